This design comes from an exercise in tuning for small area and a short achievable clock period on the open sky130 flow, not from production work. RTL that was checked went through simulation tests only; none was proved equivalent to the original. Order is by start time. A run may have started before the one above it ended, and the first run may already hold edits. Some runs may be left out. An edit can pass the tests and still lose a function that they never use. Only the layout flow was run in runs 3, 5, 6, 9 and 11; the RTL was not checked for function there. Power figures rest on the tool's default switching activity, not on a simulated workload.

==> design.v <==
module fp32_round #(
    parameter W = 48
) (
    input  wire               sign,
    input  wire [W-1:0]       mag,
    input  wire signed [11:0] exp,
    output reg  [31:0]        bits
);
    integer k;
    reg [6:0]         msb;
    reg signed [12:0] eb;         
    reg [W-1:0]       norm;       
    reg [12:0]        sh;         
    reg [W:0]         ext, shifted, lostmask;
    reg [23:0]        mant;
    reg               guard, sticky, up;
    reg [7:0]         efield;
    reg [31:0]        unrounded, rounded;
    always @* begin
        msb = 7'd0;
        for (k = 0; k < W; k = k + 1)
            if (mag[k]) msb = k[6:0];
        norm = mag << (W - 1 - msb);
        eb   = exp + $signed({6'd0, msb}) + 13'sd127;
        if (eb >= 13'sd1) begin
            sh     = 13'd0;
            efield = eb[7:0];
        end else begin
            sh     = 13'd1 - eb;
            efield = 8'd0;
        end
        if (sh > W + 1) sh = W + 1;
        ext      = {norm, 1'b0};
        shifted  = ext >> sh;
        lostmask = ~({(W+1){1'b1}} << sh);
        mant   = shifted[W:W-23];
        guard  = shifted[W-24];
        sticky = (|shifted[W-25:0]) | (|(ext & lostmask));
        up     = guard & (sticky | mant[0]);
        unrounded  = {1'b0, efield, mant[22:0]};
        rounded = unrounded + {31'd0, up};
        if (mag == {W{1'b0}})
            bits = {sign, 31'd0};
        else if (eb >= 13'sd255 || rounded[30:23] == 8'hFF)
            bits = {sign, 8'hFF, 23'd0};
        else
            bits = {sign, rounded[30:0]};
    end
endmodule
module fp32_add (
    input  wire [31:0] a,
    input  wire [31:0] b,
    output reg  [31:0] sum
);
    wire        a_s = a[31];
    wire [7:0]  a_e = a[30:23];
    wire [22:0] a_f = a[22:0];
    wire        b_s = b[31];
    wire [7:0]  b_e = b[30:23];
    wire [22:0] b_f = b[22:0];
    wire a_nan = (a_e == 8'hFF) && (a_f != 23'd0);
    wire a_inf = (a_e == 8'hFF) && (a_f == 23'd0);
    wire b_nan = (b_e == 8'hFF) && (b_f != 23'd0);
    wire b_inf = (b_e == 8'hFF) && (b_f == 23'd0);
    wire        a_big  = (a[30:0] >= b[30:0]);
    wire        big_s  = a_big ? a_s : b_s;
    wire [7:0]  big_e  = a_big ? a_e : b_e;
    wire [23:0] big_m  = a_big ? {a_e != 8'h00, a_f} : {b_e != 8'h00, b_f};
    wire        sml_s  = a_big ? b_s : a_s;
    wire [7:0]  sml_e  = a_big ? b_e : a_e;
    wire [23:0] sml_m  = a_big ? {b_e != 8'h00, b_f} : {a_e != 8'h00, a_f};
    wire [7:0]  big_eu = (big_e == 8'h00) ? 8'd1 : big_e;
    wire [7:0]  sml_eu = (sml_e == 8'h00) ? 8'd1 : sml_e;
    wire [7:0]  ediff  = big_eu - sml_eu;
    integer k;
    reg  [26:0] sml_ext, sml_al;  
    reg  [27:0] sum_m;
    reg         sum_s;
    wire [31:0] rounded;
    always @* begin
        sml_ext = {sml_m, 3'd0};
        if (ediff >= 8'd27)
            sml_al = {26'd0, |sml_ext};
        else begin
            sml_al = sml_ext >> ediff;
            for (k = 0; k < 27; k = k + 1)
                if (k < ediff && sml_ext[k]) sml_al[0] = 1'b1;
        end
        if (big_s == sml_s)
            sum_m = {1'b0, big_m, 3'd0} + {1'b0, sml_al};
        else
            sum_m = {1'b0, big_m, 3'd0} - {1'b0, sml_al};
        if (sum_m == 28'd0)
            sum_s = a_s & b_s;
        else
            sum_s = big_s;
    end
    fp32_round #(.W(28)) u_round (
        .sign (sum_s),
        .mag  (sum_m),
        .exp  ($signed({4'd0, big_eu}) - 12'sd153),
        .bits (rounded)
    );
    always @* begin
        if (a_nan || b_nan || (a_inf && b_inf && (a_s != b_s)))
            sum = 32'h7FC0_0000;
        else if (a_inf)
            sum = a;
        else if (b_inf)
            sum = b;
        else
            sum = rounded;
    end
endmodule
module cpair_add (
    input  wire        clk,
    input  wire        rst,
    input  wire        in_valid,
    input  wire [63:0] in_pair,      
    input  wire [31:0] in_x,
    output reg         out_valid,
    output reg  [63:0] out_pair,
    output reg  [31:0] out_value
);
    localparam [31:0] ZERO = 32'd0;
    wire [31:0] t_w;
    fp32_add u_t (.a(in_pair[31:0]), .b(in_x), .sum(t_w));
    reg [31:0] s1_s, s1_e, s1_x, s1_t;
    reg        s1_plain;             
    always @(posedge clk) begin
        s1_s     <= in_pair[31:0];
        s1_e     <= in_pair[63:32];
        s1_x     <= in_x;
        s1_t     <= t_w;
        s1_plain <= (in_pair[30:23] == 8'hFF) || (in_x[30:23] == 8'hFF) || (t_w[30:23] == 8'hFF);
    end
    wire [31:0] z_w;
    fp32_add u_z (.a(s1_t), .b({~s1_s[31], s1_s[30:0]}), .sum(z_w));
    reg [31:0] s2_s, s2_e, s2_x, s2_t, s2_z;
    reg        s2_plain;
    always @(posedge clk) begin
        s2_s     <= s1_s;
        s2_e     <= s1_e;
        s2_x     <= s1_x;
        s2_t     <= s1_t;
        s2_z     <= z_w;
        s2_plain <= s1_plain;
    end
    wire [31:0] w_w, d_w;
    fp32_add u_w (.a(s2_t), .b({~s2_z[31], s2_z[30:0]}), .sum(w_w));
    fp32_add u_d (.a(s2_x), .b({~s2_z[31], s2_z[30:0]}), .sum(d_w));
    reg [31:0] s3_s, s3_e, s3_t, s3_w, s3_d;
    reg        s3_plain;
    always @(posedge clk) begin
        s3_s     <= s2_s;
        s3_e     <= s2_e;
        s3_t     <= s2_t;
        s3_w     <= w_w;
        s3_d     <= d_w;
        s3_plain <= s2_plain;
    end
    wire [31:0] c_w;
    fp32_add u_c (.a(s3_s), .b({~s3_w[31], s3_w[30:0]}), .sum(c_w));
    reg [31:0] s4_e, s4_t, s4_c, s4_d;
    reg        s4_plain;
    always @(posedge clk) begin
        s4_e     <= s3_e;
        s4_t     <= s3_t;
        s4_c     <= c_w;
        s4_d     <= s3_d;
        s4_plain <= s3_plain;
    end
    wire [31:0] er_w;
    fp32_add u_er (.a(s4_c), .b(s4_d), .sum(er_w));
    reg [31:0] s5_e, s5_t, s5_er;
    reg        s5_plain;
    always @(posedge clk) begin
        s5_e     <= s4_e;
        s5_t     <= s4_t;
        s5_er    <= er_w;
        s5_plain <= s4_plain;
    end
    wire [31:0] en_w;
    fp32_add u_en (.a(s5_e), .b(s5_er), .sum(en_w));
    reg [31:0] s6_t, s6_en;
    always @(posedge clk) begin
        s6_t  <= s5_t;
        s6_en <= s5_plain ? ZERO : en_w;
    end
    wire [31:0] val_w;
    fp32_add u_val (.a(s6_t), .b(s6_en), .sum(val_w));
    always @(posedge clk) begin
        out_pair  <= {s6_en, s6_t};
        out_value <= val_w;
    end
    reg v1, v2, v3, v4, v5, v6;
    always @(posedge clk) begin
        if (rst) begin
            v1 <= 1'b0; v2 <= 1'b0; v3 <= 1'b0; v4 <= 1'b0; v5 <= 1'b0; v6 <= 1'b0;
            out_valid <= 1'b0;
        end else begin
            v1 <= in_valid; v2 <= v1; v3 <= v2; v4 <= v3; v5 <= v4; v6 <= v5;
            out_valid <= v6;
        end
    end
endmodule
==> run.sh <==
#!/bin/bash
# synth_recipe.tcl (not shown) runs the flow's synth.tcl, then flattens the netlist and writes it again
# the make line also repeats each setting of config.mk as NAME=value (left out here)
make -C /OpenROAD-flow-scripts/flow DESIGN_CONFIG=/design/flow/config.mk WORK_HOME=/design/flow/orfs CLKGATE_MAP_FILE= SYNTH_SCRIPT=/design/flow/synth_recipe.tcl finish
==> config.mk <==
export PLATFORM = sky130hd
export DESIGN_NAME = cpair_add
export DESIGN_NICKNAME = cpair_add
export VERILOG_FILES = /design/flow/design.v
export SDC_FILE = /design/flow/constraint.sdc
export NUM_CORES = 4
export LEC_CHECK = 0
export CAP_MARGIN = 20
export CORE_MARGIN = 2
export CORE_UTILIZATION = 30
export SLEW_MARGIN = 20
==> constraint.sdc <==
create_clock -name core_clock -period 22.0 [get_ports {clk}]
set_input_delay 4.4000 -clock core_clock [delete_from_list [all_inputs] [get_ports {clk}]]
set_output_delay 4.4000 -clock core_clock [all_outputs]
set_load 0.01 [all_outputs]
==> impl_metrics.yaml, run 1 <==
worst_setup_path:
  startpoint: "in_x[13]"
  reg2regPathDepth: 73
  crit_type: "in -> reg"
  critPathRequiredTime_ns: 22.68
  max_stage_delay_ns: 0.68
  r2r-start: "s1_t[0]"
  r2r_setup_slack_ns: 1.32
  arrival_ns: 21.49
  crit_path_start_kind: "input port"
  crit_path_max_fanout: 16
  end_kind: "register"
  path_common_cell: "buf_4"
  slowest_stage: "nor4_4"
  worstSetupEndpoint: "s1_t[10]"
  rr_endpoint: "s2_z[15]"
sta:
  post-route-period-util_pct: 94.6
  maxSlewViolCount: 0
  rsz0062_at_grt: "no"
  setup_viol: 0
  worst_pin_slew_ns: 1.18
  tns_ns: 0
  slew_headroom_pct: 20.7
  clock_skew_ns: 0.141
  fin_crit_ns: 20.82
  hold_viol_final: 0
  clock.fmax_mhz: 48.0
floorplanning:
  die_area_sq_um: 449000
  design.core.area_sq_um: 442000
  die_h_microns: 670
  io_pins: 196
  initial_utilization_pct: 30.1
  die_x_microns: 670
  rows: 244
grt:
  grt_usage_pct: 27.4
  antenna_found_initial: 31
  grt_pass1_vias: 149964
  grt_pass1_wl_mm: 976
  grt_overflow: 0
  grt_max_degree: 74
cts:
  max-clock-path-buffers: 4
  cts-buffers-inserted: 95
  cts_sinks: 844
  clockRootBuffer: "clkbuf_16"
  clock_latency_ns: 0.94
  hold_buffers: 0
  path_clk_slew_ns: 0.08
  cts_tree: "built"
  htree_num_levels: 3
synthesis:
  syn_area_sq_um: 133000
  yosys_warnings: 3
  netlist_instances: 19653
  netlist-cell-type-count: 144
  synth.largest_area_cell: "dfxtp_1"
  synthMuxAreaShare_pct: 6.49
  synth.area.top_cells: "dfxtp_1, ha_1, nand2_1"
  synth_xor_area_share_pct: 3.49
  synth_compound_area_share_pct: 34.2
  syn_avg_cell_area_sq_um: 6.77
  synth.top_cell.area_share_pct: 12.7
  yosys.area_share.adder_pct: 8.35
  synth_comb_area_leader: "compound AO/OA/AOI/OAI gates"
  postSynth.asyncResetShare_pct: 0
  synth_edf_count: 0
  ys_seq_elements: 844
  syn-num-nets: 20624
  yosysSeqAreaShare_pct: 12.7
  ys.flop_type: "dfxtp_1"
  yosys.area_share.simple_pct: 28.5
layout:
  top_register: "out_pair"
  syn2layout_area_growth_pct: 12.1
  drive_gt1_share_pct: 9.02
  fin_nets: 20767
  finalInstanceArea_sq_um: 149000
  largest_register_ffs: 64
drt:
  drtPass1Iterations: 7
  drcViolationCount: 0
  via_per_inst: 6.36
  wl_per_cell_microns: 25.5
  antenna_left: 0
  drtIter0Drc: 22119
  wirelength_mm: 657
  vias: 163950
worst_hold_path:
  hp-class: "reg -> reg"
placement:
  dp_hpwl_mm: 520
  placedInstanceArea_sq_um: 146000
  routabilityCongestion: 1.01
  portBuffers: 195
outcome:
  status: "finished clean"
run:
  maxCapViolations: 0
## cell type report
cell class,count,area (sq um)
diodes,8,20.0
clock buffers,130,2740
clock inverters,38,474
fillers,48285,293000
multi-input cells,16670,108000
repair buffers,1179,9540
flip-flops and latches,844,16900
inverters,1006,3780
well taps,5904,7390
## layer usage
metal	global-route usage (%)	wire length, microns
met5	0.0319	219
met2	42.7	283000
met1	37.3	277000
met3	4.61	64900
met4	11.3	31700
## worst min-delay path by stage
stage                     startpoint  endpoint  slack (ns)  cells after the start
after floorplan              s1_e[0]   s2_e[0]        0.31                      0
after global placement      s2_plain  s3_plain        0.31                      0
after detailed placement     s1_e[8]   s2_e[8]        0.31                      0
after CTS                   s3_e[19]  s4_e[19]        0.31                      0
after global routing        s3_e[19]  s4_e[19]        0.32                      0
final                       s3_e[19]  s4_e[19]        0.30                      0
## synthesized netlist by cell type, drive strengths merged (317+ instances only)
cell type,count
inv,985
a21oi,1458
nand2,2196
nor2,1999
clkbuf,867
dfxtp,844
xnor2,350
nor3,724
o21ai,1322
nand3,798
o211ai,350
nand4,373
a21o,317
ha,848
mux2i,540
a211oi,394
## worst max-delay path: cells and delay by family
family / cells / cell delay, ns
adders and majority gates: 8 / 2.31
muxes: 2 / 0.42
and+or+nand+nor: 14 / 3.39
xor gates and xnor gates: 2 / 0.58
buffers and inverters: 22 / 3.32
AOI/OAI and AO/OA: 33 / 7.04
## through the flow
stage                     setup WS (ns)  instances  hold slack [ns]  utilization, %
after floorplan                  0.0717      19653            0.310               -
after global placement           -0.214      25601            0.310            33.0
after detailed placement        -0.0545      25601            0.312            33.0
after CTS                         0.676      25769            0.306            33.7
after global routing             0.0210      25772            0.320            33.8
final                              1.18      25779            0.304            33.8
## cell families (layout without fill, tap and decap cells)
kind of cell	Yosys count	count (layout)
other cells	0	8
xor+xnor	528	528
buf+inv	2140	2353
flops	844	844
fa+ha+maj	874	874
mux	737	737
compound gates	6661	6661
simple gates	7869	7870
## cell usage in the layout, fill, tap and decap left out, types with 101 or more instances in the layout
master	instances
xnor2_1	341
nand3_1	796
o21a_1	134
a21oi_1	1439
mux2_2	107
o211ai_1	348
a221oi_1	135
o221ai_1	138
inv_1	967
mux2i_1	539
o31ai_1	164
and3_1	221
nor3_1	701
a2111oi_0	103
dfxtp_1	844
a32oi_1	121
nor4_1	241
clkdlybuf4s50_1	195
a211o_1	107
o21bai_1	125
o22ai_1	216
nor2_1	1982
nand4_1	371
nor2b_1	152
a22oi_1	158
o21ai_0	1259
a211oi_1	382
and2_1	251
or3_1	170
a31oi_1	284
nand2b_1	200
ha_1	838
a21o_1	317
xor2_1	172
buf_4	967
o2111ai_1	101
nand2_1	2186
or2_2	127
## timing repair
action                                  in CTS  in global routing
gates resized for setup                      0                 17
setup buffers                                0                  0
endpoints found under the setup margin       0                131
Power of run 1 is left out: the tool's default activity adds up to more than one toggle a clock period on the data nets, which glitch-free logic cannot reach.
==> inputs of run 2 (changes only) <==
==> design.v (replaced) <==
module cp_lzc #(
    parameter W  = 32,
    parameter LW = 5
) (
    input  wire [W-1:0]  x,
    output wire [LW-1:0] n
);
    localparam P = 1 << LW;
    wire [P-1:0] xp = {x, {(P-W){1'b1}}};
    genvar l, i;
    generate
        for (l = 1; l <= LW; l = l + 1) begin : lv
            wire [(P>>l)-1:0]   v;
            wire [(P>>l)*l-1:0] c;
        end
        for (i = 0; i < P / 2; i = i + 1) begin : l1
            assign lv[1].v[i] = xp[2*i+1] | xp[2*i];
            assign lv[1].c[i] = ~xp[2*i+1];
        end
        for (l = 2; l <= LW; l = l + 1) begin : lvl
            for (i = 0; i < (P >> l); i = i + 1) begin : nd
                wire         vh = lv[l-1].v[2*i+1];
                wire         vl = lv[l-1].v[2*i];
                wire [l-2:0] ch = lv[l-1].c[(2*i+1)*(l-1) +: (l-1)];
                wire [l-2:0] cl = lv[l-1].c[(2*i)*(l-1) +: (l-1)];
                assign lv[l].v[i] = vh | vl;
                assign lv[l].c[i*l +: l] = vh ? {1'b0, ch} : {1'b1, cl};
            end
        end
    endgenerate
    assign n = lv[LW].c;
endmodule
module cp_pipe #(
    parameter W = 1,
    parameter R = 1
) (
    input  wire         clk,
    input  wire [W-1:0] d,
    output wire [W-1:0] q
);
    generate
        if (R) begin : g_reg
            reg [W-1:0] r;
            always @(posedge clk) r <= d;
            assign q = r;
        end else begin : g_wire
            assign q = d;
        end
    endgenerate
endmodule
module fp32_add #(
    parameter       CW  = 1,
    parameter [4:0] CUT = 5'b00000
) (
    input  wire          clk,
    input  wire [31:0]   a,
    input  wire [31:0]   b,
    input  wire [CW-1:0] ci,
    output wire [31:0]   sum,
    output wire [CW-1:0] co
);
    wire        a_big = (a[30:0] >= b[30:0]);
    wire [31:0] big   = a_big ? a : b;
    wire [31:0] sml   = a_big ? b : a;
    wire        bz    = (big[30:23] == 8'd0);
    wire        sz    = (sml[30:23] == 8'd0);
    wire [7:0]  eb    = {big[30:24], big[23] | bz};
    wire [7:0]  es    = {sml[30:24], sml[23] | sz};
    wire [7:0]  d     = eb - es;
    wire a_nan = (a[30:23] == 8'hFF) && (a[22:0] != 23'd0);
    wire b_nan = (b[30:23] == 8'hFF) && (b[22:0] != 23'd0);
    wire a_inf = (a[30:23] == 8'hFF) && (a[22:0] == 23'd0);
    wire b_inf = (b[30:23] == 8'hFF) && (b[22:0] == 23'd0);
    wire nan   = a_nan || b_nan || (a_inf && b_inf && (a[31] != b[31]));
    wire inf   = (big[30:23] == 8'hFF);
    wire zs    = a[31] & b[31];
    wire [CW+66:0] b1d = {ci, big[31], eb, ~bz, big[22:0], ~sz, sml[22:0], big[31] ^ sml[31],
                          (d >= 8'd27), d[4:0], nan, inf, zs};
    wire [CW+66:0] b1q;
    cp_pipe #(.W(CW+67), .R(CUT[0])) p1 (.clk(clk), .d(b1d), .q(b1q));
    wire [CW-1:0] c2;
    wire        s2, sub2, dbig2, nan2, inf2, zs2;
    wire [7:0]  eb2;
    wire [23:0] mb2, ms2;
    wire [4:0]  d2;
    assign {c2, s2, eb2, mb2, ms2, sub2, dbig2, d2, nan2, inf2, zs2} = b1q;
    wire [26:0] sh    = {ms2, 3'd0} >> d2;
    reg  [23:0] lost;
    integer k;
    always @* for (k = 0; k < 24; k = k + 1) lost[k] = (k + 3 < d2);
    wire        stk   = |(ms2 & lost);
    wire [26:0] al    = dbig2 ? {26'd0, |ms2} : {sh[26:1], sh[0] | stk};
    wire [CW+63:0] b2d = {c2, s2, eb2, mb2, al, sub2, nan2, inf2, zs2};
    wire [CW+63:0] b2q;
    cp_pipe #(.W(CW+64), .R(CUT[1])) p2 (.clk(clk), .d(b2d), .q(b2q));
    wire [CW-1:0] c3;
    wire        s3, sub3, nan3, inf3, zs3;
    wire [7:0]  eb3;
    wire [23:0] mb3;
    wire [26:0] al3;
    assign {c3, s3, eb3, mb3, al3, sub3, nan3, inf3, zs3} = b2q;
    wire [27:0] S     = sub3 ? ({1'b0, mb3, 3'd0} - {1'b0, al3}) : ({1'b0, mb3, 3'd0} + {1'b0, al3});
    wire [CW+39:0] b3d = {c3, s3, eb3, S, nan3, inf3, zs3};
    wire [CW+39:0] b3q;
    cp_pipe #(.W(CW+40), .R(CUT[2])) p3 (.clk(clk), .d(b3d), .q(b3q));
    wire [CW-1:0] c4;
    wire        s4, nan4, inf4, zs4;
    wire [7:0]  eb4;
    wire [27:0] S4;
    assign {c4, s4, eb4, S4, nan4, inf4, zs4} = b3q;
    wire [31:0] mark  = (eb4 < 8'd28) ? (32'h8000_0000 >> eb4) : 32'd0;
    wire [4:0]  L;
    cp_lzc #(.W(28), .LW(5)) u_lz (.x(S4 | mark[31:4]), .n(L));
    wire [CW+45:0] b4d = {c4, s4, eb4, S4, L, nan4, inf4, zs4, S4 == 28'd0};
    wire [CW+45:0] b4q;
    cp_pipe #(.W(CW+46), .R(CUT[3])) p4 (.clk(clk), .d(b4d), .q(b4q));
    wire [CW-1:0] c5;
    wire        s5, nan5, inf5, zsx5, z5;
    wire [7:0]  eb5;
    wire [27:0] S5;
    wire [4:0]  L5;
    assign {c5, s5, eb5, S5, L5, nan5, inf5, zsx5, z5} = b4q;
    wire [27:0] N     = S5 << L5;
    wire [7:0]  eL    = eb5 - {3'd0, L5};
    wire [CW+40:0] b5d = {c5, s5, eL, N, nan5, inf5, zsx5, z5};
    wire [CW+40:0] b5q;
    cp_pipe #(.W(CW+41), .R(CUT[4])) p5 (.clk(clk), .d(b5d), .q(b5q));
    wire [CW-1:0] c6;
    wire        s6, nan6, inf6, zsx6, z6;
    wire [7:0]  eL6;
    wire [27:0] N6;
    assign {c6, s6, eL6, N6, nan6, inf6, zsx6, z6} = b5q;
    wire        up    = N6[3] & ((|N6[2:0]) | N6[4]);
    wire [31:0] r     = {1'b0, eL6, 23'd0} + {8'd0, N6[27:4]} + {31'd0, up};
    assign sum = nan6 ? 32'h7FC0_0000 :
                 inf6 ? {s6, 8'hFF, 23'd0} :
                 z6 ? {zsx6, 31'd0} :
                 (r[31] || r[30:23] == 8'hFF) ? {s6, 8'hFF, 23'd0} :
                 {s6, r[30:0]};
    assign co = c6;
endmodule
module cp_twosum #(
    parameter       CW  = 1,
    parameter [6:0] CUT = 7'b0000000
) (
    input  wire          clk,
    input  wire [31:0]   a,
    input  wire [31:0]   b,
    input  wire [CW-1:0] ci,
    output wire [31:0]   t,
    output wire [31:0]   er,
    output wire          plain,
    output wire [CW-1:0] co
);
    wire        a_big = (a[30:0] >= b[30:0]);
    wire [31:0] big   = a_big ? a : b;
    wire [31:0] sml   = a_big ? b : a;
    wire        bz    = (big[30:23] == 8'd0);
    wire        sz    = (sml[30:23] == 8'd0);
    wire [7:0]  eb    = {big[30:24], big[23] | bz};
    wire [7:0]  es    = {sml[30:24], sml[23] | sz};
    wire [7:0]  d     = eb - es;
    wire        far   = (d >= 8'd26);
    wire a_nan = (a[30:23] == 8'hFF) && (a[22:0] != 23'd0);
    wire b_nan = (b[30:23] == 8'hFF) && (b[22:0] != 23'd0);
    wire a_inf = (a[30:23] == 8'hFF) && (a[22:0] == 23'd0);
    wire b_inf = (b[30:23] == 8'hFF) && (b[22:0] == 23'd0);
    wire nonfin = (a[30:23] == 8'hFF) || (b[30:23] == 8'hFF);
    wire tnan  = a_nan || b_nan || (a_inf && b_inf && (a[31] != b[31]));
    wire tinfs = a_inf ? a[31] : b[31];
    wire zx    = (b[30:0] == 31'h7F7F_FFFF);
    wire [8:0]  ef    = {sml[31], es};
    wire [6:0]  spec  = {nonfin, tnan, tinfs, zx, b[31], a[31] & b[31], far};
    wire [CW+78:0] b1d = {ci, big[31], eb, ~bz, big[22:0], ~sz, sml[22:0], d[4:0],
                           ~far & (big[31] ^ sml[31]), ef, spec};
    wire [CW+78:0] b1q;
    cp_pipe #(.W(CW+79), .R(CUT[0])) p1 (.clk(clk), .d(b1d), .q(b1q));
    wire [CW-1:0] c2;
    wire        s2, sub2;
    wire [7:0]  eb2;
    wire [23:0] mb2, ms2;
    wire [4:0]  d2;
    wire [8:0]  ef2;
    wire [6:0]  sp2;
    assign {c2, s2, eb2, mb2, ms2, d2, sub2, ef2, sp2} = b1q;
    wire [48:0] bs    = {25'd0, ms2} << (sp2[0] ? 5'd0 : 5'd25 - d2);
    wire [CW+98:0] b2d = {c2, s2, eb2, mb2, bs, sub2, ef2, sp2};
    wire [CW+98:0] b2q;
    cp_pipe #(.W(CW+99), .R(CUT[1])) p2 (.clk(clk), .d(b2d), .q(b2q));
    wire [CW-1:0] c3;
    wire        s3, sub3;
    wire [7:0]  eb3;
    wire [23:0] mb3;
    wire [48:0] bs3;
    wire [8:0]  ef3;
    wire [6:0]  sp3;
    assign {c3, s3, eb3, mb3, bs3, sub3, ef3, sp3} = b2q;
    wire [49:0] S     = sub3 ? ({1'b0, mb3, 25'd0} - {1'b0, bs3}) : ({1'b0, mb3, 25'd0} + {1'b0, bs3});
    wire [CW+74:0] b3d = {c3, s3, eb3, S, ef3, sp3};
    wire [CW+74:0] b3q;
    cp_pipe #(.W(CW+75), .R(CUT[2])) p3 (.clk(clk), .d(b3d), .q(b3q));
    wire [CW-1:0] c4;
    wire        s4;
    wire [7:0]  eb4;
    wire [49:0] S4;
    wire [8:0]  ef4;
    wire [6:0]  sp4;
    assign {c4, s4, eb4, S4, ef4, sp4} = b3q;
    wire [31:0] mark  = (eb4 < 8'd26) ? (32'h8000_0000 >> eb4) : 32'd0;
    wire [4:0]  L;
    cp_lzc #(.W(26), .LW(5)) u_lz (.x(S4[49:24] | mark[31:6]), .n(L));
    wire [CW+80:0] b4d = {c4, s4, eb4, S4, L, ef4, sp4, S4 == 50'd0};
    wire [CW+80:0] b4q;
    cp_pipe #(.W(CW+81), .R(CUT[3])) p4 (.clk(clk), .d(b4d), .q(b4q));
    wire [CW-1:0] c5;
    wire        s5, z5;
    wire [7:0]  eb5;
    wire [49:0] S5;
    wire [4:0]  L5;
    wire [8:0]  ef5;
    wire [6:0]  sp5;
    assign {c5, s5, eb5, S5, L5, ef5, sp5, z5} = b4q;
    wire [49:0] N     = (L5 == 5'd0) ? S5 :
                        (L5 == 5'd1) ? {S5[48:0], 1'b0} :
                        (L5 == 5'd2) ? {S5[47:0], 2'b0} :
                        {S5[49:24] << L5, 24'd0};
    wire [7:0]  eL    = eb5 - {3'd0, L5};
    wire [CW+75:0] b5d = {c5, s5, eL, N, ef5, sp5, z5};
    wire [CW+75:0] b5q;
    cp_pipe #(.W(CW+76), .R(CUT[4])) p5 (.clk(clk), .d(b5d), .q(b5q));
    wire [CW-1:0] c6;
    wire        s6, z6;
    wire [7:0]  eL6;
    wire [49:0] N6;
    wire [8:0]  ef6;
    wire        nonfin6, tnan6, tinfs6, zx6, xs6, zs6, far6;
    assign {c6, s6, eL6, N6, ef6, nonfin6, tnan6, tinfs6, zx6, xs6, zs6, far6, z6} = b5q;
    wire        up    = N6[25] & ((|N6[24:0]) | N6[26]);
    wire [31:0] r     = {1'b0, eL6, 23'd0} + {8'd0, N6[49:26]} + {31'd0, up};
    wire        ovf   = r[31] | (r[30:23] == 8'hFF);
    wire [31:0] t6    = nonfin6 ? (tnan6 ? 32'h7FC0_0000 : {tinfs6, 8'hFF, 23'd0}) :
                        ovf ? {s6, 8'hFF, 23'd0} :
                        z6 ? {zs6, 31'd0} : {s6, r[30:0]};
    wire [25:0] emag  = up ? (26'd0 - N6[25:0]) : N6[25:0];
    wire [7:0]  eLe   = far6 ? ef6[7:0] + 8'd24 : eL6;
    wire        esg   = far6 ? ef6[8] : s6 ^ up;
    wire [CW+69:0] b6d = {c6, t6, nonfin6 | ovf, emag, eLe, esg, zx6, xs6};
    wire [CW+69:0] b6q;
    cp_pipe #(.W(CW+70), .R(CUT[5])) p6 (.clk(clk), .d(b6d), .q(b6q));
    wire [CW-1:0] c7;
    wire [31:0] t7;
    wire        pl7, es7, zx7, xs7;
    wire [25:0] emag7;
    wire [7:0]  eL7;
    assign {c7, t7, pl7, emag7, eL7, es7, zx7, xs7} = b6q;
    wire [4:0]  lz2;
    cp_lzc #(.W(26), .LW(5)) u_lz2 (.x(emag7), .n(lz2));
    wire signed [9:0] f = $signed({2'd0, eL7}) - 10'sd23 - $signed({5'd0, lz2});
    wire [CW+77:0] b7d = {c7, t7, pl7, emag7, lz2, f, es7, zx7, xs7, emag7 == 26'd0};
    wire [CW+77:0] b7q;
    cp_pipe #(.W(CW+78), .R(CUT[6])) p7 (.clk(clk), .d(b7d), .q(b7q));
    wire [CW-1:0] c8;
    wire [31:0] t8;
    wire        pl8, es8, zx8, xs8, ez8;
    wire [25:0] emag8;
    wire [4:0]  lz28;
    wire [9:0]  f8;
    assign {c8, t8, pl8, emag8, lz28, f8, es8, zx8, xs8, ez8} = b7q;
    wire [25:0] en    = emag8 << lz28;
    wire [9:0]  rs    = 10'd1 - f8;
    wire [25:0] esub  = en >> rs[4:0];
    wire [31:0] err   = ez8 ? 32'd0 :
                        $signed(f8) >= 10'sd1 ? {es8, f8[7:0], en[24:2]} : {es8, 8'd0, esub[24:2]};
    wire        zovf  = zx8 && (err[30:0] == 31'h7300_0000) && (err[31] != xs8);
    assign t     = t8;
    assign er    = pl8 ? 32'd0 : zovf ? 32'h7FC0_0000 : err;
    assign plain = pl8;
    assign co    = c8;
endmodule
module cpair_add (
    input  wire        clk,
    input  wire        rst,
    input  wire        in_valid,
    input  wire [63:0] in_pair,      
    input  wire [31:0] in_x,
    output reg         out_valid,
    output reg  [63:0] out_pair,
    output reg  [31:0] out_value
);
    localparam [6:0] TS_CUT = 7'b1010101;
    localparam [4:0] E_CUT  = 5'b10101;
    localparam [4:0] V_CUT  = 5'b10101;
    localparam NREG = 2 + 1 + 1 + TS_CUT[0] + TS_CUT[1] + TS_CUT[2] + TS_CUT[3] + TS_CUT[4] + TS_CUT[5] + TS_CUT[6]
                    + E_CUT[0] + E_CUT[1] + E_CUT[2] + E_CUT[3] + E_CUT[4]
                    + V_CUT[0] + V_CUT[1] + V_CUT[2] + V_CUT[3] + V_CUT[4];
    reg [31:0] s0, e0, x0;
    always @(posedge clk) begin
        s0 <= in_pair[31:0];
        e0 <= in_pair[63:32];
        x0 <= in_x;
    end
    wire [31:0] t1, er1, e1;
    wire        pl1;
    cp_twosum #(.CW(32), .CUT(TS_CUT)) u_ts (
        .clk(clk), .a(s0), .b(x0), .ci(e0), .t(t1), .er(er1), .plain(pl1), .co(e1));
    reg [31:0] t2, er2, e2;
    always @(posedge clk) begin
        t2  <= t1;
        er2 <= er1;
        e2  <= pl1 ? 32'd0 : e1;
    end
    wire [31:0] en3, t3;
    fp32_add #(.CW(32), .CUT(E_CUT)) u_e (.clk(clk), .a(e2), .b(er2), .ci(t2), .sum(en3), .co(t3));
    reg [31:0] t4, en4;
    always @(posedge clk) begin
        t4  <= t3;
        en4 <= en3;
    end
    wire [31:0] val5;
    wire [63:0] pair5;
    fp32_add #(.CW(64), .CUT(V_CUT)) u_v (.clk(clk), .a(t4), .b(en4), .ci({en4, t4}), .sum(val5), .co(pair5));
    always @(posedge clk) begin
        out_pair  <= pair5;
        out_value <= val5;
    end
    reg [NREG-2:0] vp;
    always @(posedge clk) begin
        if (rst) begin
            vp        <= {(NREG-1){1'b0}};
            out_valid <= 1'b0;
        end else begin
            vp        <= {vp[NREG-3:0], in_valid};
            out_valid <= vp[NREG-2];
        end
    end
endmodule
--- a/config.mk
+++ b/config.mk
@@ -9,3 +9,5 @@
 export CORE_MARGIN = 2
-export CORE_UTILIZATION = 30
+export CORE_UTILIZATION = 55
+export CTS_CLUSTER_DIAMETER = 80
+export CTS_CLUSTER_SIZE = 30
 export SLEW_MARGIN = 20
==> impl_metrics.yaml, run 2 <==
worst_setup_path:
  r2r-start: "x0[25]"
  crit_path_max_fanout: 19
  arrival_ns: 6.81
  end_kind: "register"
  critPathRequiredTime_ns: 22.58
  crit_type: "reg -> reg"
  startpoint: "x0[25]"
  crit_path_start_kind: "register"
layout:
  largest_register_ffs: 131
  finalInstanceArea_sq_um: 67800
  top_register: "u_v.p1.g_reg.r"
  layout_common_cells: "dfxtp_1, nand2_1, nor2_1"
  layoutNonFillerInstCount: 8271
  fin_nets: 7125
  antenna_cells: 0
  syn2layout_area_growth_pct: 8.54
  reg.largest.list: "u_v.p1.g_reg.r: 131 flops, u_ts.p1.g_reg.r: 111 flops, u_ts.p7.g_reg.r: 110 flops"
  final_common_cell: "dfxtp_1"
  drive_gt1_share_pct: 6.54
synthesis:
  netlist_instances: 6732
  postSynth.asyncResetShare_pct: 0
  synth_edf_count: 0
  syn-num-nets: 7121
  netlist-cell-type-count: 102
  yosys-top-cells-count: "dfxtp_1, nand2_1, nor2_1"
  synth.area.top_cells: "dfxtp_1, ha_1, mux2i_1"
  synth.largest_area_cell: "dfxtp_1"
  synth.most_common_cell: "dfxtp_1"
  ys_seq_elements: 1386
  yosysSeqAreaShare_pct: 44.4
  syn_avg_cell_area_sq_um: 9.28
  ys.flop_type: "dfxtp_1"
  syn_area_sq_um: 62500
  synth.top_cell.area_share_pct: 44.4
  yosys_warnings: 13
floorplanning:
  die_x_microns: 341
  design.core.area_sq_um: 112000
  rows: 123
  die_h_microns: 341
  initial_utilization_pct: 55.5
  die_area_sq_um: 116000
  io_pins: 196
sta:
  tns_ns: 0
  maxSlewViolCount: 0
  post-route-period-util_pct: 28.3
  holdWs_ns: 0.317
  rsz0062_at_grt: "no"
  clock.fmax_mhz: 161
  worst_pin_slew_ns: 1.11
  setup_viol: 0
  clock_skew_ns: 0.0350
  fin_crit_ns: 6.23
  slew_headroom_pct: 25.7
  hold_viol_final: 0
drt:
  drtIter0Drc: 4406
  vias: 49451
  antenna_left: 0
  wl_per_cell_microns: 20.4
  wl_met3_mm: 10.2
  wirelength_mm: 169
  via_per_inst: 5.98
  top_layer: "met5"
  wl_met1_mm: 74.2
  drtPass1Iterations: 6
  drcViolationCount: 0
  wl_met2_mm: 77.6
cts:
  hold_buffers: 0
  cts_sinks: 1386
  max-clock-path-buffers: 3
  clock_latency_ns: 0.69
  cts-resized-gates: 0
  cts_tree: "built"
  htree_num_levels: 3
  path_clk_slew_ns: 0.10
  post_cts_buffers: 0
  clockRootBuffer: "clkbuf_16"
  cts-buffers-inserted: 68
power_and_ir_drop:
  p_per_area_nw_per_um2: 161
  clkPwrFrac_pct: 13.7
  p_seq_share_pct: 38.8
  p_switching_w: 0.00472
  finalPower_w: 0.0109
  p_comb_share_pct: 47.5
  p_int_w: 0.00621
  leakage_nw: 28.3
  ir_drop_uv: 99.1
  sw_frac_of_total_pct: 43.1
grt:
  grt_pass1_vias: 46362
  grt_pass1_wl_mm: 264
  grt_usage_pct: 28.2
  grt_overflow: 0
  grt_max_degree: 85
  antenna_found_initial: 3
worst_hold_path:
  hp-class: "reg -> reg"
  hold_start: "u_v.p3.g_reg.r[2]"
placement:
  placedInstanceArea_sq_um: 65500
  portBuffers: 195
  dp_hpwl_mm: 130
  routabilityCongestion: 0.985
  placed_cells: 8166
run:
  maxCapViolations: 0
outcome:
  status: "finished clean"
==> run 2: per-stage QoR <==
stage                     util [%]  setup WS (ns)
after global routing          60.3          15.29
after floorplan                  -          16.41
after global placement        58.2          16.06
after CTS                     60.3          15.92
final                         60.3          15.77
after detailed placement      58.2          15.97
==> run 2: cells by family (layout without fill, tap and decap cells) <==
logic type	Yosys count	after routing	share of synthesized area (%)
simple gates	2109	2109	16.3
compound gates	1489	1489	15.5
flops	1386	1386	44.4
buf+inv	684	723	4.24
mux	523	523	10.2
fa+ha+maj	290	290	5.89
xor+xnor	251	251	3.52
==> run 2: per-layer routing <==
layer | track usage [%] | vias to the layer above
met5 | 0 | -
met4 | 10.4 | 2
met3 | 3.93 | 335
met2 | 46.3 | 1781
met1 | 38.0 | 23421
li1 | - | 23912
==> run 2: worst paths after layout <==
kind	to	slack (ns)	cells past startpoint
setup / recovery	u_ts.p1.g_reg.r[16]	15.77	22
hold / removal	u_v.p5.g_reg.r[3]	0.32	0
setup reg to reg	u_ts.p1.g_reg.r[16]	15.77	22
hold reg to reg	u_v.p5.g_reg.r[3]	0.32	0
==> run 2: critical path, stage by stage (launching register included) <==
cell and delay, ns:
dfxtp_1 0.43, inv_1 0.10, ha_1 0.46, nand2_1 0.12, or4_1 0.51, nor3_1 0.27, inv_1 0.08, a31oi_1 0.62
nor3_2 0.33, nand2_1 0.17, o21ai_0 0.13, nor4_1 0.51, nand4_1 0.21, nand2_1 0.13, ha_1 0.18, inv_1 0.05
ha_1 0.18, and2_1 0.15, a2111oi_0 0.89, nor4_1 0.14, a31oi_1 0.20, nand3_1 0.11, and3_1 0.18
==> run 2: final cells by class <==
| class | instances | area [sq um] |
|---|---|---|
| Inverter | 373 | 1400 |
| Timing Repair Buffer | 245 | 2330 |
| Fill cell | 9826 | 44700 |
| Clock buffer | 71 | 1730 |
| Clock inverter | 34 | 571 |
| Tap cell | 1500 | 1880 |
| Multi-Input combinational cell | 4662 | 32100 |
| Sequential cell | 1386 | 27800 |
==> run 2: power groups by stage <==
| stage | Clock, W | Sequential (W) | Combinational [W] |
|---|---|---|---|
| finish | 0.00150 | 0.00424 | 0.00519 |
| global route | 0.00164 | 0.00434 | 0.00567 |
| CTS | 0.00155 | 0.00423 | 0.00512 |
| detailed placement | 0 | 0.00429 | 0.00509 |
| global placement | 0 | 0.00427 | 0.00509 |
| floorplan | 0 | 0.00396 | 0.00371 |
==> inputs of run 3 (changes only) <==
--- a/design.v
+++ b/design.v
@@ -50,2 +50,31 @@
 endmodule
+module cp_cmpge #(
+    parameter W  = 31,
+    parameter LW = 5
+) (
+    input  wire [W-1:0] a,
+    input  wire [W-1:0] b,
+    output wire         ge
+);
+    localparam P = 1 << LW;
+    wire [P-1:0] ap = {{(P-W){1'b0}}, a};
+    wire [P-1:0] bp = {{(P-W){1'b0}}, b};
+    genvar l, i;
+    generate
+        for (l = 0; l <= LW; l = l + 1) begin : lv
+            wire [(P>>l)-1:0] g, e;
+        end
+        for (i = 0; i < P; i = i + 1) begin : l0
+            assign lv[0].g[i] = ap[i] & ~bp[i];
+            assign lv[0].e[i] = ~(ap[i] ^ bp[i]);
+        end
+        for (l = 1; l <= LW; l = l + 1) begin : lvl
+            for (i = 0; i < (P >> l); i = i + 1) begin : nd
+                assign lv[l].g[i] = lv[l-1].g[2*i+1] | (lv[l-1].e[2*i+1] & lv[l-1].g[2*i]);
+                assign lv[l].e[i] = lv[l-1].e[2*i+1] & lv[l-1].e[2*i];
+            end
+        end
+    endgenerate
+    assign ge = lv[LW].g[0] | lv[LW].e[0];
+endmodule
 module fp32_add #(
@@ -59,3 +88,4 @@
     output wire [31:0]   sum,
-    output wire [CW-1:0] co
+    output wire [CW-1:0] co,
+    output wire [63:0]   abo         
 );
@@ -76,6 +106,6 @@
     wire zs    = a[31] & b[31];
-    wire [CW+66:0] b1d = {ci, big[31], eb, ~bz, big[22:0], ~sz, sml[22:0], big[31] ^ sml[31],
-                          (d >= 8'd27), d[4:0], nan, inf, zs};
-    wire [CW+66:0] b1q;
-    cp_pipe #(.W(CW+67), .R(CUT[0])) p1 (.clk(clk), .d(b1d), .q(b1q));
+    wire [CW+75:0] b1d = {ci, a_big, sml[30:23], big[31], eb, ~bz, big[22:0], ~sz, sml[22:0],
+                          big[31] ^ sml[31], (d >= 8'd27), d[4:0], nan, inf, zs};
+    wire [CW+75:0] b1q;
+    cp_pipe #(.W(CW+76), .R(CUT[0])) p1 (.clk(clk), .d(b1d), .q(b1q));
     wire [CW-1:0] c2;
@@ -85,3 +115,6 @@
     wire [4:0]  d2;
-    assign {c2, s2, eb2, mb2, ms2, sub2, dbig2, d2, nan2, inf2, zs2} = b1q;
+    wire        ab2;
+    wire [7:0]  es2;
+    assign {c2, ab2, es2, s2, eb2, mb2, ms2, sub2, dbig2, d2, nan2, inf2, zs2} = b1q;
+    wire [32:0] so2   = {ab2, s2 ^ sub2, es2, ms2[22:0]};
     wire [26:0] sh    = {ms2, 3'd0} >> d2;
@@ -92,5 +125,5 @@
     wire [26:0] al    = dbig2 ? {26'd0, |ms2} : {sh[26:1], sh[0] | stk};
-    wire [CW+63:0] b2d = {c2, s2, eb2, mb2, al, sub2, nan2, inf2, zs2};
-    wire [CW+63:0] b2q;
-    cp_pipe #(.W(CW+64), .R(CUT[1])) p2 (.clk(clk), .d(b2d), .q(b2q));
+    wire [CW+96:0] b2d = {c2, so2, s2, eb2, mb2, al, sub2, nan2, inf2, zs2};
+    wire [CW+96:0] b2q;
+    cp_pipe #(.W(CW+97), .R(CUT[1])) p2 (.clk(clk), .d(b2d), .q(b2q));
     wire [CW-1:0] c3;
@@ -100,7 +133,10 @@
     wire [26:0] al3;
-    assign {c3, s3, eb3, mb3, al3, sub3, nan3, inf3, zs3} = b2q;
+    wire [32:0] so3;
+    assign {c3, so3, s3, eb3, mb3, al3, sub3, nan3, inf3, zs3} = b2q;
+    wire [31:0] big3  = {s3, mb3[23] ? eb3 : 8'd0, mb3[22:0]};
+    wire [63:0] ab3   = so3[32] ? {so3[31:0], big3} : {big3, so3[31:0]};
     wire [27:0] S     = sub3 ? ({1'b0, mb3, 3'd0} - {1'b0, al3}) : ({1'b0, mb3, 3'd0} + {1'b0, al3});
-    wire [CW+39:0] b3d = {c3, s3, eb3, S, nan3, inf3, zs3};
-    wire [CW+39:0] b3q;
-    cp_pipe #(.W(CW+40), .R(CUT[2])) p3 (.clk(clk), .d(b3d), .q(b3q));
+    wire [CW+103:0] b3d = {c3, ab3, s3, eb3, S, nan3, inf3, zs3};
+    wire [CW+103:0] b3q;
+    cp_pipe #(.W(CW+104), .R(CUT[2])) p3 (.clk(clk), .d(b3d), .q(b3q));
     wire [CW-1:0] c4;
@@ -109,3 +145,4 @@
     wire [27:0] S4;
-    assign {c4, s4, eb4, S4, nan4, inf4, zs4} = b3q;
+    wire [63:0] ab4;
+    assign {c4, ab4, s4, eb4, S4, nan4, inf4, zs4} = b3q;
     wire [31:0] mark  = (eb4 < 8'd28) ? (32'h8000_0000 >> eb4) : 32'd0;
@@ -113,5 +150,5 @@
     cp_lzc #(.W(28), .LW(5)) u_lz (.x(S4 | mark[31:4]), .n(L));
-    wire [CW+45:0] b4d = {c4, s4, eb4, S4, L, nan4, inf4, zs4, S4 == 28'd0};
-    wire [CW+45:0] b4q;
-    cp_pipe #(.W(CW+46), .R(CUT[3])) p4 (.clk(clk), .d(b4d), .q(b4q));
+    wire [CW+109:0] b4d = {c4, ab4, s4, eb4, S4, L, nan4, inf4, zs4, S4 == 28'd0};
+    wire [CW+109:0] b4q;
+    cp_pipe #(.W(CW+110), .R(CUT[3])) p4 (.clk(clk), .d(b4d), .q(b4q));
     wire [CW-1:0] c5;
@@ -121,8 +158,9 @@
     wire [4:0]  L5;
-    assign {c5, s5, eb5, S5, L5, nan5, inf5, zsx5, z5} = b4q;
+    wire [63:0] ab5;
+    assign {c5, ab5, s5, eb5, S5, L5, nan5, inf5, zsx5, z5} = b4q;
     wire [27:0] N     = S5 << L5;
     wire [7:0]  eL    = eb5 - {3'd0, L5};
-    wire [CW+40:0] b5d = {c5, s5, eL, N, nan5, inf5, zsx5, z5};
-    wire [CW+40:0] b5q;
-    cp_pipe #(.W(CW+41), .R(CUT[4])) p5 (.clk(clk), .d(b5d), .q(b5q));
+    wire [CW+104:0] b5d = {c5, ab5, s5, eL, N, nan5, inf5, zsx5, z5};
+    wire [CW+104:0] b5q;
+    cp_pipe #(.W(CW+105), .R(CUT[4])) p5 (.clk(clk), .d(b5d), .q(b5q));
     wire [CW-1:0] c6;
@@ -131,3 +169,4 @@
     wire [27:0] N6;
-    assign {c6, s6, eL6, N6, nan6, inf6, zsx6, z6} = b5q;
+    wire [63:0] ab6;
+    assign {c6, ab6, s6, eL6, N6, nan6, inf6, zsx6, z6} = b5q;
     wire        up    = N6[3] & ((|N6[2:0]) | N6[4]);
@@ -139,3 +178,4 @@
                  {s6, r[30:0]};
-    assign co = c6;
+    assign co  = c6;
+    assign abo = ab6;
 endmodule
@@ -154,11 +194,4 @@
 );
-    wire        a_big = (a[30:0] >= b[30:0]);
-    wire [31:0] big   = a_big ? a : b;
-    wire [31:0] sml   = a_big ? b : a;
-    wire        bz    = (big[30:23] == 8'd0);
-    wire        sz    = (sml[30:23] == 8'd0);
-    wire [7:0]  eb    = {big[30:24], big[23] | bz};
-    wire [7:0]  es    = {sml[30:24], sml[23] | sz};
-    wire [7:0]  d     = eb - es;
-    wire        far   = (d >= 8'd26);
+    wire        a_big;
+    cp_cmpge #(.W(31), .LW(5)) u_cmp (.a(a[30:0]), .b(b[30:0]), .ge(a_big));
     wire a_nan = (a[30:23] == 8'hFF) && (a[22:0] != 23'd0);
@@ -171,5 +204,23 @@
     wire zx    = (b[30:0] == 31'h7F7F_FFFF);
+    wire [CW+68:0] b0d = {ci, a, b, a_big, nonfin, tnan, tinfs, zx};
+    wire [CW+68:0] b0q;
+    cp_pipe #(.W(CW+69), .R(1)) p0 (.clk(clk), .d(b0d), .q(b0q));
+    wire [CW-1:0] c1;
+    wire [31:0] a1, bb1;
+    wire        ab1, nonfin1, tnan1, tinfs1, zx1;
+    assign {c1, a1, bb1, ab1, nonfin1, tnan1, tinfs1, zx1} = b0q;
+    wire [7:0]  ea1   = {a1[30:24], a1[23] | (a1[30:23] == 8'd0)};
+    wire [7:0]  eb1   = {bb1[30:24], bb1[23] | (bb1[30:23] == 8'd0)};
+    wire [7:0]  d0    = ab1 ? ea1 - eb1 : eb1 - ea1;
+    wire        far   = (d0 >= 8'd26);
+    wire [4:0]  d     = d0[4:0];
+    wire [31:0] big   = ab1 ? a1 : bb1;
+    wire [31:0] sml   = ab1 ? bb1 : a1;
+    wire        bz    = (big[30:23] == 8'd0);
+    wire        sz    = (sml[30:23] == 8'd0);
+    wire [7:0]  eb    = {big[30:24], big[23] | bz};
+    wire [7:0]  es    = {sml[30:24], sml[23] | sz};
     wire [8:0]  ef    = {sml[31], es};
-    wire [6:0]  spec  = {nonfin, tnan, tinfs, zx, b[31], a[31] & b[31], far};
-    wire [CW+78:0] b1d = {ci, big[31], eb, ~bz, big[22:0], ~sz, sml[22:0], d[4:0],
+    wire [6:0]  spec  = {nonfin1, tnan1, tinfs1, zx1, bb1[31], a1[31] & bb1[31], far};
+    wire [CW+78:0] b1d = {c1, big[31], eb, ~bz, big[22:0], ~sz, sml[22:0], d,
                            ~far & (big[31] ^ sml[31]), ef, spec};
@@ -258,5 +309,6 @@
     wire signed [9:0] f = $signed({2'd0, eL7}) - 10'sd23 - $signed({5'd0, lz2});
-    wire [CW+77:0] b7d = {c7, t7, pl7, emag7, lz2, f, es7, zx7, xs7, emag7 == 26'd0};
-    wire [CW+77:0] b7q;
-    cp_pipe #(.W(CW+78), .R(CUT[6])) p7 (.clk(clk), .d(b7d), .q(b7q));
+    wire [7:0]  rs    = 8'd48 - eL7;
+    wire [CW+83:0] b7d = {c7, t7, pl7, emag7, lz2, f, rs[5:0], es7, zx7, xs7, emag7 == 26'd0};
+    wire [CW+83:0] b7q;
+    cp_pipe #(.W(CW+84), .R(CUT[6])) p7 (.clk(clk), .d(b7d), .q(b7q));
     wire [CW-1:0] c8;
@@ -267,9 +319,9 @@
     wire [9:0]  f8;
-    assign {c8, t8, pl8, emag8, lz28, f8, es8, zx8, xs8, ez8} = b7q;
+    wire [5:0]  rs8;
+    assign {c8, t8, pl8, emag8, lz28, f8, rs8, es8, zx8, xs8, ez8} = b7q;
     wire [25:0] en    = emag8 << lz28;
-    wire [9:0]  rs    = 10'd1 - f8;
-    wire [25:0] esub  = en >> rs[4:0];
+    wire [49:0] esub  = {emag8, 24'd0} >> rs8;
     wire [31:0] err   = ez8 ? 32'd0 :
                         $signed(f8) >= 10'sd1 ? {es8, f8[7:0], en[24:2]} : {es8, 8'd0, esub[24:2]};
-    wire        zovf  = zx8 && (err[30:0] == 31'h7300_0000) && (err[31] != xs8);
+    wire        zovf  = zx8 && !ez8 && (f8 == 10'd230) && (en[24:2] == 23'd0) && (es8 != xs8);
     assign t     = t8;
@@ -289,5 +341,5 @@
 );
-    localparam [6:0] TS_CUT = 7'b1010101;
-    localparam [4:0] E_CUT  = 5'b10101;
-    localparam [4:0] V_CUT  = 5'b10101;
+    localparam [6:0] TS_CUT = 7'b0101010;
+    localparam [4:0] E_CUT  = 5'b01010;
+    localparam [4:0] V_CUT  = 5'b01010;
     localparam NREG = 2 + 1 + 1 + TS_CUT[0] + TS_CUT[1] + TS_CUT[2] + TS_CUT[3] + TS_CUT[4] + TS_CUT[5] + TS_CUT[6]
@@ -295,8 +347,2 @@
                     + V_CUT[0] + V_CUT[1] + V_CUT[2] + V_CUT[3] + V_CUT[4];
-    reg [31:0] s0, e0, x0;
-    always @(posedge clk) begin
-        s0 <= in_pair[31:0];
-        e0 <= in_pair[63:32];
-        x0 <= in_x;
-    end
     wire [31:0] t1, er1, e1;
@@ -304,3 +350,3 @@
     cp_twosum #(.CW(32), .CUT(TS_CUT)) u_ts (
-        .clk(clk), .a(s0), .b(x0), .ci(e0), .t(t1), .er(er1), .plain(pl1), .co(e1));
+        .clk(clk), .a(in_pair[31:0]), .b(in_x), .ci(in_pair[63:32]), .t(t1), .er(er1), .plain(pl1), .co(e1));
     reg [31:0] t2, er2, e2;
@@ -312,3 +358,3 @@
     wire [31:0] en3, t3;
-    fp32_add #(.CW(32), .CUT(E_CUT)) u_e (.clk(clk), .a(e2), .b(er2), .ci(t2), .sum(en3), .co(t3));
+    fp32_add #(.CW(32), .CUT(E_CUT)) u_e (.clk(clk), .a(e2), .b(er2), .ci(t2), .sum(en3), .co(t3), .abo());
     reg [31:0] t4, en4;
@@ -320,3 +366,3 @@
     wire [63:0] pair5;
-    fp32_add #(.CW(64), .CUT(V_CUT)) u_v (.clk(clk), .a(t4), .b(en4), .ci({en4, t4}), .sum(val5), .co(pair5));
+    fp32_add #(.CW(1), .CUT(V_CUT)) u_v (.clk(clk), .a(t4), .b(en4), .ci(1'b0), .sum(val5), .co(), .abo(pair5));
     always @(posedge clk) begin
==> flow/run.sh (new file) <==
#!/bin/bash
set -euo pipefail
cd "$(dirname "$0")/.."
TARGET_NS=5.7
MARGIN=$(python3 -c "print(round(${FLOW_PERIOD_NS:-22.0} - ${TARGET_NS}, 3))")
bash standard.sh "SETUP_SLACK_MARGIN=${MARGIN}" \
    "BUFFER_PORTS_ARGS=-buffer_cell sky130_fd_sc_hd__buf_4" finish > make.log 2>&1
==> standard.sh (new file) <==
#!/bin/bash
# synth_recipe.tcl (not shown) runs the flow's synth.tcl, then flattens the netlist and writes it again
# the make line also repeats each setting of config.mk as NAME=value (left out here)
make -C /OpenROAD-flow-scripts/flow DESIGN_CONFIG=/design/flow/config.mk WORK_HOME=/design/flow/orfs CLKGATE_MAP_FILE= SYNTH_SCRIPT=/design/flow/synth_recipe.tcl "${@:-finish}"
--- a/config.mk
+++ b/config.mk
@@ -9,3 +9,3 @@
 export CORE_MARGIN = 2
-export CORE_UTILIZATION = 55
+export CORE_UTILIZATION = 70
 export CTS_CLUSTER_DIAMETER = 80
removed: run.sh
==> impl_metrics.yaml, run 3 <==
outcome:
  status: "finished clean"
synthesis:
  ys.flop_type: "dfxtp_1"
  synth.most_common_cell: "dfxtp_1"
  netlist_instances: 6523
  yosys_warnings: 11
  synth.largest_area_cell: "dfxtp_1"
  netlist-cell-type-count: 119
  syn_avg_cell_area_sq_um: 8.95
  syn_area_sq_um: 58400
  yosys-top-cells-count: "dfxtp_1, nor2_1, nand2_1"
  yosysSeqAreaShare_pct: 37.5
  syn-num-nets: 6922
  synth.top_cell.area_share_pct: 37.5
  synth_edf_count: 0
  postSynth.asyncResetShare_pct: 0
  synth.area.top_cells: "dfxtp_1, ha_1, mux4_2"
  ys_seq_elements: 1095
drt:
  drtPass1Iterations: 7
  wirelength_mm: 163
  drtIter0Drc: 5766
  antenna_left: 0
  via_per_inst: 6.58
  vias: 50104
  wl_per_cell_microns: 21.4
  drcViolationCount: 0
layout:
  finalInstanceArea_sq_um: 62800
  drive_gt1_share_pct: 12.5
  final_common_cell: "dfxtp_1"
  fin_util_pct: 76.3
  layout_common_cells: "dfxtp_1, nor2_1, nand2_1"
  reg.largest.list: "u_ts.p2.g_reg.r: 131 flops, u_ts.p4.g_reg.r: 113 flops, u_v.p4.g_reg.r: 110 flops"
  top_register: "u_ts.p2.g_reg.r"
  fin_nets: 6917
  syn2layout_area_growth_pct: 7.56
  largest_register_ffs: 131
worst_setup_path:
  cp.buffers_inverters: 2
  critPathRequiredTime_ns: 22.55
  cpLargestDelayFamily: "compound AO/OA/AOI/OAI gates"
  crit_path_max_fanout: 2
  crit_chain: "buf_8 -> inv_4 -> ha_4 -> o21a_1 -> o21a_1 -> o21a_1 -> o21a_1 -> o21a_1 -> o21a_1 -> o21ai_1 -> nand2b_1 -> a211oi_2 -> o21bai_1 -> a21oi_1 -> o21ai_1 -> a21o_1"
  r2r_setup_slack_ns: 16.21
  r2r-start: "en4[28]"
  crit_path_start_kind: "input port"
  crit_cells: 16
  end_kind: "register"
  startpoint: "in_x[0]"
  max_stage_delay_ns: 0.19
  rr_endpoint: "u_v.p2.g_reg.r[4]"
  slowest_stage: "a211oi_2"
  crit_type: "in -> reg"
  arrival_ns: 6.53
  reg2regPathDepth: 24
  path_common_cell: "o21a_1"
  worstSetupEndpoint: "u_ts.p0.g_reg.r[4]"
placement:
  dp_hpwl_mm: 123
  portBuffers: 195
  placedInstanceArea_sq_um: 60200
  routabilityCongestion: 1.02
grt:
  use_met1_pct: 49.2
  grt_usage_pct: 36.4
  grtUsageMet2_pct: 57.5
  met3_usage_pct: 6.36
  grt_pass1_vias: 46134
  grt-busiest-layer: "met2"
  antenna_found_initial: 3
  grt_pass1_wl_mm: 253
  grt_overflow: 0
  grt_max_degree: 92
sta:
  maxSlewViolCount: 0
  tns_ns: 0
  holdWs_ns: 0.299
  clock.fmax_mhz: 167
  worst_pin_slew_ns: 1.02
  slew_headroom_pct: 32.1
  rsz0062_at_grt: "yes"
  clock_skew_ns: 0.0336
  post-route-period-util_pct: 27.2
  setup_viol: 0
  hold_viol_final: 0
  fin_crit_ns: 5.98
floorplanning:
  rows: 105
  die_area_sq_um: 85800
  design.core.area_sq_um: 82400
  die_h_microns: 293
  die_x_microns: 293
  io_pins: 196
  initial_utilization_pct: 70.9
cts:
  cts-buffers-inserted: 51
  cts_sinks: 1095
  hold_buffers: 0
  clock_latency_ns: 0.66
  path_clk_slew_ns: 0.11
  max-clock-path-buffers: 3
  htree_num_levels: 2
  clockRootBuffer: "clkbuf_16"
  cts_tree: "built"
worst_hold_path:
  hp-class: "reg -> reg"
  hold_start: "u_ts.p4.g_reg.r[4]"
run:
  maxCapViolations: 0
==> run 3: timing repair <==
action                     4_1_cts  5_1_grt
setup endpoints to repair       86      128
gates cloned                     2        3
resized for setup               48       84
setup buffers                    3       21
pin swaps                        4       18
==> run 3: cells by family after synthesis <==
group	share of synthesized area (%)
AO/OA/AOI/OAI	16.6
XOR/XNOR	3.66
adder cells (fa/ha/maj)	6.56
buffers and inverters	5.18
flip-flops	37.5
multiplexers	13.5
AND/OR/NAND/NOR	16.9
==> run 3: layer usage <==
metal	wire, microns	share of wire (%)
met1	66600	41
met2	72800	45
met3	15700	9.6
met4	7900	4.8
met5	106	0.065
==> run 3: area by class of cell <==
cell class / instances / area (sq um)
Multi-Input combinational cell: 4682 / 34000
Antenna cell: 1 / 2.50
Fill cell: 5893 / 19500
Clock inverter: 22 / 343
Tap cell: 1070 / 1340
Timing Repair inverter: 1 / 5.00
Inverter: 410 / 1560
Timing Repair Buffer: 277 / 2280
Sequential cell: 1095 / 22000
Clock buffer: 56 / 1350
==> run 3: worst register-to-register path, delay by kind of cell (launching register included) <==
kind | cells | cell delay, ns
compound gates | 8 | 1.51
flops | 1 | 0.38
mux | 1 | 0.29
fa+ha+maj | 3 | 0.85
simple gates | 7 | 1.98
buf+inv | 5 | 0.67
==> run 3: worst min path at each step <==
stage / end / slack [ns] / depth (start not counted)
finish: u_ts.p6.g_reg.r[1] / 0.30 / 0
global route: u_ts.p6.g_reg.r[1] / 0.31 / 0
CTS: u_ts.p6.g_reg.r[1] / 0.30 / 0
detailed placement: out_pair[28] / 0.31 / 0
global placement: u_ts.p4.g_reg.r[89] / 0.31 / 0
floorplan: out_pair[0] / 0.31 / 0
==> run 3: per-stage QoR <==
step / instances / worst slack [ns]
2_1_floorplan: 6523 / 15.54
3_3_place_gp: 7504 / 15.24
3_5_place_dp: 7504 / 15.23
4_1_cts: 7587 / 16.05
5_1_grt: 7613 / 15.86
6_report: 7614 / 16.02
Power of run 3 is not shown: the default activity estimate is doubtful for this run.
==> inputs of run 4 (changes only) <==
--- a/design.v
+++ b/design.v
@@ -118,3 +118,5 @@
     assign {c2, ab2, es2, s2, eb2, mb2, ms2, sub2, dbig2, d2, nan2, inf2, zs2} = b1q;
-    wire [32:0] so2   = {ab2, s2 ^ sub2, es2, ms2[22:0]};
+    wire [31:0] big2  = {s2, mb2[23] ? eb2 : 8'd0, mb2[22:0]};
+    wire [31:0] sml2  = {s2 ^ sub2, es2, ms2[22:0]};
+    wire [63:0] ab    = ab2 ? {sml2, big2} : {big2, sml2};
     wire [26:0] sh    = {ms2, 3'd0} >> d2;
@@ -125,5 +127,5 @@
     wire [26:0] al    = dbig2 ? {26'd0, |ms2} : {sh[26:1], sh[0] | stk};
-    wire [CW+96:0] b2d = {c2, so2, s2, eb2, mb2, al, sub2, nan2, inf2, zs2};
-    wire [CW+96:0] b2q;
-    cp_pipe #(.W(CW+97), .R(CUT[1])) p2 (.clk(clk), .d(b2d), .q(b2q));
+    wire [CW+127:0] b2d = {c2, ab, s2, eb2, mb2, al, sub2, nan2, inf2, zs2};
+    wire [CW+127:0] b2q;
+    cp_pipe #(.W(CW+128), .R(CUT[1])) p2 (.clk(clk), .d(b2d), .q(b2q));
     wire [CW-1:0] c3;
@@ -133,6 +135,4 @@
     wire [26:0] al3;
-    wire [32:0] so3;
-    assign {c3, so3, s3, eb3, mb3, al3, sub3, nan3, inf3, zs3} = b2q;
-    wire [31:0] big3  = {s3, mb3[23] ? eb3 : 8'd0, mb3[22:0]};
-    wire [63:0] ab3   = so3[32] ? {so3[31:0], big3} : {big3, so3[31:0]};
+    wire [63:0] ab3;
+    assign {c3, ab3, s3, eb3, mb3, al3, sub3, nan3, inf3, zs3} = b2q;
     wire [27:0] S     = sub3 ? ({1'b0, mb3, 3'd0} - {1'b0, al3}) : ({1'b0, mb3, 3'd0} + {1'b0, al3});
--- a/config.mk
+++ b/config.mk
@@ -9,3 +9,3 @@
 export CORE_MARGIN = 2
-export CORE_UTILIZATION = 70
+export CORE_UTILIZATION = 60
 export CTS_CLUSTER_DIAMETER = 80
==> impl_metrics.yaml, run 4 <==
floorplanning:
  io_pins: 196
  design.core.area_sq_um: 97000
  die_area_sq_um: 101000
  rows: 114
  die_x_microns: 317
  initial_utilization_pct: 60.7
  die_h_microns: 317
grt:
  grt_overflow: 0
  grt_pass1_vias: 45306
  grt_usage_pct: 32.3
  grt_pass1_wl_mm: 258
  antenna_found_initial: 6
  grt_max_degree: 88
sta:
  clock.fmax_mhz: 176
  worst_pin_slew_ns: 1.12
  fin_crit_ns: 5.70
  clock_skew_ns: 0.0451
  post-route-period-util_pct: 25.9
  maxSlewViolCount: 0
  setup_viol: 0
  tns_ns: 0
  hold_viol_final: 0
  slew_headroom_pct: 25.0
  rsz0062_at_grt: "yes"
cts:
  hold_buffers: 0
  htree_num_levels: 2
  max-clock-path-buffers: 3
  path_clk_slew_ns: 0.10
  cts_sinks: 1126
  clock_latency_ns: 0.72
  clockRootBuffer: "clkbuf_16"
  cts-buffers-inserted: 53
  cts_tree: "built"
worst_setup_path:
  arrival_ns: 6.31
  startpoint: "in_x[0]"
  crit_path_max_fanout: 4
  r2r-start: "u_ts.p4.g_reg.r[19]"
  crit_path_start_kind: "input port"
  path_common_cell: "o21a_1"
  end_kind: "register"
  slowest_stage: "ha_4"
  critPathRequiredTime_ns: 22.61
  max_stage_delay_ns: 0.18
  rr_endpoint: "u_ts.p6.g_reg.r[69]"
  r2r_setup_slack_ns: 16.37
  worstSetupEndpoint: "u_ts.p0.g_reg.r[4]"
  reg2regPathDepth: 14
  crit_type: "in -> reg"
  crit_chain: "buf_4 -> inv_6 -> ha_4 -> o21a_1 -> o21a_1 -> o21a_1 -> o21a_1 -> o21a_1 -> o21a_1 -> o21ai_1 -> nand2b_1 -> a21oi_1 -> nor2b_1 -> o21ai_1 -> a31oi_1"
synthesis:
  netlist_instances: 6559
  yosys_warnings: 11
  netlist-cell-type-count: 97
  postSynth.asyncResetShare_pct: 0
  ys_seq_elements: 1126
  syn-num-nets: 6958
  synth.top_cell.area_share_pct: 38.3
  synth.largest_area_cell: "dfxtp_1"
  syn_avg_cell_area_sq_um: 8.97
  synth_edf_count: 0
  yosys-top-cells-count: "dfxtp_1, nand2_1, nor2_1"
  synth.most_common_cell: "dfxtp_1"
  ys.flop_type: "dfxtp_1"
  yosysSeqAreaShare_pct: 38.3
  synth.area.top_cells: "dfxtp_1, ha_1, mux4_2"
  syn_area_sq_um: 58800
worst_hold_path:
  hp-class: "reg -> reg"
drt:
  drcViolationCount: 0
  wirelength_mm: 168
  antenna_left: 0
  drtIter0Drc: 5379
  vias: 49176
  drtPass1Iterations: 7
  via_per_inst: 6.30
  wl_per_cell_microns: 21.6
placement:
  portBuffers: 195
  routabilityCongestion: 1.02
  dp_hpwl_mm: 129
layout:
  fin_nets: 6901
  top_register: "u_ts.p2.g_reg.r"
  final_common_cell: "dfxtp_1"
  drive_gt1_share_pct: 12.1
  largest_register_ffs: 131
  layout_common_cells: "dfxtp_1, nand2_1, nor2_1"
  fillCellCount: 8103
  reg.largest.list: "u_ts.p2.g_reg.r: 131 flops, u_v.p2.g_reg.r: 128 flops, u_ts.p4.g_reg.r: 113 flops"
  syn2layout_area_growth_pct: 7.84
outcome:
  status: "finished clean"
run:
  maxCapViolations: 0
-- run 4: area by class of cell --
| cell class | instances | area, sq um | area share [%] |
|---|---|---|---|
| well taps | 1276 | 1600 | 2.52 |
| multi-input cells | 4654 | 33800 | 53.2 |
| clock inverters | 23 | 404 | 0.637 |
| inverters | 384 | 1500 | 2.36 |
| flip-flops and latches | 1126 | 22600 | 35.6 |
| clock buffers | 57 | 1340 | 2.11 |
| repair buffers | 281 | 2250 | 3.54 |
| diodes | 1 | 2.50 | 0.00394 |
| repair inverters | 2 | 11.3 | 0.0177 |
-- run 4: kinds of logic (layout without fill, tap and decap cells) --
family / after synthesis / count (layout) / share of synthesized area, %
adder cells (fa/ha/maj): 300 / 300 / 6.49
other: 0 / 1 / 0
multiplexers: 561 / 561 / 12.8
AO/OA/AOI/OAI: 1545 / 1545 / 17.0
AND/OR/NAND/NOR: 2012 / 2015 / 16.7
buffers and inverters: 782 / 747 / 5.20
XOR/XNOR: 233 / 233 / 3.47
flip-flops: 1126 / 1126 / 38.3
-- run 4: repair_timing --
item | in CTS | in global routing
setup buffers | 10 | 21
pin swaps | 7 | 12
cloned | 4 | 4
resized for setup | 66 | 71
setup endpoints to repair | 91 | 168
-- run 4: routing by layer --
layer | vias up | track usage [%] | share of wire (%)
li1 | 23371 | - | -
met1 | 23272 | 44.6 | 43
met2 | 2169 | 51.9 | 45
met3 | 360 | 4.24 | 8.1
met5 | - | 0 | 0.013
met4 | 4 | 12.0 | 4.1
-- run 4: metrics by stage --
| step | hold slack, ns | cells | area [sq um] | utilization (%) | setup slack, ns |
|---|---|---|---|---|---|
| after floorplan | 0.310 | 6559 | 58900 | - | 15.84 |
| after global placement | 0.310 | 7684 | 60800 | 62.7 | 14.45 |
| after detailed placement | 0.312 | 7684 | 60800 | 62.7 | 14.31 |
| after CTS | 0.316 | 7778 | 62900 | 64.9 | 16.26 |
| after global routing | 0.317 | 7803 | 63400 | 65.4 | 16.22 |
| final | 0.311 | 7804 | 63400 | 65.4 | 16.30 |
-- run 4: worst max-delay path: cells and delay by family --
family	cells	cell delay (ns)
AOI/OAI and AO/OA	10	1.40
buffers and inverters	2	0.19
adders and majority gates	1	0.18
and+or+nand+nor	2	0.13
-- run 4: worst min path at each step --
stage | cells after the start | slack, ns | end | from
after floorplan | 0 | 0.31 | out_pair[0] | u_v.p4.g_reg.r[46]
after global placement | 0 | 0.31 | u_ts.p4.g_reg.r[85] | u_ts.p2.g_reg.r[103]
after detailed placement | 0 | 0.31 | t2[16] | u_ts.p6.g_reg.r[54]
after CTS | 0 | 0.32 | out_pair[35] | u_v.p4.g_reg.r[81]
after global routing | 0 | 0.32 | out_pair[35] | u_v.p4.g_reg.r[81]
final | 0 | 0.31 | out_pair[35] | u_v.p4.g_reg.r[81]
Power of run 4 is not shown: the default activity estimate is doubtful for this run.
==> inputs of run 5 (changes only) <==
--- a/design.v
+++ b/design.v
@@ -50,31 +50,2 @@
 endmodule
-module cp_cmpge #(
-    parameter W  = 31,
-    parameter LW = 5
-) (
-    input  wire [W-1:0] a,
-    input  wire [W-1:0] b,
-    output wire         ge
-);
-    localparam P = 1 << LW;
-    wire [P-1:0] ap = {{(P-W){1'b0}}, a};
-    wire [P-1:0] bp = {{(P-W){1'b0}}, b};
-    genvar l, i;
-    generate
-        for (l = 0; l <= LW; l = l + 1) begin : lv
-            wire [(P>>l)-1:0] g, e;
-        end
-        for (i = 0; i < P; i = i + 1) begin : l0
-            assign lv[0].g[i] = ap[i] & ~bp[i];
-            assign lv[0].e[i] = ~(ap[i] ^ bp[i]);
-        end
-        for (l = 1; l <= LW; l = l + 1) begin : lvl
-            for (i = 0; i < (P >> l); i = i + 1) begin : nd
-                assign lv[l].g[i] = lv[l-1].g[2*i+1] | (lv[l-1].e[2*i+1] & lv[l-1].g[2*i]);
-                assign lv[l].e[i] = lv[l-1].e[2*i+1] & lv[l-1].e[2*i];
-            end
-        end
-    endgenerate
-    assign ge = lv[LW].g[0] | lv[LW].e[0];
-endmodule
 module fp32_add #(
@@ -118,5 +89,3 @@
     assign {c2, ab2, es2, s2, eb2, mb2, ms2, sub2, dbig2, d2, nan2, inf2, zs2} = b1q;
-    wire [31:0] big2  = {s2, mb2[23] ? eb2 : 8'd0, mb2[22:0]};
-    wire [31:0] sml2  = {s2 ^ sub2, es2, ms2[22:0]};
-    wire [63:0] ab    = ab2 ? {sml2, big2} : {big2, sml2};
+    wire [32:0] so2   = {ab2, s2 ^ sub2, es2, ms2[22:0]};
     wire [26:0] sh    = {ms2, 3'd0} >> d2;
@@ -127,5 +96,5 @@
     wire [26:0] al    = dbig2 ? {26'd0, |ms2} : {sh[26:1], sh[0] | stk};
-    wire [CW+127:0] b2d = {c2, ab, s2, eb2, mb2, al, sub2, nan2, inf2, zs2};
-    wire [CW+127:0] b2q;
-    cp_pipe #(.W(CW+128), .R(CUT[1])) p2 (.clk(clk), .d(b2d), .q(b2q));
+    wire [CW+96:0] b2d = {c2, so2, s2, eb2, mb2, al, sub2, nan2, inf2, zs2};
+    wire [CW+96:0] b2q;
+    cp_pipe #(.W(CW+97), .R(CUT[1])) p2 (.clk(clk), .d(b2d), .q(b2q));
     wire [CW-1:0] c3;
@@ -135,4 +104,6 @@
     wire [26:0] al3;
-    wire [63:0] ab3;
-    assign {c3, ab3, s3, eb3, mb3, al3, sub3, nan3, inf3, zs3} = b2q;
+    wire [32:0] so3;
+    assign {c3, so3, s3, eb3, mb3, al3, sub3, nan3, inf3, zs3} = b2q;
+    wire [31:0] big3  = {s3, mb3[23] ? eb3 : 8'd0, mb3[22:0]};
+    wire [63:0] ab3   = so3[32] ? {so3[31:0], big3} : {big3, so3[31:0]};
     wire [27:0] S     = sub3 ? ({1'b0, mb3, 3'd0} - {1'b0, al3}) : ({1'b0, mb3, 3'd0} + {1'b0, al3});
@@ -194,19 +165,27 @@
 );
-    wire        a_big;
-    cp_cmpge #(.W(31), .LW(5)) u_cmp (.a(a[30:0]), .b(b[30:0]), .ge(a_big));
-    wire a_nan = (a[30:23] == 8'hFF) && (a[22:0] != 23'd0);
-    wire b_nan = (b[30:23] == 8'hFF) && (b[22:0] != 23'd0);
-    wire a_inf = (a[30:23] == 8'hFF) && (a[22:0] == 23'd0);
-    wire b_inf = (b[30:23] == 8'hFF) && (b[22:0] == 23'd0);
-    wire nonfin = (a[30:23] == 8'hFF) || (b[30:23] == 8'hFF);
-    wire tnan  = a_nan || b_nan || (a_inf && b_inf && (a[31] != b[31]));
-    wire tinfs = a_inf ? a[31] : b[31];
-    wire zx    = (b[30:0] == 31'h7F7F_FFFF);
-    wire [CW+68:0] b0d = {ci, a, b, a_big, nonfin, tnan, tinfs, zx};
-    wire [CW+68:0] b0q;
-    cp_pipe #(.W(CW+69), .R(1)) p0 (.clk(clk), .d(b0d), .q(b0q));
+    wire [3:0]  pg, pe;
+    assign pg[3] = a[30:23] > b[30:23];
+    assign pe[3] = a[30:23] == b[30:23];
+    assign pg[2] = a[22:15] > b[22:15];
+    assign pe[2] = a[22:15] == b[22:15];
+    assign pg[1] = a[14:7] > b[14:7];
+    assign pe[1] = a[14:7] == b[14:7];
+    assign pg[0] = a[6:0] >= b[6:0];
+    assign pe[0] = 1'b0;
+    wire [CW+71:0] b0d = {ci, a, b, pg, pe};
+    wire [CW+71:0] b0q;
+    cp_pipe #(.W(CW+72), .R(1)) p0 (.clk(clk), .d(b0d), .q(b0q));
     wire [CW-1:0] c1;
     wire [31:0] a1, bb1;
-    wire        ab1, nonfin1, tnan1, tinfs1, zx1;
-    assign {c1, a1, bb1, ab1, nonfin1, tnan1, tinfs1, zx1} = b0q;
+    wire [3:0]  pg1, pe1;
+    assign {c1, a1, bb1, pg1, pe1} = b0q;
+    wire        ab1   = pg1[3] | pe1[3] & (pg1[2] | pe1[2] & (pg1[1] | pe1[1] & pg1[0]));
+    wire a_nan = (a1[30:23] == 8'hFF) && (a1[22:0] != 23'd0);
+    wire b_nan = (bb1[30:23] == 8'hFF) && (bb1[22:0] != 23'd0);
+    wire a_inf = (a1[30:23] == 8'hFF) && (a1[22:0] == 23'd0);
+    wire b_inf = (bb1[30:23] == 8'hFF) && (bb1[22:0] == 23'd0);
+    wire nonfin1 = (a1[30:23] == 8'hFF) || (bb1[30:23] == 8'hFF);
+    wire tnan1 = a_nan || b_nan || (a_inf && b_inf && (a1[31] != bb1[31]));
+    wire tinfs1 = a_inf ? a1[31] : bb1[31];
+    wire zx1   = (bb1[30:0] == 31'h7F7F_FFFF);
     wire [7:0]  ea1   = {a1[30:24], a1[23] | (a1[30:23] == 8'd0)};
--- a/flow/run.sh
+++ b/flow/run.sh
@@ -3,3 +3,3 @@
 cd "$(dirname "$0")/.."
-TARGET_NS=5.7
+TARGET_NS=5.5
 MARGIN=$(python3 -c "print(round(${FLOW_PERIOD_NS:-22.0} - ${TARGET_NS}, 3))")
--- a/config.mk
+++ b/config.mk
@@ -9,3 +9,3 @@
 export CORE_MARGIN = 2
-export CORE_UTILIZATION = 60
+export CORE_UTILIZATION = 70
 export CTS_CLUSTER_DIAMETER = 80
==> impl_metrics.yaml, run 5 <==
layout:
  drive_gt1_share_pct: 15.6
  layoutNonFillerInstCount: 7760
  fillCellCount: 5471
  multi_input_area_sq_um: 34100
  reg.largest.list: "u_ts.p2.g_reg.r: 131 flops, u_ts.p4.g_reg.r: 113 flops, u_v.p4.g_reg.r: 110 flops"
  largest_register_ffs: 131
  final_common_cell: "dfxtp_1"
  layout_common_cells: "dfxtp_1, nand2_1, nor2_1"
  register_area_sq_um: 22200
  fin_nets: 7061
  syn2layout_area_growth_pct: 11.2
  top_register: "u_ts.p2.g_reg.r"
synthesis:
  synth.largest_area_cell: "dfxtp_1"
  synth.top_cell.area_share_pct: 37.9
  synth_edf_count: 0
  syn-num-nets: 6983
  yosys-top-cells-count: "dfxtp_1, nand2_1, nor2_1"
  synth.area.top_cells: "dfxtp_1, ha_1, mux2i_1"
  ys_seq_elements: 1097
  netlist-cell-type-count: 91
  syn_avg_cell_area_sq_um: 8.81
  syn_area_sq_um: 58000
  synth.most_common_cell: "dfxtp_1"
  yosysSeqAreaShare_pct: 37.9
  yosys_warnings: 11
  postSynth.asyncResetShare_pct: 0
  ys.flop_type: "dfxtp_1"
  netlist_instances: 6582
floorplanning:
  rows: 105
  initial_utilization_pct: 70.7
  die_x_microns: 292
  design.core.area_sq_um: 82000
  die_h_microns: 292
  io_pins: 196
  die_area_sq_um: 85100
cts:
  path_clk_slew_ns: 0.10
  max-clock-path-buffers: 3
  cts-buffers-inserted: 50
  cts_sinks: 1097
  htree_num_levels: 2
  clock_latency_ns: 0.67
  cts_tree: "built"
  hold_buffers: 0
  clockRootBuffer: "clkbuf_16"
worst_setup_path:
  slowest_stage: "dfxtp_1"
  crit_type: "reg -> reg"
  end_kind: "register"
  path_common_cell: "buf_6"
  crit_path_max_fanout: 8
  crit_path_start_kind: "register"
  max_stage_delay_ns: 0.42
  critPathRequiredTime_ns: 22.56
  arrival_ns: 6.17
grt:
  grt_max_degree: 84
  antenna_found_initial: 8
  grt_pass1_wl_mm: 261
  grt_overflow: 0
  grt_pass1_vias: 47514
  grt_usage_pct: 37.8
sta:
  maxSlewViolCount: 0
  post-route-period-util_pct: 25.5
  tns_ns: 0
  setup_viol: 0
  clock.fmax_mhz: 178
  clock_skew_ns: 0.0391
  slew_headroom_pct: 27.7
  rsz0062_at_grt: "yes"
  worst_pin_slew_ns: 1.07
  fin_crit_ns: 5.60
  hold_viol_final: 0
drt:
  via_per_inst: 6.67
  drtIter0Drc: 6818
  drcViolationCount: 0
  vias: 51743
  wl_per_cell_microns: 22.3
  antenna_left: 0
  wirelength_mm: 173
  drtPass1Iterations: 8
run:
  maxCapViolations: 0
placement:
  routabilityCongestion: 1.02
  dp_hpwl_mm: 123
  placed_cells: 7560
  portBuffers: 195
worst_hold_path:
  hp-class: "reg -> reg"
outcome:
  status: "finished clean"
run 5: per-layer routing:
layer / GRT usage, % / vias to the layer above / share of wire (%)
li1: - / 23604 / -
met1: 50.7 / 24192 / 39
met2: 60.7 / 3285 / 45
met3: 6.13 / 654 / 10
met4: 15.8 / 8 / 5.3
met5: 0.340 / - / 0.044
run 5: what timing repair did:
action / CTS / global route
gates cloned: 9 / 16
setup buffers: 28 / 65
setup endpoints to repair: 206 / 288
resized for setup: 250 / 224
pin swaps: 24 / 54
run 5: cell families (layout without fill, tap and decap cells):
family                   count (synthesis)  in the layout  synth area share, %
AND/OR/NAND/NOR                       2084           2086                 17.4
other                                    0              6                    0
buffers and inverters                  762            856                 5.02
multiplexers                           606            606                 13.0
adder cells (fa/ha/maj)                302            302                 6.63
XOR/XNOR                               237            237                 3.58
AO/OA/AOI/OAI                         1494           1500                 16.5
flip-flops                            1097           1097                 37.9
run 5: cell type report:
type                            count  area share (%)
Sequential cell                  1097            34.4
Timing Repair Buffer              351            5.24
Antenna cell                        6          0.0233
Multi-Input combinational cell   4731            53.0
Tap cell                         1070            2.08
Clock inverter                     21           0.590
Inverter                          426            2.59
Timing Repair inverter              3          0.0233
Clock buffer                       55            2.08
run 5: metrics by stage:
stage | util (%) | setup WS (ns) | hold WS (ns) | instance area (sq um)
finish | 78.6 | 16.40 | 0.319 | 64500
global route | 78.6 | 16.17 | 0.326 | 64500
CTS | 76.8 | 16.43 | 0.322 | 63000
detailed placement | 73.2 | 15.14 | 0.312 | 60000
global placement | 73.2 | 15.39 | 0.310 | 60000
floorplan | - | 16.30 | 0.310 | 58200
run 5: critical path, delay by kind of cell, from the launching register on:
kind | cells | cell delay (ns)
mux | 4 | 0.99
compound gates | 4 | 0.88
simple gates | 9 | 1.39
flops | 1 | 0.42
buf+inv | 11 | 1.15
fa+ha+maj | 3 | 0.66
run 5: final timing paths:
kind	from	endpoint	slack, ns	depth (start not counted)
max	er2[2]	u_e.p2.g_reg.r[20]	16.40	31
min	u_ts.p4.g_reg.r[4]	u_ts.p6.g_reg.r[1]	0.32	0
max reg2reg	er2[2]	u_e.p2.g_reg.r[20]	16.40	31
min reg2reg	u_ts.p4.g_reg.r[4]	u_ts.p6.g_reg.r[1]	0.32	0
Power of run 5 is not shown: the default activity estimate is doubtful for this run.
==> inputs of run 6 (changes only) <==
--- a/design.v
+++ b/design.v
@@ -69,3 +69,8 @@
     wire [7:0]  es    = {sml[30:24], sml[23] | sz};
-    wire [7:0]  d     = eb - es;
+    wire [7:0]  ea0   = {a[30:24], a[23] | (a[30:23] == 8'd0)};
+    wire [7:0]  eb0   = {b[30:24], b[23] | (b[30:23] == 8'd0)};
+    wire [7:0]  dab   = ea0 - eb0;
+    wire [7:0]  dba   = eb0 - ea0;
+    wire [7:0]  d     = a_big ? dab : dba;
+    wire        dbig  = a_big ? (dab >= 8'd27) : (dba >= 8'd27);
     wire a_nan = (a[30:23] == 8'hFF) && (a[22:0] != 23'd0);
@@ -78,3 +83,3 @@
     wire [CW+75:0] b1d = {ci, a_big, sml[30:23], big[31], eb, ~bz, big[22:0], ~sz, sml[22:0],
-                          big[31] ^ sml[31], (d >= 8'd27), d[4:0], nan, inf, zs};
+                          big[31] ^ sml[31], dbig, d[4:0], nan, inf, zs};
     wire [CW+75:0] b1q;
==> impl_metrics.yaml, run 6 <==
floorplanning:
  io_pins: 196
  design.core.area_sq_um: 85000
  die_h_microns: 297
  die_area_sq_um: 88100
  die_x_microns: 297
  rows: 107
  initial_utilization_pct: 70.6
worst_setup_path:
  end_kind: "primary output"
  crit_path_max_fanout: 1
  crit_chain: "buf_6"
  crit_path_start_kind: "register"
  slowest_stage: "dfxtp_2"
  cpLargestDelayFamily: "flip-flops"
  crit_type: "reg -> out"
  cp.buffers_inverters: 1
  arrival_ns: 1.15
  critPathRequiredTime_ns: 17.60
  max_stage_delay_ns: 0.36
drt:
  vias: 54042
  wirelength_mm: 187
  antenna_left: 0
  drtIter0Drc: 6852
  drtPass1Iterations: 9
  wl_per_cell_microns: 23.5
  drcViolationCount: 0
  via_per_inst: 6.77
outcome:
  status: "finished clean"
sta:
  slew_headroom_pct: 20.5
  tns_ns: 0
  post-route-period-util_pct: 25.2
  fin_crit_ns: 5.55
  maxSlewViolCount: 0
  clock_skew_ns: 0.0347
  clock.fmax_mhz: 180
  hold_viol_final: 0
  worst_pin_slew_ns: 1.18
  rsz0062_at_grt: "yes"
  holdWs_ns: 0.328
  setup_viol: 0
layout:
  largest_register_ffs: 131
  layout_common_cells: "dfxtp_1, nand2_1, nor2_1"
  drive_gt1_share_pct: 12.4
  reg.largest.list: "u_ts.p2.g_reg.r: 131 flops, u_ts.p4.g_reg.r: 113 flops, u_v.p4.g_reg.r: 110 flops"
  fillCellCount: 5977
  final_common_cell: "dfxtp_1"
  syn2layout_area_growth_pct: 7.54
  top_register: "u_ts.p2.g_reg.r"
  fin_nets: 7221
cts:
  path_clk_slew_ns: 0.11
  cts_sinks: 1097
  cts_tree: "built"
  clockRootBuffer: "clkbuf_16"
  htree_num_levels: 2
  clock_latency_ns: 0.68
  max-clock-path-buffers: 3
  cts-buffers-inserted: 51
placement:
  routabilityCongestion: 1.06
  dp_hpwl_mm: 138
  portBuffers: 195
grt:
  antenna_found_initial: 3
  grt_pass1_vias: 51299
  grt_pass1_wl_mm: 288
  grt_usage_pct: 40.5
  grt_max_degree: 89
  grt_overflow: 0
synthesis:
  syn_area_sq_um: 60000
  ys_seq_elements: 1097
  yosys-top-cells-count: "dfxtp_1, nand2_1, nor2_1"
  netlist-cell-type-count: 118
  yosysSeqAreaShare_pct: 36.6
  netlist_instances: 6848
  synth.most_common_cell: "dfxtp_1"
  synth_edf_count: 0
  syn_avg_cell_area_sq_um: 8.76
  synth.area.top_cells: "dfxtp_1, ha_1, mux2i_1"
  ys.flop_type: "dfxtp_1"
  yosys_warnings: 11
  syn-num-nets: 7264
  postSynth.asyncResetShare_pct: 0
  synth.largest_area_cell: "dfxtp_1"
  synth.top_cell.area_share_pct: 36.6
worst_hold_path:
  hp-class: "reg -> reg"
run:
  maxCapViolations: 0
[run 6: cell count changes after synthesis, moves of 17 or more]
cell	before	now
o21ai_0	351	368
nor4_1	98	78
nand2_1	602	623
o22ai_1	42	71
o211ai_1	52	75
a41o_1	3	20
mux2i_1	356	291
a22oi_1	41	15
inv_1	418	438
a21o_1	73	102
xnor2_1	150	189
a311oi_1	7	26
buf_2	18	49
[run 6: metal layers]
metal | GRT usage, % | routed length, microns | vias up
met5 | 0 | 13 | -
met4 | 21.0 | 11200 | 2
met3 | 6.39 | 19300 | 747
met2 | 65.5 | 84900 | 3613
met1 | 52.4 | 72000 | 25338
li1 | - | - | 24342
[run 6: cells by family (layout without fill, tap and decap cells)]
group                      Yosys count  in the layout  synth area share, %
DFF                               1097           1097                 36.6
adders and majority gates          317            317                 6.77
AOI/OAI and AO/OA                 1693           1694                 18.7
xor gates and xnor gates           271            271                 3.96
muxes                              539            539                 11.3
other                                0              3                    0
and+or+nand+nor                   2112           2113                 17.1
buffers and inverters              819            801                 5.52
[run 6: metrics by stage]
stage               setup slack (ns)  utilization (%)  std cells  cell area (sq um)
floorplan                      16.30                -       6848              60000
global placement               14.73             72.8       7878              61900
detailed placement             14.61             72.8       7878              61900
CTS                            16.45             75.6       7968              64300
global route                   16.44             75.9       7976              64500
finish                         16.45             75.9       7979              64500
[run 6: path summary, 6_finish.rpt]
path                                        start                   to  slack [ns]  depth (start not counted)
worst max-delay path                  out_pair[2]          out_pair[2]       16.45                          1
worst min-delay path                       t2[24]  u_e.p2.g_reg.r[121]        0.33                          0
worst min register to register             t2[24]  u_e.p2.g_reg.r[121]        0.33                          0
worst max register to register  u_v.p4.g_reg.r[4]         out_value[5]       16.67                         13
[run 6: final cells by class]
type                       instances  area (sq um)  share of cell area (%)
antenna                            3          7.51                  0.0116
clock buffer                      55          1300                    2.02
clock inverter                    25           433                   0.671
inverter                         448          1730                    2.67
multi-input combinational       4934         35100                    54.4
sequential                      1097         22100                    34.2
tap                             1144          1430                    2.22
timing repair buffer             271          2440                    3.79
timing repair inverter             2          10.0                  0.0155
[run 6: repair_timing]
item,in CTS,in global routing
setup buffers,8,6
cloned,2,2
setup endpoints to repair,147,231
hold buffers,0,0
pin swaps,6,12
gates resized for setup,200,61
Power of run 6 is not shown: the default activity estimate is doubtful for this run.
==> inputs of run 7 (changes only) <==
--- a/design.v
+++ b/design.v
@@ -113,3 +113,3 @@
     wire [63:0] ab3   = so3[32] ? {so3[31:0], big3} : {big3, so3[31:0]};
-    wire [27:0] S     = sub3 ? ({1'b0, mb3, 3'd0} - {1'b0, al3}) : ({1'b0, mb3, 3'd0} + {1'b0, al3});
+    wire [27:0] S     = {1'b0, mb3, 3'd0} + ({1'b0, al3} ^ {28{sub3}}) + {27'd0, sub3};
     wire [CW+103:0] b3d = {c3, ab3, s3, eb3, S, nan3, inf3, zs3};
@@ -232,3 +232,3 @@
     assign {c3, s3, eb3, mb3, bs3, sub3, ef3, sp3} = b2q;
-    wire [49:0] S     = sub3 ? ({1'b0, mb3, 25'd0} - {1'b0, bs3}) : ({1'b0, mb3, 25'd0} + {1'b0, bs3});
+    wire [49:0] S     = {1'b0, mb3, 25'd0} + ({1'b0, bs3} ^ {50{sub3}}) + {49'd0, sub3};
     wire [CW+74:0] b3d = {c3, s3, eb3, S, ef3, sp3};
@@ -278,3 +278,3 @@
                         z6 ? {zs6, 31'd0} : {s6, r[30:0]};
-    wire [25:0] emag  = up ? (26'd0 - N6[25:0]) : N6[25:0];
+    wire [25:0] emag  = (N6[25:0] ^ {26{up}}) + {25'd0, up};
     wire [7:0]  eLe   = far6 ? ef6[7:0] + 8'd24 : eL6;
--- a/flow/run.sh
+++ b/flow/run.sh
@@ -3,3 +3,3 @@
 cd "$(dirname "$0")/.."
-TARGET_NS=5.5
+TARGET_NS=5.7
 MARGIN=$(python3 -c "print(round(${FLOW_PERIOD_NS:-22.0} - ${TARGET_NS}, 3))")
==> impl_metrics.yaml, run 7 <==
worst_setup_path:
  cp.buffers_inverters: 1
  crit_path_max_fanout: 1
  cpLargestDelayFamily: "flip-flops"
  end_kind: "primary output"
  arrival_ns: 1.26
  crit_type: "reg -> out"
  crit_chain: "buf_4"
  slowest_stage: "dfxtp_1"
  critPathRequiredTime_ns: 17.60
  crit_path_start_kind: "register"
  max_stage_delay_ns: 0.44
layout:
  top_register: "u_ts.p2.g_reg.r"
  drive_gt1_share_pct: 11.4
  fillCellCount: 5797
  final_common_cell: "dfxtp_1"
  syn2layout_area_growth_pct: 6.92
  largest_register_ffs: 131
  reg.largest.list: "u_ts.p2.g_reg.r: 131 flops, u_ts.p4.g_reg.r: 113 flops, u_v.p4.g_reg.r: 110 flops"
  layoutNonFillerInstCount: 7407
  layout_common_cells: "dfxtp_1, nand2_1, nor2_1"
  fin_nets: 6663
cts:
  path_clk_slew_ns: 0.10
  cts-buffers-inserted: 50
  htree_num_levels: 2
  hold_buffers: 0
  clockRootBuffer: "clkbuf_16"
  max-clock-path-buffers: 3
  cts_tree: "built"
  clock_latency_ns: 0.67
  cts_sinks: 1097
drt:
  via_per_inst: 6.59
  vias: 48791
  drcViolationCount: 0
  drtPass1Iterations: 9
  drtIter0Drc: 5579
  antenna_left: 0
  wl_per_cell_microns: 22.1
  wirelength_mm: 164
sta:
  post-route-period-util_pct: 25.7
  setup_viol: 0
  rsz0062_at_grt: "no"
  slew_headroom_pct: 26.0
  tns_ns: 0
  hold_viol_final: 0
  clock.fmax_mhz: 177
  maxSlewViolCount: 0
  fin_crit_ns: 5.66
  worst_pin_slew_ns: 1.10
  clock_skew_ns: 0.0421
synthesis:
  yosys-top-cells-count: "dfxtp_1, nand2_1, nor2_1"
  syn-num-nets: 6657
  yosys_warnings: 11
  synth.area.top_cells: "dfxtp_1, ha_1, mux2i_1"
  ys_seq_elements: 1097
  synth.most_common_cell: "dfxtp_1"
  yosysSeqAreaShare_pct: 38.7
  synth.largest_area_cell: "dfxtp_1"
  synth_edf_count: 0
  synth.top_cell.area_share_pct: 38.7
  syn_avg_cell_area_sq_um: 8.98
  ys.flop_type: "dfxtp_1"
  syn_area_sq_um: 56700
  postSynth.asyncResetShare_pct: 0
  netlist_instances: 6312
  netlist-cell-type-count: 114
floorplanning:
  initial_utilization_pct: 70.5
  die_h_microns: 289
  io_pins: 196
  die_x_microns: 289
  die_area_sq_um: 83300
  rows: 104
  design.core.area_sq_um: 80400
outcome:
  status: "finished clean"
grt:
  grt_pass1_wl_mm: 255
  grt_overflow: 0
  grt_pass1_vias: 46199
  grt_usage_pct: 38.3
  grt_max_degree: 108
  antenna_found_initial: 1
placement:
  placed_cells: 7314
  dp_hpwl_mm: 124
  routabilityCongestion: 1.03
  portBuffers: 195
worst_hold_path:
  hp-class: "reg -> reg"
run:
  maxCapViolations: 0
-- run 7: timing repair --
item	in CTS	in global routing
gates resized for setup	4	25
setup buffers	1	9
gates cloned	0	1
pin swaps	0	1
endpoints found under the setup margin	32	112
-- run 7: cell families after synthesis --
logic type	synth area share, %
compound gates	16.2
xor+xnor	5.27
fa+ha+maj	5.56
buf+inv	4.29
flops	38.7
mux	12.0
simple gates	17.9
-- run 7: metal layers --
metal	GRT usage [%]	wire, microns
met1	48.2	63400
met2	64.1	76800
met3	6.41	14500
met4	18.1	9080
met5	0	0
-- run 7: path summary, 6_finish.rpt --
path                       start  slack (ns)  depth (start not counted)                 to
max                out_value[21]       16.34                          1      out_value[21]
min reg2reg    u_e.p2.g_reg.r[2]        0.31                          0  u_e.p4.g_reg.r[3]
max reg2reg  u_ts.p6.g_reg.r[13]       16.57                         19            er2[23]
min            u_e.p2.g_reg.r[2]        0.31                          0  u_e.p4.g_reg.r[3]
-- run 7: worst register-to-register path: stages (launching register included) --
cell,delay (ns)
dfxtp_1,0.38
nor4_1,0.43
nand2_1,0.18
or3_1,0.38
a311o_1,0.41
a31oi_4,0.33
inv_4,0.24
fa_1,0.48
a21o_1,0.18
a21oi_1,0.23
xor2_1,0.23
nand3_1,0.14
nor4_1,0.28
nand2_1,0.13
nor4_4,0.25
nand4_1,0.14
a221oi_1,0.22
nand3_1,0.20
nor4_2,0.35
o21bai_1,0.18
-- run 7: area by class of cell --
cell class | count | area [sq um] | area share [%]
multi-input cells | 4619 | 32500 | 53.6
flip-flops and latches | 1097 | 22000 | 36.2
repair buffers | 255 | 1950 | 3.22
well taps | 1060 | 1330 | 2.19
clock buffers | 53 | 1270 | 2.10
inverters | 294 | 1130 | 1.86
clock inverters | 27 | 452 | 0.745
repair inverters | 1 | 5.00 | 0.00825
diodes | 1 | 2.50 | 0.00413
-- run 7: through the flow --
step                hold WS (ns)  worst slack (ns)  instance area (sq um)  utilization, %
floorplan                  0.310             16.30                  56700               -
global placement           0.310             16.07                  58700            73.0
detailed placement         0.312             15.90                  58700            73.0
CTS                        0.310             16.19                  60400            75.2
global route               0.320             16.30                  60600            75.4
finish                     0.313             16.34                  60600            75.4
Power of run 7 is left out: the tool's default activity adds up to more than one toggle a clock period on the data nets, which glitch-free logic cannot reach.
==> inputs of run 8 (changes only) <==
--- a/flow/run.sh
+++ b/flow/run.sh
@@ -3,3 +3,3 @@
 cd "$(dirname "$0")/.."
-TARGET_NS=5.7
+TARGET_NS=5.5
 MARGIN=$(python3 -c "print(round(${FLOW_PERIOD_NS:-22.0} - ${TARGET_NS}, 3))")
==> impl_metrics.yaml, run 8 <==
worst_setup_path:
  startpoint: "out_value[13]"
  slowest_stage: "dfxtp_2"
  r2r-start: "t4[12]"
  reg2regPathDepth: 15
  crit_chain: "buf_6"
  crit_type: "reg -> out"
  end_kind: "primary output"
  cp.buffers_inverters: 1
  crit_path_max_fanout: 1
  cpLargestDelayFamily: "flip-flops"
  r2r_setup_slack_ns: 16.67
  crit_path_start_kind: "register"
  critPathRequiredTime_ns: 17.60
  max_stage_delay_ns: 0.34
  arrival_ns: 1.14
  rr_endpoint: "u_v.p2.g_reg.r[4]"
synthesis:
  netlist_instances: 6312
  ys_seq_elements: 1097
  synth.area.top_cells: "dfxtp_1, ha_1, mux2i_1"
  synth.top_cell.area_share_pct: 38.7
  syn-num-nets: 6657
  synth.largest_area_cell: "dfxtp_1"
  postSynth.asyncResetShare_pct: 0
  yosys_warnings: 11
  yosys-top-cells-count: "dfxtp_1, nand2_1, nor2_1"
  synth.most_common_cell: "dfxtp_1"
  syn_avg_cell_area_sq_um: 8.98
  syn_area_sq_um: 56700
  synth_edf_count: 0
  netlist-cell-type-count: 114
  ys.flop_type: "dfxtp_1"
  yosysSeqAreaShare_pct: 38.7
sta:
  tns_ns: 0
  rsz0062_at_grt: "yes"
  post-route-period-util_pct: 25.2
  hold_viol_final: 0
  clock_skew_ns: 0.0409
  slew_headroom_pct: 13.9
  setup_viol: 0
  worst_pin_slew_ns: 1.28
  fin_crit_ns: 5.54
  maxSlewViolCount: 0
  clock.fmax_mhz: 181
grt:
  grt_max_degree: 108
  grt_overflow: 0
  antenna_found_initial: 5
  grt_pass1_vias: 45936
  grt_usage_pct: 38.3
  grt_pass1_wl_mm: 254
layout:
  top_register: "u_ts.p2.g_reg.r"
  drive_gt1_share_pct: 13.1
  largest_register_ffs: 131
  finalInstanceArea_sq_um: 61200
  fin_nets: 6668
  final_common_cell: "dfxtp_1"
  layout_common_cells: "dfxtp_1, nand2_1, nor2_1"
  antenna_cells: 0
  reg.largest.list: "u_ts.p2.g_reg.r: 131 flops, u_ts.p4.g_reg.r: 113 flops, u_v.p4.g_reg.r: 110 flops"
  syn2layout_area_growth_pct: 8.01
worst_hold_path:
  hp-class: "reg -> reg"
  holdPathEnd: "t4[9]"
  hold_start: "u_e.p4.g_reg.r[119]"
  min_path_cells: 0
floorplanning:
  rows: 104
  design.core.area_sq_um: 80400
  die_h_microns: 289
  initial_utilization_pct: 70.5
  io_pins: 196
  die_x_microns: 289
  die_area_sq_um: 83300
placement:
  dp_hpwl_mm: 124
  portBuffers: 195
  routabilityCongestion: 1.01
  placedInstanceArea_sq_um: 58700
drt:
  antenna_left: 0
  via_per_inst: 6.61
  drcViolationCount: 0
  drtIter0Drc: 5979
  wirelength_mm: 166
  drtPass1Iterations: 7
  wl_per_cell_microns: 22.4
  vias: 48952
run:
  maxCapViolations: 0
cts:
  clockRootBuffer: "clkbuf_16"
  max-clock-path-buffers: 3
  path_clk_slew_ns: 0.11
  hold_buffers: 0
  cts_sinks: 1097
  clock_latency_ns: 0.66
  cts-buffers-inserted: 49
  cts_tree: "built"
  htree_num_levels: 2
outcome:
  status: "finished clean"
==> run 8: area by class of cell <==
| type | count | area, sq um |
|---|---|---|
| flip-flops and latches | 1097 | 22100 |
| well taps | 1060 | 1330 |
| clock buffers | 52 | 1280 |
| multi-input cells | 4619 | 32600 |
| clock inverters | 20 | 355 |
| inverters | 294 | 1140 |
| fillers | 5699 | 19200 |
| repair buffers | 262 | 2440 |
==> run 8: how the worst max path moves through the flow <==
stage,end,cells after the start
after floorplan,u_ts.p0.g_reg.r[6],12
after global placement,u_ts.p6.g_reg.r[40],20
after detailed placement,u_ts.p6.g_reg.r[40],20
after CTS,out_value[22],1
after global routing,out_value[13],1
final,out_value[13],1
==> run 8: what timing repair did <==
item                                    in CTS  in global routing
cloned                                       0                  1
endpoints found under the setup margin     164                232
gates resized for setup                    170                 69
setup buffers                                2                 11
pin swaps                                    1                  1
==> run 8: layer usage <==
metal	global-route usage, %	wire [microns]	vias up
met5	0	43	-
met4	18.8	9660	6
met3	6.24	15000	597
met2	64.0	76900	2778
met1	48.4	64100	22976
li1	-	-	22595
==> run 8: worst reg2reg max path, delay by kind of cell, from the launching register on <==
family	cells	cell delay, ns
adders and majority gates	1	0.31
muxes	3	1.45
buffers and inverters	1	0.63
DFF	1	0.51
AOI/OAI and AO/OA	7	1.76
and+or+nand+nor	3	0.46
==> run 8: cell families (layout without fill, tap and decap cells) <==
family	count (synthesis)	count (layout)	synth area share [%]
buf+inv	596	628	4.29
compound gates	1426	1426	16.2
fa+ha+maj	246	246	5.56
xor+xnor	341	341	5.27
simple gates	2082	2082	17.9
mux	524	524	12.0
flops	1097	1097	38.7
==> run 8: metrics by stage <==
step / hold slack (ns) / cells / setup WS [ns] / util (%)
floorplan: 0.310 / 6312 / 16.30 / -
global placement: 0.310 / 7317 / 15.86 / 73.0
detailed placement: 0.312 / 7317 / 15.63 / 73.0
CTS: 0.325 / 7391 / 16.46 / 75.7
global route: 0.328 / 7404 / 16.44 / 76.2
finish: 0.323 / 7404 / 16.46 / 76.2
Power of run 8 is not shown: the default activity estimate is doubtful for this run.
==> inputs of run 9 (changes only) <==
--- a/design.v
+++ b/design.v
@@ -257,6 +257,7 @@
     assign {c5, s5, eb5, S5, L5, ef5, sp5, z5} = b4q;
-    wire [49:0] N     = (L5 == 5'd0) ? S5 :
-                        (L5 == 5'd1) ? {S5[48:0], 1'b0} :
-                        (L5 == 5'd2) ? {S5[47:0], 2'b0} :
-                        {S5[49:24] << L5, 24'd0};
+    wire [27:0] nh    = S5[49:22] << L5;
+    wire [49:0] N     = {nh[27:2],
+                         (L5 == 5'd0) ? S5[23:0] :
+                         (L5 == 5'd1) ? {S5[22:0], 1'b0} :
+                         (L5 == 5'd2) ? {S5[21:0], 2'b0} : 24'd0};
     wire [7:0]  eL    = eb5 - {3'd0, L5};
--- a/config.mk
+++ b/config.mk
@@ -13 +13,2 @@
 export SLEW_MARGIN = 20
+export TNS_END_PERCENT = 5
==> impl_metrics.yaml, run 9 <==
placement:
  routabilityCongestion: 1.01
  dp_hpwl_mm: 129
  portBuffers: 195
layout:
  top_register: "u_ts.p2.g_reg.r"
  syn2layout_area_growth_pct: 6.85
  multi_input_area_sq_um: 34000
  fin_nets: 6868
  layout_common_cells: "dfxtp_1, nand2_1, nor2_1"
  largest_register_ffs: 131
  fillCellCount: 5816
  register_area_sq_um: 22000
  drive_gt1_share_pct: 11.1
  antenna_cells: 0
  reg.largest.list: "u_ts.p2.g_reg.r: 131 flops, u_ts.p4.g_reg.r: 113 flops, u_v.p4.g_reg.r: 110 flops"
  final_common_cell: "dfxtp_1"
synthesis:
  synthMuxAreaShare_pct: 12.0
  syn-num-nets: 6874
  synth_compound_area_share_pct: 17.0
  yosysSeqAreaShare_pct: 37.6
  synth_comb_area_leader: "simple AND/OR/NAND/NOR gates"
  synth.area.top_cells: "dfxtp_1, mux4_2, ha_1"
  postSynth.asyncResetShare_pct: 0
  netlist_instances: 6529
  synth.top_cell.area_share_pct: 37.6
  synth_xor_area_share_pct: 5.17
  syn_area_sq_um: 58400
  yosys.area_share.simple_pct: 18.1
  synth.largest_area_cell: "dfxtp_1"
  syn_avg_cell_area_sq_um: 8.94
  yosys_warnings: 11
  ys.flop_type: "dfxtp_1"
  yosys-top-cells-count: "dfxtp_1, nand2_1, nor2_1"
  synth_edf_count: 0
  ys_seq_elements: 1097
  synth.most_common_cell: "dfxtp_1"
  netlist-cell-type-count: 113
  yosys.area_share.adder_pct: 5.40
cts:
  path_clk_slew_ns: 0.10
  clockRootBuffer: "clkbuf_16"
  htree_num_levels: 2
  clock_latency_ns: 0.68
  hold_buffers: 0
  cts-buffers-inserted: 51
  cts_tree: "built"
  max-clock-path-buffers: 3
  cts_sinks: 1097
sta:
  holdWs_ns: 0.326
  hold_viol_final: 0
  setup_viol: 0
  rsz0062_at_grt: "yes"
  fin_crit_ns: 5.57
  clock_skew_ns: 0.0377
  slew_headroom_pct: 27.8
  clock.fmax_mhz: 180
  tns_ns: 0
  worst_pin_slew_ns: 1.07
  post-route-period-util_pct: 25.3
  maxSlewViolCount: 0
floorplanning:
  die_x_microns: 293
  die_h_microns: 293
  die_area_sq_um: 85700
  io_pins: 196
  rows: 105
  initial_utilization_pct: 70.9
  design.core.area_sq_um: 82400
run:
  maxCapViolations: 0
grt:
  grt_pass1_vias: 48168
  grt_pass1_wl_mm: 263
  grt_max_degree: 88
  antenna_found_initial: 5
  grt_overflow: 0
  grt_usage_pct: 38.1
worst_setup_path:
  crit_type: "reg -> out"
  cpLargestDelayFamily: "flip-flops"
  crit_chain: "buf_4"
  slowest_stage: "dfxtp_1"
  max_stage_delay_ns: 0.37
  end_kind: "primary output"
  critPathRequiredTime_ns: 17.60
  arrival_ns: 1.17
  crit_path_start_kind: "register"
  cp.buffers_inverters: 1
  crit_path_max_fanout: 1
drt:
  wirelength_mm: 170
  wl_per_cell_microns: 22.2
  drtIter0Drc: 5800
  drtPass1Iterations: 8
  antenna_left: 0
  via_per_inst: 6.67
  vias: 50813
  drcViolationCount: 0
outcome:
  status: "finished clean"
worst_hold_path:
  hp-class: "reg -> reg"
[run 9: area by class of cell]
type	count	area share [%]
Clock buffer	53	2.07
Multi-Input combinational cell	4779	54.5
Inverter	322	1.99
Tap cell	1070	2.15
Clock inverter	28	0.712
Sequential cell	1097	35.2
Timing Repair Buffer	271	3.37
Timing Repair inverter	1	0.00802
[run 9: cell families after synthesis]
family                   count (synthesis)
adder cells (fa/ha/maj)                246
flip-flops                            1097
buffers and inverters                  653
AND/OR/NAND/NOR                       2159
multiplexers                           504
XOR/XNOR                               344
AO/OA/AOI/OAI                         1526
[run 9: metrics by stage]
step	std cells	instance area [sq um]	util [%]	setup slack, ns
final	7621	62400	75.7	16.43
after global routing	7621	62400	75.7	16.37
after CTS	7604	62100	75.4	16.42
after detailed placement	7521	60300	73.2	14.24
after global placement	7520	60300	73.1	14.75
after floorplan	6529	58400	-	16.30
[run 9: path summary, 6_finish.rpt]
check	cells after the start	endpoint	from	slack (ns)
hold / removal	0	u_v.p4.g_reg.r[2]	u_v.p2.g_reg.r[1]	0.33
hold reg to reg	0	u_v.p4.g_reg.r[2]	u_v.p2.g_reg.r[1]	0.33
setup / recovery	1	out_value[17]	out_value[17]	16.43
setup reg to reg	15	u_e.p2.g_reg.r[4]	er2[13]	16.54
[run 9: metal layers]
layer	track usage (%)	vias to the layer above	share of wire (%)
li1	-	23544	-
met1	47.3	23930	39
met2	63.3	2736	47
met3	7.16	595	8.8
met4	19.5	8	5.8
met5	0	-	0.028
[run 9: timing repair]
action | in CTS | in global routing
gates cloned | 1 | 0
setup buffers | 1 | 17
pin swaps | 1 | 5
endpoints found under the setup margin | 162 | 218
gates resized for setup | 28 | 19
Power of run 9 is not shown: the default activity estimate is doubtful for this run.
==> inputs of run 10 (changes only) <==
--- a/design.v
+++ b/design.v
@@ -257,7 +257,6 @@
     assign {c5, s5, eb5, S5, L5, ef5, sp5, z5} = b4q;
-    wire [27:0] nh    = S5[49:22] << L5;
-    wire [49:0] N     = {nh[27:2],
-                         (L5 == 5'd0) ? S5[23:0] :
-                         (L5 == 5'd1) ? {S5[22:0], 1'b0} :
-                         (L5 == 5'd2) ? {S5[21:0], 2'b0} : 24'd0};
+    wire [49:0] N     = (L5 == 5'd0) ? S5 :
+                        (L5 == 5'd1) ? {S5[48:0], 1'b0} :
+                        (L5 == 5'd2) ? {S5[47:0], 2'b0} :
+                        {S5[49:24] << L5, 24'd0};
     wire [7:0]  eL    = eb5 - {3'd0, L5};
==> impl_metrics.yaml, run 10 <==
placement:
  dp_hpwl_mm: 121
  placedInstanceArea_sq_um: 58700
  placed_cells: 7313
  routabilityCongestion: 1.06
  portBuffers: 195
grt:
  grt_pass1_vias: 45021
  antenna_found_initial: 2
  grt_usage_pct: 36.8
  grt_overflow: 0
  grt_max_degree: 107
  grt_pass1_wl_mm: 246
layout:
  final_common_cell: "dfxtp_1"
  syn2layout_area_growth_pct: 6.95
  fillCellCount: 5875
  finalInstanceArea_sq_um: 60600
  drive_gt1_share_pct: 11.5
  reg.largest.list: "u_ts.p2.g_reg.r: 131 flops, u_ts.p4.g_reg.r: 113 flops, u_v.p4.g_reg.r: 110 flops"
  fin_util_pct: 75.4
  top_register: "u_ts.p2.g_reg.r"
  layout_common_cells: "dfxtp_1, nand2_1, nor2_1"
  layoutNonFillerInstCount: 7397
  fin_nets: 6658
  largest_register_ffs: 131
synthesis:
  ys.flop_type: "dfxtp_1"
  syn_avg_cell_area_sq_um: 8.98
  netlist_instances: 6312
  synth.top_cell.area_share_pct: 38.7
  synth.area.top_cells: "dfxtp_1, ha_1, mux2i_1"
  yosysSeqAreaShare_pct: 38.7
  yosys_warnings: 11
  syn_area_sq_um: 56700
  ys_seq_elements: 1097
  netlist-cell-type-count: 114
  syn-num-nets: 6657
  synth.largest_area_cell: "dfxtp_1"
  postSynth.asyncResetShare_pct: 0
  synth_edf_count: 0
  yosys-top-cells-count: "dfxtp_1, nand2_1, nor2_1"
  synth.most_common_cell: "dfxtp_1"
worst_setup_path:
  cpLargestDelayFamily: "flip-flops"
  crit_type: "reg -> out"
  end_kind: "primary output"
  crit_path_start_kind: "register"
  critPathRequiredTime_ns: 17.60
  arrival_ns: 1.19
  slowest_stage: "dfxtp_2"
  max_stage_delay_ns: 0.41
  crit_chain: "buf_6"
  cp.buffers_inverters: 1
  crit_path_max_fanout: 1
sta:
  post-route-period-util_pct: 25.4
  rsz0062_at_grt: "yes"
  clock.fmax_mhz: 179
  setup_viol: 0
  fin_crit_ns: 5.59
  hold_viol_final: 0
  maxSlewViolCount: 0
  clock_skew_ns: 0.0322
  slew_headroom_pct: 14.2
  worst_pin_slew_ns: 1.27
  tns_ns: 0
cts:
  cts_tree: "built"
  htree_num_levels: 2
  max-clock-path-buffers: 3
  path_clk_slew_ns: 0.11
  clock_latency_ns: 0.67
  cts_sinks: 1097
  hold_buffers: 0
  cts-buffers-inserted: 50
  clockRootBuffer: "clkbuf_16"
drt:
  drtPass1Iterations: 7
  antenna_left: 0
  wl_per_cell_microns: 21.4
  wirelength_mm: 158
  via_per_inst: 6.54
  vias: 48362
  drcViolationCount: 0
  drtIter0Drc: 5300
floorplanning:
  rows: 104
  initial_utilization_pct: 70.5
  die_x_microns: 289
  die_h_microns: 289
  io_pins: 196
  design.core.area_sq_um: 80400
  die_area_sq_um: 83300
worst_hold_path:
  hp-class: "reg -> reg"
run:
  maxCapViolations: 0
outcome:
  status: "finished clean"
[run 10: changes by cell type in the layout (fill, tap and decap cells not counted), sizes merged, moves of 20 or more]
| cell | before | now |
|---|---|---|
| buf | 271 | 251 |
| inv | 332 | 298 |
| mux2 | 107 | 146 |
| mux4 | 146 | 112 |
| nand3 | 160 | 124 |
| nor2 | 520 | 492 |
| o211ai | 71 | 34 |
[run 10: area by class of cell]
class	instances	area [sq um]	area share, %
clock buffers	52	1280	2.11
diodes	1	2.50	0.00413
inverters	294	1130	1.86
repair buffers	251	2000	3.29
clock inverters	23	389	0.642
flip-flops and latches	1097	22000	36.3
multi-input cells	4619	32500	53.6
well taps	1060	1330	2.19
[run 10: path summary, 6_finish.rpt]
kind / endpoint / from / slack, ns / cells after the start
setup / recovery: out_value[17] / out_value[17] / 16.41 / 1
hold / removal: u_e.p2.g_reg.r[125] / t2[28] / 0.31 / 0
setup reg to reg: u_ts.p6.g_reg.r[40] / u_ts.p4.g_reg.r[17] / 16.61 / 19
hold reg to reg: u_e.p2.g_reg.r[125] / t2[28] / 0.31 / 0
[run 10: cells by family (layout without fill, tap and decap cells)]
family	count (synthesis)	after routing	share of synthesized area [%]
AOI/OAI and AO/OA	1426	1426	16.2
and+or+nand+nor	2082	2082	17.9
DFF	1097	1097	38.7
other	0	1	0
muxes	524	524	12.0
xor gates and xnor gates	341	341	5.27
buffers and inverters	596	620	4.29
adders and majority gates	246	246	5.56
[run 10: per-stage QoR]
step	hold WS, ns	setup slack, ns
after floorplan	0.310	16.30
after global placement	0.310	16.04
after detailed placement	0.312	15.92
after CTS	0.292	16.43
after global routing	0.302	16.29
final	0.312	16.41
[run 10: layer usage]
metal	share of wire, %	up-vias	global-route usage [%]
met2	46	2589	60.6
met5	0.0082	-	0
met3	9.1	510	5.98
li1	-	22575	-
met1	39	22686	47.2
met4	5.4	2	18.0
[run 10: timing repair]
item / in CTS / in global routing
gates resized for setup: 37 / 24
pin swaps: 0 / 4
setup endpoints to repair: 132 / 240
setup buffers: 1 / 6
Power of run 10 is not shown: default switching activity piles up to over one toggle a cycle in this logic, so the estimate is an artifact.
==> inputs of run 11 (changes only) <==
--- a/design.v
+++ b/design.v
@@ -50,2 +50,52 @@
 endmodule
+module cp_bkadd #(
+    parameter W  = 28,
+    parameter LW = 5
+) (
+    input  wire [W-1:0] a,
+    input  wire [W-1:0] b,
+    input  wire         ci,
+    output wire [W-1:0] s
+);
+    localparam P = 1 << LW;
+    wire [P-1:0] ap = {{(P-W){1'b0}}, a};
+    wire [P-1:0] bp = {{(P-W){1'b0}}, b};
+    wire [P-1:0] hp = ap ^ bp;
+    genvar l, i;
+    generate
+        for (l = 0; l <= 2 * LW - 1; l = l + 1) begin : lv
+            wire [P-1:0] g, p;
+        end
+        assign lv[0].g[0] = (ap[0] & bp[0]) | (hp[0] & ci);
+        assign lv[0].p[0] = 1'b0;
+        for (i = 1; i < P; i = i + 1) begin : l0
+            assign lv[0].g[i] = ap[i] & bp[i];
+            assign lv[0].p[i] = hp[i];
+        end
+        for (l = 1; l <= LW; l = l + 1) begin : up
+            for (i = 0; i < P; i = i + 1) begin : nd
+                if ((i % (1 << l)) == (1 << l) - 1) begin : c
+                    assign lv[l].g[i] = lv[l-1].g[i] | (lv[l-1].p[i] & lv[l-1].g[i - (1 << (l-1))]);
+                    assign lv[l].p[i] = lv[l-1].p[i] & lv[l-1].p[i - (1 << (l-1))];
+                end else begin : w
+                    assign lv[l].g[i] = lv[l-1].g[i];
+                    assign lv[l].p[i] = lv[l-1].p[i];
+                end
+            end
+        end
+        for (l = LW + 1; l <= 2 * LW - 1; l = l + 1) begin : dn
+            for (i = 0; i < P; i = i + 1) begin : nd
+                if (((i + 1) % (1 << (2*LW-l))) == (1 << (2*LW-1-l)) && (i + 1) > (1 << (2*LW-l))) begin : c
+                    assign lv[l].g[i] = lv[l-1].g[i] | (lv[l-1].p[i] & lv[l-1].g[i - (1 << (2*LW-1-l))]);
+                    assign lv[l].p[i] = lv[l-1].p[i] & lv[l-1].p[i - (1 << (2*LW-1-l))];
+                end else begin : w
+                    assign lv[l].g[i] = lv[l-1].g[i];
+                    assign lv[l].p[i] = lv[l-1].p[i];
+                end
+            end
+        end
+    endgenerate
+    wire [P-1:0] cin = {lv[2*LW-1].g[P-2:0], ci};
+    assign s = hp[W-1:0] ^ cin[W-1:0];
+endmodule
 module fp32_add #(
@@ -113,3 +163,4 @@
     wire [63:0] ab3   = so3[32] ? {so3[31:0], big3} : {big3, so3[31:0]};
-    wire [27:0] S     = {1'b0, mb3, 3'd0} + ({1'b0, al3} ^ {28{sub3}}) + {27'd0, sub3};
+    wire [27:0] S;
+    cp_bkadd #(.W(28), .LW(5)) u_add (.a({1'b0, mb3, 3'd0}), .b({1'b0, al3} ^ {28{sub3}}), .ci(sub3), .s(S));
     wire [CW+103:0] b3d = {c3, ab3, s3, eb3, S, nan3, inf3, zs3};
@@ -257,6 +308,7 @@
     assign {c5, s5, eb5, S5, L5, ef5, sp5, z5} = b4q;
-    wire [49:0] N     = (L5 == 5'd0) ? S5 :
-                        (L5 == 5'd1) ? {S5[48:0], 1'b0} :
-                        (L5 == 5'd2) ? {S5[47:0], 2'b0} :
-                        {S5[49:24] << L5, 24'd0};
+    wire [27:0] nh    = S5[49:22] << L5;
+    wire [49:0] N     = {nh[27:2],
+                         (L5 == 5'd0) ? S5[23:0] :
+                         (L5 == 5'd1) ? {S5[22:0], 1'b0} :
+                         (L5 == 5'd2) ? {S5[21:0], 2'b0} : 24'd0};
     wire [7:0]  eL    = eb5 - {3'd0, L5};
==> impl_metrics.yaml, run 11 <==
synthesis:
  yosys-top-cells-count: "dfxtp_1, nand2_1, nor2_1"
  postSynth.asyncResetShare_pct: 0
  synth.most_common_cell: "dfxtp_1"
  syn_avg_cell_area_sq_um: 8.90
  yosys_warnings: 11
  ys.flop_type: "dfxtp_1"
  syn_area_sq_um: 58100
  synth.largest_area_cell: "dfxtp_1"
  synth_edf_count: 0
  synth.top_cell.area_share_pct: 37.8
  ys_seq_elements: 1097
  netlist-cell-type-count: 110
  yosysSeqAreaShare_pct: 37.8
  synth.area.top_cells: "dfxtp_1, mux4_2, ha_1"
  syn-num-nets: 6891
  netlist_instances: 6522
floorplanning:
  rows: 105
  initial_utilization_pct: 70.7
  die_area_sq_um: 85300
  die_x_microns: 292
  io_pins: 196
  die_h_microns: 292
  design.core.area_sq_um: 82100
run:
  maxCapViolations: 0
drt:
  drcViolationCount: 0
  via_per_inst: 6.75
  antenna_left: 0
  drtPass1Iterations: 11
  wirelength_mm: 176
  vias: 51302
  drtIter0Drc: 6468
  wl_per_cell_microns: 23.1
layout:
  drive_gt1_share_pct: 11.4
  fin_nets: 6873
  reg.largest.list: "u_ts.p2.g_reg.r: 131 flops, u_ts.p4.g_reg.r: 113 flops, u_v.p4.g_reg.r: 110 flops"
  final_common_cell: "dfxtp_1"
  layout_common_cells: "dfxtp_1, nand2_1, nor2_1"
  largest_register_ffs: 131
  top_register: "u_ts.p2.g_reg.r"
  syn2layout_area_growth_pct: 7.05
grt:
  grt_pass1_wl_mm: 270
  grt_usage_pct: 39.6
  grt_overflow: 0
  grt_max_degree: 90
  grt_pass1_vias: 47997
  antenna_found_initial: 10
cts:
  clock_latency_ns: 0.68
  hold_buffers: 0
  clockRootBuffer: "clkbuf_16"
  max-clock-path-buffers: 3
  htree_num_levels: 2
  path_clk_slew_ns: 0.11
  cts-buffers-inserted: 50
  cts_tree: "built"
  cts_sinks: 1097
worst_setup_path:
  max_stage_delay_ns: 0.80
  critPathRequiredTime_ns: 22.45
  end_kind: "register"
  crit_path_max_fanout: 29
  crit_chain: "buf_4 -> xor2_1 -> ha_1 -> a31o_2 -> a21o_1 -> a21oi_1 -> o21ai_0 -> a41o_1 -> a21oi_1 -> o21ai_0 -> a41oi_1 -> o21a_1 -> o21a_1 -> fa_1 -> xor2_1 -> nand2_1 -> nor3_1 -> nand3_1 -> nor4_1"
  slowest_stage: "nor4_1"
  reg2regPathDepth: 19
  arrival_ns: 6.07
  crit_type: "reg -> reg"
  crit_path_start_kind: "register"
sta:
  worst_pin_slew_ns: 1.03
  rsz0062_at_grt: "yes"
  setup_viol: 0
  hold_viol_final: 0
  post-route-period-util_pct: 25.5
  slew_headroom_pct: 30.6
  clock.fmax_mhz: 178
  clock_skew_ns: 0.0476
  fin_crit_ns: 5.62
  tns_ns: 0
  maxSlewViolCount: 0
placement:
  dp_hpwl_mm: 133
  routabilityCongestion: 1.05
  portBuffers: 195
worst_hold_path:
  hp-class: "reg -> reg"
  min_path_cells: 0
outcome:
  status: "finished clean"
-- run 11: logic make-up after synthesis --
| family | share of synthesized area [%] |
|---|---|
| and+or+nand+nor | 18.0 |
| adders and majority gates | 6.26 |
| AOI/OAI and AO/OA | 17.0 |
| buffers and inverters | 4.90 |
| DFF | 37.8 |
| xor gates and xnor gates | 4.63 |
| muxes | 11.4 |
-- run 11: stage by stage --
step | instance area (sq um) | util (%) | hold WS (ns) | instances | setup WS (ns)
6_report | 62200 | 75.7 | 0.325 | 7600 | 16.38
5_1_grt | 62200 | 75.7 | 0.325 | 7598 | 16.22
4_1_cts | 61800 | 75.3 | 0.320 | 7585 | 16.44
3_5_place_dp | 60000 | 73.1 | 0.312 | 7507 | 15.09
3_3_place_gp | 60000 | 73.1 | 0.310 | 7507 | 15.44
2_1_floorplan | 58100 | - | 0.310 | 6522 | 16.30
-- run 11: path summary, 6_finish.rpt --
path | startpoint | end | slack (ns)
max | u_e.p2.g_reg.r[3] | u_e.p4.g_reg.r[0] | 16.38
min | u_ts.p2.g_reg.r[10] | u_ts.p4.g_reg.r[11] | 0.33
max reg2reg | u_e.p2.g_reg.r[3] | u_e.p4.g_reg.r[0] | 16.38
min reg2reg | u_ts.p2.g_reg.r[10] | u_ts.p4.g_reg.r[11] | 0.33
-- run 11: area by class of cell --
class / instances / area, sq um
Clock buffer: 56 / 1310
Timing Repair inverter: 1 / 5.00
Antenna cell: 2 / 5.00
Multi-Input combinational cell: 4720 / 33700
Clock inverter: 20 / 342
Sequential cell: 1097 / 22000
Fill cell: 5770 / 19900
Timing Repair Buffer: 266 / 2060
Tap cell: 1070 / 1340
Inverter: 368 / 1440
-- run 11: per-layer routing --
layer | GRT usage, % | part of all wire, % | up-vias
met1 | 51.1 | 39 | 24129
met2 | 63.6 | 45 | 3197
li1 | - | - | 23342
met5 | 0 | 0.030 | -
met3 | 8.02 | 10 | 624
met4 | 19.6 | 5.8 | 10
-- run 11: what timing repair did --
item                                    4_1_cts  5_1_grt
pin swaps                                     0        8
resized for setup                            27       45
endpoints found under the setup margin      139      223
cloned                                        1        3
setup buffers                                 1        9
-- run 11: critical path: cells and delay by family, from the launching register on --
family	cells	cell delay, ns
fa+ha+maj	2	0.47
buf+inv	1	0.40
compound gates	10	2.44
xor+xnor	2	0.52
simple gates	4	1.25
flops	1	0.32
Power of run 11 is not shown: the default activity estimate is doubtful for this run.

[separate check: timing with driven ports]
The flow's constraints put no driver on any port. The routed layouts listed below were extracted and timed again, unchanged, in two steps. Step 1, drivers: a clkbuf_16 drives clk and a buf_2 each remaining input, both assumed. Step 2 moves the port delays by t, midway between the first and last clock arrival at a register: inputs arrive t later, outputs are due t later. That takes back most of the time a late clock gives input paths. Three values: ideal ports, drivers, drivers and shift; two values: the first two.
run | t, ns | setup slack, ns | latest minus earliest clock arrival (ns)
run 1 | 0.972 | 1.184 / 1.259 / 0.287 | 0.157 / 0.158
run 2 | 0.748 | 15.773 / 15.773 / 15.773 | 0.038 / 0.039
run 3 | 0.710 | 16.020 / 16.047 / 15.337 | 0.038 / 0.038
run 4 | 0.775 | 16.304 / 16.346 / 15.585 | 0.050 / 0.050
run 5 | 0.717 | 16.395 / 16.370 / 15.886 | 0.044 / 0.044
run 6 | 0.732 | 16.449 / 16.376 / 15.970 | 0.035 / 0.035
run 7 | 0.725 | 16.342 / 16.272 / 15.995 | 0.052 / 0.052
run 8 | 0.718 | 16.463 / 16.391 / 15.978 | 0.042 / 0.043
run 9 | 0.737 | 16.431 / 16.359 / 15.976 | 0.045 / 0.046
run 10 | 0.730 | 16.411 / 16.338 / 15.964 | 0.045 / 0.044
run 11 | 0.725 | 16.383 / 16.378 / 15.995 | 0.050 / 0.050
After both steps setup and hold are still met in every run listed. The setup slack of run 1, which loses most, moves by +0.075 ns with the drivers and by -0.897 ns with both steps.
